What follows belongs to an exercise in optimizing a design on an open flow for small area, a short achievable clock period and few clock cycles per item; a production flow would make more cautious choices.
RTL that was checked went through simulation tests only; none was proved equivalent to the original.
The runs stand in the order in which they began. Some may have run side by side, so a run need not build on the results above it, and the first need not be the original design.
Some runs may be left out. An edit can pass the tests and still lose a function that they never use.
Only the layout flow was run in runs 2 and 3; the RTL was not checked for function there.

==> design.v <==
module fl_comp (
    input  wire               clk,
    input  wire               rst,
    input  wire               in_valid,
    output wire               in_ready,
    input  wire               in_start,      
    input  wire               in_settle,     
    input  wire               in_forced,     
    input  wire               in_ff_en,      
    input  wire signed [23:0] in_p,          
    input  wire        [13:0] in_centre,     
    input  wire signed [8:0]  in_code,       
    input  wire signed [17:0] in_ffd,        
    input  wire signed [23:0] cfg_ki,
    input  wire signed [23:0] cfg_b0,
    input  wire signed [23:0] cfg_b1,
    input  wire signed [23:0] cfg_b2,
    input  wire signed [23:0] cfg_a1,
    input  wire signed [23:0] cfg_a2,
    input  wire        [3:0]  cfg_gsh,
    input  wire        [15:0] cfg_imin,
    input  wire        [15:0] cfg_imax,
    input  wire        [15:0] cfg_dmin,
    input  wire        [15:0] cfg_dmax,
    input  wire        [15:0] cfg_ipre,
    input  wire        [15:0] cfg_ffd_max,
    input  wire               cfg_ovr_int,
    output reg                out_valid,
    output reg         [15:0] out_d,
    output reg                out_dsat_hi,
    output reg                out_dsat_lo,
    output reg                out_hold,
    output reg  signed [17:0] out_x,
    output reg  signed [39:0] out_i
);
    localparam signed [39:0] MAX40 = 40'sh7F_FFFF_FFFF;
    localparam signed [39:0] MIN40 = 40'sh80_0000_0000;
    assign in_ready = 1'b1;
    wire accept = in_valid & in_ready & ~rst;
    reg signed [39:0] i_q, y1_q, y2_q;
    reg signed [17:0] x1_q, x2_q, xv_q;
    reg               hi_q, lo_q;
    reg        [3:0]  g_q;
    wire [4:0] s = 5'd8 + {1'b0, cfg_gsh};
    reg signed [39:0] i0, y1_0, y2_0;
    reg signed [17:0] x1_0, x2_0, xv0;
    reg               hi0, lo0;
    reg signed [55:0] i_l, y1_l, y2_l;
    reg        [3:0]  dg;
    always @* begin
        dg   = cfg_gsh - g_q;
        i_l  = {{16{i_q[39]}}, i_q} <<< dg;
        y1_l = {{16{y1_q[39]}}, y1_q} <<< dg;
        y2_l = {{16{y2_q[39]}}, y2_q} <<< dg;
        if (in_start) begin
            i0   = {24'd0, cfg_ipre} << s;
            y1_0 = 40'sd0;
            y2_0 = 40'sd0;
            x1_0 = 18'sd0;
            x2_0 = 18'sd0;
            xv0  = 18'sd0;
            hi0  = 1'b0;
            lo0  = 1'b0;
        end else begin
            x1_0 = x1_q;
            x2_0 = x2_q;
            xv0  = xv_q;
            hi0  = hi_q;
            lo0  = lo_q;
            if (cfg_gsh > g_q) begin
                i0   = (i_l[55:39]  == {17{i_l[55]}})  ? i_l[39:0]  : (i_l[55]  ? MIN40 : MAX40);
                y1_0 = (y1_l[55:39] == {17{y1_l[55]}}) ? y1_l[39:0] : (y1_l[55] ? MIN40 : MAX40);
                y2_0 = (y2_l[55:39] == {17{y2_l[55]}}) ? y2_l[39:0] : (y2_l[55] ? MIN40 : MAX40);
            end else begin
                i0   = i_q  >>> (g_q - cfg_gsh);
                y1_0 = y1_q >>> (g_q - cfg_gsh);
                y2_0 = y2_q >>> (g_q - cfg_gsh);
            end
        end
    end
    wire signed [25:0] ref_f = $signed({12'd0, in_centre}) * 26'sd100
                             + ($signed({{17{in_code[8]}}, in_code}) <<< 8);
    wire signed [25:0] xe    = $signed({{2{in_p[23]}}, in_p}) - ref_f;
    wire signed [17:0] xs    = (xe[25:17] == {9{xe[25]}}) ? xe[17:0]
                             : (xe[25] ? 18'sh2_0000 : 18'sh1_FFFF);
    wire signed [17:0] x     = in_settle ? xv0 : xs;
    wire ovr = (in_code == 9'sh100) || (in_code == 9'sh0FF);
    wire hold = (hi0 && (x > 18'sd0)) || (lo0 && (x < 18'sd0)) || in_forced
              || (ovr && !cfg_ovr_int);
    wire signed [41:0] kx    = cfg_ki * x;
    wire signed [41:0] kx6   = kx >>> 6;
    wire signed [40:0] isum  = $signed({i0[39], i0}) + $signed(kx6[40:0]);
    wire signed [39:0] isat  = (isum[40] == isum[39]) ? isum[39:0] : (isum[40] ? MIN40 : MAX40);
    wire signed [39:0] imin_s = {24'd0, cfg_imin} << s;
    wire signed [39:0] imax_s = {24'd0, cfg_imax} << s;
    wire signed [39:0] i_hi  = (isat > imax_s) ? imax_s : isat;
    wire signed [39:0] i_cl  = (i_hi < imin_s) ? imin_s : i_hi;
    wire signed [39:0] i_new = hold ? i0 : i_cl;
    wire signed [41:0] p_b0 = cfg_b0 * x;
    wire signed [41:0] p_b1 = cfg_b1 * x1_0;
    wire signed [41:0] p_b2 = cfg_b2 * x2_0;
    wire signed [63:0] p_a1 = cfg_a1 * y1_0;
    wire signed [63:0] p_a2 = cfg_a2 * y2_0;
    wire signed [43:0] bsum = p_b0 + p_b1 + p_b2;
    wire signed [64:0] asum = p_a1 + p_a2;
    wire signed [44:0] ysum = (bsum >>> 6) - (asum >>> 22);
    wire signed [39:0] y    = (ysum[44:39] == {6{ysum[44]}}) ? ysum[39:0]
                            : (ysum[44] ? MIN40 : MAX40);
    wire signed [40:0] usum = {i_new[39], i_new} + {y[39], y};
    wire signed [39:0] u    = (usum[40] == usum[39]) ? usum[39:0] : (usum[40] ? MIN40 : MAX40);
    wire signed [39:0] ush  = u >>> s;
    wire signed [18:0] fmax   = $signed({3'd0, cfg_ffd_max});
    wire signed [18:0] fd     = $signed({in_ffd[17], in_ffd});
    wire signed [18:0] fd_hi  = (fd > fmax) ? fmax : fd;
    wire signed [18:0] fd_cl  = (fd_hi < -fmax) ? -fmax : fd_hi;
    wire signed [18:0] ffd    = (in_ff_en && !in_forced) ? fd_cl : 19'sd0;
    wire signed [40:0] dsum = {ush[39], ush} + {{22{ffd[18]}}, ffd};
    wire        [15:0] dc   = dsum[40] ? 16'd0 : ((dsum[39:16] != 24'd0) ? 16'hFFFF : dsum[15:0]);
    wire        [15:0] d_hi = (dc > cfg_dmax) ? cfg_dmax : dc;
    wire        [15:0] d    = (d_hi < cfg_dmin) ? cfg_dmin : d_hi;
    wire dsat_hi = (dc >= cfg_dmax);
    wire dsat_lo = (dc <= cfg_dmin);
    always @(posedge clk) begin
        if (rst) begin
            out_valid <= 1'b0;
        end else begin
            out_valid <= accept;
        end
        if (accept) begin
            i_q  <= i_new;
            x1_q <= x;
            x2_q <= x1_0;
            y1_q <= y;
            y2_q <= y1_0;
            xv_q <= x;
            hi_q <= dsat_hi;
            lo_q <= dsat_lo;
            g_q  <= cfg_gsh;
            out_d       <= d;
            out_dsat_hi <= dsat_hi;
            out_dsat_lo <= dsat_lo;
            out_hold    <= hold;
            out_x       <= x;
            out_i       <= i_new;
        end
    end
endmodule
==> config.mk <==
export PLATFORM = sky130hd
export DESIGN_NAME = fl_comp
export DESIGN_NICKNAME = fl_comp
export VERILOG_FILES = /design/flow/design.v
export SDC_FILE = /design/flow/constraint.sdc
export NUM_CORES = 4
export LEC_CHECK = 0
export CAP_MARGIN = 20
export CORE_MARGIN = 2
export CORE_UTILIZATION = 40
export SLEW_MARGIN = 20
==> constraint.sdc <==
create_clock -name core_clock -period 45.0 [get_ports {clk}]
set_input_delay 9.0000 -clock core_clock [delete_from_list [all_inputs] [get_ports {clk}]]
set_output_delay 9.0000 -clock core_clock [all_outputs]
set_load 0.01 [all_outputs]
==> run.sh <==
#!/bin/bash
# synth_recipe.tcl (not shown) runs the flow's synth.tcl, then flattens the netlist and writes it again
# the make line also repeats each setting of config.mk as NAME=value (left out here)
make -C /OpenROAD-flow-scripts/flow DESIGN_CONFIG=/design/flow/config.mk WORK_HOME=/design/flow/orfs CLKGATE_MAP_FILE= SYNTH_SCRIPT=/design/flow/synth_recipe.tcl finish
==> metrics.cfg, run 1 <==
[run_status]
status=finished clean

[setup_path]
crit_type=in -> reg
crit_top_cell=ha_1
r2r_end=out_d[8]
max_stage_delay_ps=570
crit_path_end=out_d[8]
crit_required_ps=45340
start_kind=input port
cp-startpoint=in_centre[2]
rr_worst_depth=118
worst-r2r-setup-slack_ps=12010
cp_max_fo=42
critPathArrivalTime_ps=43470
r2r-start=g_q[0]
cp_slowest_cell=or4b_4
worst_setup_path_end_kind=flip-flop

[floorplan]
fp.dieH_um=647
initial_utilization_pct=40.2
rows=235
io-pin-count=396
core_um2=410000
die_w_um=647
dieArea_um2=418000

[placement]
dp_hpwl_um=460000
portBuffers=394
routabilityCongestion=0.982
placed_area_um2=176000

[routing]
wl_um=547000
drc=0
wl_per_cell_um=22.8
drtAntennaViolNets=0
drt_iter0_markers=10900
drt_pre_antenna_iters=6
avgViaCountPerCell=5.39
vias=129000

[clocking]
cts_tree=built
cts_buffers=25
clk_latency_ps=580
cts_root_buf=clkbuf_16
hold_buffers=0
htreeDepth=4
clkSinkCount=180
cts_buffer_depth=3
cts.clk_slew.worst_paths_ps=90

[synth]
synth_edf_count=179
synth_top_area_cell=fa_1
synth_top_area_share_pct=47.7
synth_area_per_cell_um2=8.83
syn-cell-area_um2=165000
yosysWarnings=1
ys_ff_latch=180
ys_top_cells_by_area=fa_1 48%, inv_1 9.2%, ha_1 7.8%
syn_inst=18700
synth-main-ff-cell=edfxtp_1
async_flop_share_pct=0
ys_seq_area_share_pct=3.27
netlist-cell-type-count=132

[global_routing]
grt_pass1_wl_um=843000
antenna_found_initial=29
grt_pass1_vias=136000
grt_usage_pct=26.4
grt_max_degree=138
grt-ovfl-total=0

[layout]
multi_input_area_um2=142000
layout-drive-gt1-share_pct=5.77
fillers=40600
fin_area_um2=177000
post-route-util_pct=43.2
syn_to_final_growth_pct=7.38
seq_area_um2=5400
fin_nets=23800

[min_path]
hold_path_class=reg -> reg

[timing]
timing.fmax_mhz=23.2
setup_tns_ps=0
min_period_ps=43140
finalSetupViolations=0
clock_skew_ps=46.9
slew_viol_final=0
max_slew.worst_pin.slew_ps=1320
maxSlewHeadroom_pct=11.4
final-hold-violation-count=0
fin_crit_sh_pct=95.9

[flow_run]
drv_cap=0

[flip-flops by register name (all words and copies together), names as in the netlist]
| register | flops |
|---|---|
| out_valid | 1 |
| out_i | 40 |
| x2_q | 18 |
| y2_q | 40 |
| out_hold | 1 |
| g_q | 4 |
| out_dsat_lo | 1 |
| out_x | 18 |
| out_dsat_hi | 1 |
| y1_q | 40 |
| out_d | 16 |
[what timing repair did]
item	CTS	global route
cloned	0	1
resized for setup	2	77
setup buffers	0	16
setup endpoints to repair	16	16
endpoints found under the hold margin	0	0
pin swaps	0	13
[cells in the final DEF, fill, tap and decap left out, types with 18 or more instances in the layout]
master           netlist  layout
conb_1                 2      18
a211oi_1             109      74
nor3_1               142     116
o21ai_0              437     425
a311oi_1              21      20
a211oi_4               2      31
nand2_1             3257    3254
o21a_1               120     114
a21oi_1              536     514
nand2b_1             177     177
mux2_2                98      98
or2_2                 46      46
o31ai_1               32      30
a21oi_2                1      21
and2_1              1022    1020
o211ai_1              69      69
clkbuf_16              0      25
o21bai_1              53      53
nor3_2                 1      25
inv_1               4040    4039
buf_4                  6     444
fa_1                3938    3936
mux4_2               157     157
nand4_1               69      69
xnor2_1              209     204
nor2_1               494     484
a21o_1               192     191
clkdlybuf4s50_1        0     375
edfxtp_1             179     179
mux2i_1              284     284
a31oi_1               55      55
o22ai_1               26      25
nor2b_1              128     104
xor2_1               111     108
nand3_1              149     148
ha_1                1028    1025
or3_1                 47      47
nor2b_2                0      23
and3_1                44      44
[cell type report]
type | instances | share of cell area (%)
multi-input cells | 13400 | 80.0
inverters | 4043 | 8.56
repair buffers | 845 | 4.14
well taps | 5451 | 3.85
flip-flops and latches | 180 | 3.04
clock buffers | 25 | 0.353
clock inverters | 6 | 0.0480
diodes | 11 | 0.0155
repair inverters | 1 | 0.00423
[stage by stage]
step	setup slack (ps)	instances	hold slack [ps]
4_1_cts	38.2	24000	1060
3_3_place_gp	-245	23900	1090
2_1_floorplan	1520	18700	898
3_5_place_dp	-601	23900	1080
6_report	1860	24000	1050
5_1_grt	-89.8	24000	1100
[kinds of logic (layout without fill, tap and decap cells)]
logic type / after synthesis / count (layout) / share of synthesized area (%)
DFF: 180 / 180 / 3.27
muxes: 541 / 541 / 4.55
and+or+nand+nor: 5672 / 5672 / 15.7
AOI/OAI and AO/OA: 1922 / 1922 / 7.51
other: 2 / 29 / 0.00455
xor gates and xnor gates: 321 / 321 / 1.71
adders and majority gates: 4967 / 4967 / 55.5
buffers and inverters: 5097 / 4920 / 11.7
[worst min path at each step]
stage / start / end / depth (start not counted)
after floorplan: out_dsat_hi / out_i[0] / 3
after global placement: out_x[10] / x2_q[10] / 2
after detailed placement: out_x[16] / x2_q[16] / 2
after CTS: out_x[16] / x2_q[16] / 2
after global routing: out_x[16] / x2_q[16] / 2
final: out_x[16] / x2_q[16] / 2
[Yosys cell counts (149+ instances only)]
master and number:
inv_1 4040, fa_1 3938, nand2_1 3257, ha_1 1028
and2_1 1022, clkbuf_1 883, a21oi_1 536, nor2_1 494
o21ai_0 437, mux2i_1 284, xnor2_1 209, a21o_1 192
edfxtp_1 179, nand2b_1 177, mux4_2 157, nand3_1 149
[metal layers]
| layer | share of wire, % | vias up | GRT usage [%] |
|---|---|---|---|
| met1 | 43 | 67400 | 36.9 |
| met5 | 0.010 | - | 0 |
| li1 | - | 56200 | - |
| met3 | 8.2 | 775 | 4.33 |
| met4 | 3.7 | 8 | 8.44 |
| met2 | 45 | 5091 | 42.0 |
[critical path, delay by kind of cell]
family | cells | cell delay (ps)
buf+inv | 15 | 2310
simple gates | 34 | 7010
compound gates | 81 | 15150
fa+ha+maj | 23 | 8080
mux | 3 | 1170
xor+xnor | 5 | 690
Testbench counts, summed over its fixed seeds: cycles 12,000, items 12,000.
Power of run 1 is not shown: default switching activity piles up to over one toggle a cycle in this logic, so the estimate is an artifact.
--- run 2: outline of the changes from run 1 ---
design.v: 147 -> 6181 lines; modules unchanged: 0
  fl_comp: edited, 147 -> 6181 lines, shown in part
==> module fl_comp as of run 2, first 45 of 6181 lines <==
module fl_comp (
    input  wire               clk,
    input  wire               rst,
    input  wire               in_valid,
    output wire               in_ready,
    input  wire               in_start,      
    input  wire               in_settle,     
    input  wire               in_forced,     
    input  wire               in_ff_en,      
    input  wire signed [23:0] in_p,          
    input  wire        [13:0] in_centre,     
    input  wire signed [8:0]  in_code,       
    input  wire signed [17:0] in_ffd,        
    input  wire signed [23:0] cfg_ki,
    input  wire signed [23:0] cfg_b0,
    input  wire signed [23:0] cfg_b1,
    input  wire signed [23:0] cfg_b2,
    input  wire signed [23:0] cfg_a1,
    input  wire signed [23:0] cfg_a2,
    input  wire        [3:0]  cfg_gsh,
    input  wire        [15:0] cfg_imin,
    input  wire        [15:0] cfg_imax,
    input  wire        [15:0] cfg_dmin,
    input  wire        [15:0] cfg_dmax,
    input  wire        [15:0] cfg_ipre,
    input  wire        [15:0] cfg_ffd_max,
    input  wire               cfg_ovr_int,
    output reg                out_valid,
    output reg         [15:0] out_d,
    output reg                out_dsat_hi,
    output reg                out_dsat_lo,
    output reg                out_hold,
    output reg  signed [17:0] out_x,
    output reg  signed [39:0] out_i
);
    localparam signed [39:0] MAX40 = 40'sh7F_FFFF_FFFF;
    localparam signed [39:0] MIN40 = 40'sh80_0000_0000;
    assign in_ready = 1'b1;
    reg               v0;
    reg               s0_start, s0_settle, s0_forced, s0_ff_en, s0_ovr_int;
    reg signed [23:0] s0_p;
    reg        [13:0] s0_centre;
    reg signed [8:0]  s0_code;
    reg signed [17:0] s0_ffd;
    reg signed [23:0] s0_ki, s0_b0, s0_b1, s0_b2, s0_a1, s0_a2;
--- a/config.mk
+++ b/config.mk
@@ -6,4 +6,5 @@
 export NUM_CORES = 4
 export LEC_CHECK = 0
+export ABC_AREA = 1
 export CAP_MARGIN = 20
 export CORE_MARGIN = 2
==> run 2 against run 1 <==
Critical path type is now reg -> reg. Critical path depth is 121 lower. Die area is 18% lower. Hold slack worse by 820 ps. Wire length is 7.7% higher. Area after synthesis is 18% lower. Utilization is 0.40 points higher. First-iteration DRC count is 47% higher. Setup slack better by 30000 ps. Global-route usage is 6.8 points higher. Sequential cell count is 703 higher.
==> metrics.cfg, run 2 <==
[synth]
syn-cell-area_um2=136000  ; -18%
ys_ff_latch=883  ; +390%
netlist-cell-type-count=67  ; -49%
yosysMostFrequentCell=inv_1
synth_top_area_cell=fa_1
ys_top_cells_by_area=fa_1 26%, xor2_1 13%, dfxtp_1 11%
synth_area_per_cell_um2=7.75  ; -12%
async_flop_share_pct=0  ; unchanged
synth_top_area_share_pct=25.8  ; -22 points
synth-main-ff-cell=dfxtp_1
synthTopCellsByCount=2728 x inv_1, 2341 x nand2_1, 1981 x xor2_1, 1756 x o22ai_1, 1751 x fa_1
yosysWarnings=1  ; unchanged
ys_seq_area_share_pct=14.2  ; +11 points
synth_edf_count=156  ; -13%
syn_inst=17500  ; -6.2%

[layout]
seq_area_um2=19300  ; +260%
layout.cells.non_filler=21900  ; -8.9%
final_common_cell=inv_1
multi_input_area_um2=102000  ; -28%
layout-drive-gt1-share_pct=4.40  ; -1.4 points
syn_to_final_growth_pct=8.75
fillers=34700  ; -15%
final_cell_mix=2716 x inv_1, 2320 x nand2_1, 1981 x xor2_1
fin_nets=19900  ; -17%

[setup_path]
cp_max_fo=71  ; +69%
worst-r2r-setup-slack_ps=31830  ; +19820 ps
crit_required_ps=45650  ; +310 ps
r2r_end=y1_q[36]
worst_setup_path_end_kind=flip-flop
critPathArrivalTime_ps=13810  ; -29660 ps
start_kind=flip-flop
crit_type=reg -> reg
rr_worst_depth=40  ; -66%
cp_slowest_cell=nand3_2
crit_top_cell=nand2_1
max_stage_delay_ps=840  ; +270 ps
r2r-start=s1_l[1]

[min_path]
hp-start=s2_x[7]
min_to=out_x[7]
hold_path_class=reg -> reg
worstHoldPathCells=0  ; -2

[placement]
dp.cells=21600  ; -9.7%
dp_hpwl_um=432000  ; -6.1%
routabilityCongestion=1.01  ; +3.3%
portBuffers=394  ; unchanged

[timing]
final-hold-violation-count=0  ; unchanged
finalSetupViolations=0  ; unchanged
fin_crit_sh_pct=29.3  ; -67 points
slew_viol_final=0  ; unchanged
max_slew.worst_pin.slew_ps=1230  ; -85.6 ps
timing.fmax_mhz=75.9  ; +230%
min_period_ps=13170  ; -29970 ps
setup_tns_ps=0  ; unchanged
clock_skew_ps=124  ; +76.8 ps
rsz0062_at_grt=false
maxSlewHeadroom_pct=18.0  ; +6.6 points

[floorplan]
fp.dieH_um=587  ; -9.2%
io-pin-count=396  ; unchanged
core_um2=339000  ; -17%
initial_utilization_pct=40.1  ; -0.14 points
rows=214  ; -8.9%
dieArea_um2=345000  ; -18%
die_w_um=587  ; -9.2%

[clocking]
cts_root_buf=clkbuf_16
clk_latency_ps=940  ; +360 ps
htreeDepth=3  ; -1
clkSinkCount=883  ; +390%
cts_buffer_depth=4  ; +1
cts_resized=0  ; -2
postCtsSetupRepairBufs=0  ; unchanged
cts_tree=built
cts.clk_slew.worst_paths_ps=70  ; -20 ps
cts_buffers=113  ; +350%
hold_buffers=0  ; unchanged

[routing]
highest_layer=met5
drc=0  ; unchanged
drt_pre_antenna_iters=10  ; +4
wl_per_cell_um=26.9  ; +18%
wl_met1_um=225000  ; -3.8%
wl_um=589000  ; +7.7%
drtAntennaViolNets=0  ; unchanged
vias=129000  ; -0.51%
route.met2.wl_um=248000  ; about the same
drt_iter0_markers=16100  ; +47%
avgViaCountPerCell=5.89  ; +9.3%
wl_met3_um=73900  ; +65%

[global_routing]
grt_pass1_wl_um=859000  ; +2.0%
grt_usage_pct=33.3  ; +6.8 points
grt-ovfl-total=0  ; unchanged
antenna_found_initial=35  ; +21%
grt_pass1_vias=126000  ; -7.0%
grt_max_degree=85  ; -38%

[flow_run]
drv_cap=0  ; unchanged

[run_status]
status=finished clean

run 2: cell types whose count changed in the layout (fill, tap and decap cells not counted), moves of 238 or more:
| cell | change |
|---|---|
| nand2_1 | -934 |
| xor2_1 | +1873 |
| inv_1 | -1323 |
| o21ai_0 | +590 |
| dfxtp_1 | +692 |
| nor2_1 | +610 |
| and2_1 | -1020 |
| o22ai_1 | +1731 |
| nand3_1 | +238 |
| ha_1 | -419 |
| mux2i_1 | -248 |
| fa_1 | -2185 |
run 2: cell families (layout without fill, tap and decap cells):
| group | count (synthesis) | count (layout) | share of synthesized area, % |
|---|---|---|---|
| multiplexers | 36 | 36 | 0.265 |
| flip-flops | 883 | 883 | 14.2 |
| XOR/XNOR | 2036 | 2036 | 13.1 |
| AND/OR/NAND/NOR | 4120 | 4120 | 12.2 |
| adder cells (fa/ha/maj) | 2357 | 2357 | 31.4 |
| AO/OA/AOI/OAI | 4059 | 4059 | 17.5 |
| buffers and inverters | 4041 | 3779 | 11.4 |
| other | 2 | 49 | 0.00552 |
run 2: layout make-up:
| cell class | instances | area share [%] |
|---|---|---|
| Sequential cell | 883 | 13.1 |
| Timing Repair Buffer | 692 | 4.20 |
| Inverter | 2880 | 7.32 |
| Antenna cell | 29 | 0.0491 |
| Clock inverter | 65 | 0.449 |
| Multi-Input combinational cell | 12600 | 68.9 |
| Tap cell | 4536 | 3.84 |
| Clock buffer | 142 | 2.17 |
run 2: worst max path at each step:
stage                     startpoint   endpoint  slack, ps  cells past startpoint
after floorplan               i_q[8]  out_d[11]      34590                     63
after global placement        i_q[8]   out_d[8]      32140                     63
after detailed placement      i_q[8]   out_d[5]      32160                     62
after CTS                     i_q[8]   out_d[5]      32090                     62
after global routing          i_q[8]   out_d[4]      30370                     62
final                        s1_l[1]   y1_q[36]      31830                     40
run 2: through the flow:
step                      worst slack, ps  util (%)  instance area [um^2]  hold slack [ps]
after floorplan                     34590         -                136000              310
after global placement              32140      42.4                144000              310
after detailed placement            32160      42.4                144000              312
after CTS                           32090      43.6                148000              235
after global routing                30370      43.6                148000              243
final                               31830      43.6                148000              233
run 2: metal layers:
layer | up-vias | global-route usage (%)
li1 | 56300 | -
met3 | 2183 | 10.4
met4 | 20 | 19.3
met5 | - | 0.360
met1 | 61600 | 42.4
met2 | 8703 | 49.4
run 2: worst max-delay path, delay by kind of cell (launching register included):
kind,cells,cell delay [ps]
buffers and inverters,8,2500
XOR/XNOR,2,300
flip-flops,1,720
adder cells (fa/ha/maj),8,3640
AO/OA/AOI/OAI,7,2420
AND/OR/NAND/NOR,15,3140
Power of run 2 is left out for the same reason.
==> run 3: too many edits to list; what changed since run 2 <==
design.v: 6181 -> 6292 lines; modules unchanged: 0
  fl_comp: edited, 6181 -> 6292 lines, shown in part
==> module fl_comp, changes in run 3, first 42 of 10985 lines <==
@@ -36,6 +36,7 @@
     localparam signed [39:0] MAX40 = 40'sh7F_FFFF_FFFF;
     localparam signed [39:0] MIN40 = 40'sh80_0000_0000;
-    assign in_ready = 1'b1;
     reg               v0;
+    reg               s0_ns;         
+    reg        [3:0]  la_g;          
     reg               s0_start, s0_settle, s0_forced, s0_ff_en, s0_ovr_int;
     reg signed [23:0] s0_p;
@@ -46,6 +47,11 @@
     reg        [3:0]  s0_gsh;
     reg        [15:0] s0_imin, s0_imax, s0_dmin, s0_dmax, s0_ipre, s0_fmax;
+    assign in_ready = ~s0_ns;
+    wire acc = in_valid & ~s0_ns & ~rst;
     always @(posedge clk) begin
-        v0         <= in_valid & ~rst;
+        v0         <= acc;
+        s0_ns      <= acc & ~in_start & (cfg_gsh != la_g);
+        if (acc)
+            la_g   <= cfg_gsh;
         s0_start   <= in_start;
         s0_settle  <= in_settle;
@@ -76,10 +82,15 @@
     wire signed [17:0] xv0  = s0_start ? 18'sd0 : xv_q;
     wire signed [17:0] x;
-    wire signed [18:0] fmax   = $signed({3'd0, s0_fmax});
-    wire signed [18:0] fd     = $signed({s0_ffd[17], s0_ffd});
-    wire signed [18:0] fd_hi  = (fd > fmax) ? fmax : fd;
-    wire signed [18:0] fd_cl  = (fd_hi < -fmax) ? -fmax : fd_hi;
-    wire signed [18:0] ffd    = (s0_ff_en && !s0_forced) ? fd_cl : 19'sd0;
-    wire ovr = (s0_code == 9'sh100) || (s0_code == 9'sh0FF);
+    reg               v1;
+    reg               s1_start, s1_ns, s1_hf;
+    reg signed [17:0] s1_x;
+    reg signed [42:0] s1_bp;
+    reg        [5:0]  s1_l6;
+    reg signed [23:0] s1_ki, s1_b0, s1_a1, s1_a2;
+    reg        [3:0]  s1_gsh;
+    reg        [15:0] s1_imin, s1_imax, s1_ipre, s1_dmin, s1_dmax;
+    reg signed [18:0] s1_ffd;
+    reg signed [39:0] y1_q, y2_q, i_q;
+    wire signed [39:0] y1_0, y2_0, i0;
==> run 3 against run 2 <==
Clock skew increased by 4.3 ps. Highest routed layer unchanged. Synthesized cell count grew 3.7%. Setup slack improved by 1900 ps. Via count grew 3.5%. Critical path type unchanged. Area after synthesis is 4.9% higher. Largest cell class unchanged.
==> metrics.cfg, run 3 <==
[clocking]
clk_latency_ps=950  ; about the same
cts_buffers=118  ; +4.4%
cts_resized=0  ; unchanged
cts.clk_slew.worst_paths_ps=60  ; about the same
postCtsSetupRepairBufs=0  ; unchanged
cts_root_buf=clkbuf_16
cts_tree=built
htreeDepth=3  ; unchanged
cts_buffer_depth=4  ; unchanged
hold_buffers=0  ; unchanged
clkSinkCount=922  ; +4.4%

[setup_path]
r2r-start=s1_gsh[0]
crit_top_cell=nand2_1
critical_path.top_delay_family=adder cells
cp_slowest_cell=a221oi_1
worst_setup_path_end_kind=flip-flop
worst-r2r-setup-slack_ps=33710  ; +1880 ps
r2r_end=i_q[26]
crit_required_ps=45600  ; -50 ps
cp_max_fo=75  ; +5.6%
max_stage_delay_ps=970  ; +130 ps
start_kind=flip-flop
worst-path-buf-inv=5  ; -3
crit_type=reg -> reg
critPathArrivalTime_ps=11890  ; -1920 ps
rr_worst_depth=41  ; +2.5%

[synth]
synth-main-ff-cell=dfxtp_1
synth_top_area_share_pct=25.3  ; -0.50 points
yosysMostFrequentCell=inv_1
synth_area_per_cell_um2=7.84  ; +1.2%
yosysWarnings=1  ; unchanged
ys_top_cells_by_area=fa_1 25%, xor2_1 12%, edfxtp_1 8.7%
synth_edf_count=414  ; +170%
async_flop_share_pct=0  ; unchanged
ys_ff_latch=922  ; +4.4%
syn_inst=18200  ; +3.7%
ys_seq_area_share_pct=15.8  ; +1.7 points
syn-cell-area_um2=143000  ; +4.9%
synth_top_area_cell=fa_1
netlist-cell-type-count=72  ; +7.5%
synthTopCellsByCount=2985 x inv_1, 2801 x nand2_1, 1927 x xor2_1, 1802 x fa_1, 1671 x o22ai_1

[routing]
avgViaCountPerCell=5.86  ; -0.51%
drtAntennaViolNets=0  ; unchanged
route.met2.wl_um=262000  ; +5.7%
wl_met1_um=236000  ; +5.1%
drc=0  ; unchanged
wl_um=615000  ; +4.5%
drt_pre_antenna_iters=7  ; -3
highest_layer=met5
wl_met3_um=68300  ; -7.6%
drt_iter0_markers=17200  ; +7.3%
vias=133000  ; +3.5%
wl_per_cell_um=27.1  ; +0.49%

[global_routing]
grt_pass1_wl_um=890000  ; +3.5%
grt_usage_pct=33.1  ; -0.18 points
grt_pass1_vias=129000  ; +2.4%
grt_max_degree=84  ; -1.2%
antenna_found_initial=39  ; +11%
grt-ovfl-total=0  ; unchanged

[floorplan]
die_w_um=601  ; +2.4%
dieArea_um2=361000  ; +4.9%
core_um2=355000  ; +4.8%
initial_utilization_pct=40.1  ; about the same
fp.dieH_um=601  ; +2.4%
rows=219  ; +2.3%
io-pin-count=396  ; unchanged

[layout]
final_cell_mix=2966 x inv_1, 2798 x nand2_1, 1923 x xor2_1
layout-drive-gt1-share_pct=4.17  ; -0.23 points
syn_to_final_growth_pct=8.77  ; about the same
layout.cells.non_filler=22700  ; +4.0%
fin_nets=20600  ; +3.7%
regMostFlops=s1_bp
fillers=36200  ; +4.2%
final_common_cell=inv_1
largest_reg_flops=43

[placement]
pre_cts_slack_ps=33980  ; +1810 ps
routabilityCongestion=1.04  ; +2.9%
portBuffers=395  ; +0.25%
dp_hpwl_um=468000  ; +8.2%
dp.cells=22500  ; +4.1%

[timing]
final-hold-violation-count=0  ; unchanged
timing.fmax_mhz=88.6  ; +17%
setup_ws_ps=33710  ; +1880 ps
slew_viol_final=0  ; unchanged
setup_tns_ps=0  ; unchanged
rsz0062_at_grt=false
hold-worst-slack_ps=328  ; +95.4 ps
maxSlewHeadroom_pct=17.8  ; -0.14 points
clock_skew_ps=128  ; +4.35 ps
min_period_ps=11290  ; -1880 ps
finalSetupViolations=0  ; unchanged
fin_crit_sh_pct=25.1  ; -4.2 points
max_slew.worst_pin.slew_ps=1220  ; -6.19 ps

[flow_run]
drv_cap=0  ; unchanged

[min_path]
worstHoldPathCells=0  ; unchanged
min_to=out_x[3]
hp-start=s2_x[3]
hold_path_class=reg -> reg

[run_status]
status=finished clean

run 3: per-layer routing:
layer	vias to the layer above	track usage (%)
met5	-	0
li1	58300	-
met2	8415	49.4
met4	20	21.5
met1	64600	42.5
met3	1923	8.22
run 3: final cells by class:
class	count	area, um^2	area share, %
Sequential cell	922	22600	14.6
Antenna cell	11	27.5	0.0177
Tap cell	4751	5940	3.83
Timing Repair Buffer	758	6690	4.31
Inverter	3106	11700	7.53
Clock inverter	73	843	0.544
Clock buffer	146	3300	2.13
Multi-Input combinational cell	13000	104000	67.1
run 3: kinds of logic after synthesis:
group | share of synthesized area [%]
AOI/OAI and AO/OA | 17.0
xor gates and xnor gates | 12.3
adders and majority gates | 30.8
muxes | 0.484
DFF | 15.8
buffers and inverters | 11.5
and+or+nand+nor | 12.1
other | 0.00526
run 3: per-stage QoR:
stage,instance area (um^2),util [%]
3_5_place_dp,151000,42.5
4_1_cts,155000,43.6
6_report,155000,43.7
2_1_floorplan,143000,-
5_1_grt,155000,43.6
3_3_place_gp,151000,42.5
run 3: worst max path at each step:
stage	endpoint	cells after the start	startpoint	slack [ps]
after global routing	i_q[26]	45	s1_gsh[0]	32990
final	i_q[26]	41	s1_gsh[0]	33710
after global placement	i_q[7]	47	s1_gsh[0]	33910
after CTS	i_q[26]	41	s1_gsh[0]	33930
after detailed placement	i_q[26]	41	s1_gsh[0]	33980
after floorplan	la_g[0]	2	in_valid	35380
run 3: worst reg2reg max path, delay by kind of cell (launching register included):
| kind | cells | cell delay [ps] |
|---|---|---|
| buf+inv | 5 | 2110 |
| simple gates | 21 | 2920 |
| fa+ha+maj | 7 | 3130 |
| xor+xnor | 1 | 520 |
| compound gates | 7 | 2020 |
| flops | 1 | 320 |
Power of run 3 is left out for the same reason.
==> run 4: too many edits to list; what changed since run 3 <==
design.v: 6292 -> 8274 lines; modules unchanged: 0
  fl_comp: edited, 6292 -> 8274 lines, shown in part
==> module fl_comp, changes in run 4, first 31 of 5947 lines <==
@@ -51,5 +51,5 @@
     always @(posedge clk) begin
         v0         <= acc;
-        s0_ns      <= acc & ~in_start & (cfg_gsh != la_g);
+        s0_ns      <= acc & (in_start | (cfg_gsh != la_g));
         if (acc)
             la_g   <= cfg_gsh;
@@ -87,5 +87,8 @@
     reg signed [42:0] s1_bp;
     reg        [5:0]  s1_l6;
-    reg signed [23:0] s1_ki, s1_b0, s1_a1, s1_a2;
+    reg        [11:0] s1_ki_one, s1_ki_two, s1_ki_neg;
+    reg        [11:0] s1_b0_one, s1_b0_two, s1_b0_neg;
+    reg        [11:0] s1_a1_one, s1_a1_two, s1_a1_neg;
+    reg        [11:0] s1_a2_one, s1_a2_two, s1_a2_neg;
     reg        [3:0]  s1_gsh;
     reg        [15:0] s1_imin, s1_imax, s1_ipre, s1_dmin, s1_dmax;
@@ -93,4 +96,6 @@
     reg signed [39:0] y1_q, y2_q, i_q;
     wire signed [39:0] y1_0, y2_0, i0;
+    reg        [15:0] s2_ffd;
+    wire signed [31:0] v;
     wire xe_ha_1_s = s0_p[6] ^ ~s0_centre[0];
     wire xe_ha_1_c = s0_p[6] & ~s0_centre[0];
@@ -209,4 +214,196 @@
     wire [25:0] xe_ra = {1'b1, 1'b1, xe_ha_57_c, xe_ha_56_c, xe_ha_55_c, xe_fa_54_c, xe_fa_53_c, xe_fa_52_c, xe_fa_51_c, xe_fa_50_c, xe_fa_49_c, xe_fa_48_c, xe_fa_47_c, xe_fa_46_c, xe_fa_45_c, xe_fa_44_c, xe_fa_43_c, xe_fa_42_c, xe_fa_41_c, xe_fa_40_c, xe_ha_39_c, xe_ha_38_c, xe_ha_37_c, xe_ha_37_s, s0_p[1], s0_p[0]};
     wire [25:0] xe_rb = {1'b0, 1'b0, ~s0_p[23], xe_ha_57_s, xe_ha_56_s, xe_ha_55_s, xe_fa_54_s, xe_fa_53_s, xe_fa_52_s, xe_fa_51_s, xe_fa_50_s, xe_fa_49_s, xe_fa_48_s, xe_fa_47_s, xe_fa_46_s, xe_fa_45_s, xe_fa_44_s, xe_fa_43_s, xe_fa_42_s, xe_fa_41_s, xe_fa_40_s, xe_ha_39_s, xe_ha_38_s, 1'b1, 1'b0, 1'b0};
+    wire xe_ad_p0 = xe_ra[0] ^ xe_rb[0];
+    wire xe_ad_g0 = xe_ra[0] & xe_rb[0];
+    wire xe_ad_p1 = xe_ra[1] ^ xe_rb[1];
+    wire xe_ad_g1 = xe_ra[1] & xe_rb[1];
removed: run.sh
==> flow/run.sh (new file) <==
#!/bin/bash
# The standard layout (standard.sh) with two changes in how it is made:
#  - Yosys's synth skips its early generic ABC pass (-noabc). The design's
#    carry-save trees are written out as full adders; that pass re-encodes
#    their polarity, so extract_fa then needs an inverter on many adder pins.
#    Registers are untouched; the final ABC mapping runs as usual.
#  - the port buffers are buf_2 cells instead of the default delay-buffer pick.
set -euo pipefail
export SYNTH_ARGS=-noabc
export BUFFER_PORTS_ARGS="-buffer_cell sky130_fd_sc_hd__buf_2"
bash standard.sh > standard_flow.log 2>&1
==> standard.sh (new file) <==
#!/bin/bash
# synth_recipe.tcl (not shown) runs the flow's synth.tcl, then flattens the netlist and writes it again
# the make line also repeats each setting of config.mk as NAME=value (left out here)
make -C /OpenROAD-flow-scripts/flow DESIGN_CONFIG=/design/flow/config.mk WORK_HOME=/design/flow/orfs CLKGATE_MAP_FILE= SYNTH_SCRIPT=/design/flow/synth_recipe.tcl "${@:-finish}"
==> run 4 against run 3 <==
Wire length down 7.8%. Critical path depth fell by 39. Critical path type is now reg -> out. Area after synthesis is 5.8% lower. Non-clock buffer count decreased by 7. Still clean.
==> metrics.cfg, run 4 <==
[timing]
setup_tns_ps=0  ; unchanged
clock_skew_ps=151  ; +22.8 ps
timing.fmax_mhz=95.1  ; +7.4%
min_period_ps=10510  ; -777 ps
finalSetupViolations=0  ; unchanged
rsz0062_at_grt=false
slew_viol_final=0  ; unchanged
final-hold-violation-count=0  ; unchanged
maxSlewHeadroom_pct=16.5  ; -1.3 points
setup_ws_ps=34490  ; +777 ps
fin_crit_sh_pct=23.4  ; -1.7 points
max_slew.worst_pin.slew_ps=1250  ; +24.0 ps

[routing]
drtAntennaViolNets=0  ; unchanged
drt_pre_antenna_iters=9  ; +2
vias=121000  ; -9.4%
drc=0  ; unchanged
avgViaCountPerCell=6.17  ; +5.2%
wl_per_cell_um=29.0  ; +7.0%
wl_um=567000  ; -7.8%
drt_iter0_markers=17600  ; +1.9%

[synth]
synth_area_per_cell_um2=8.73  ; +11%
yosysMostFrequentCell=nand2_1
yosysWarnings=1  ; unchanged
netlist-cell-type-count=71  ; -1.4%
ys_top_cells_by_area=fa_1 28%, xor2_1 13%, edfxtp_1 10%
ys_seq_area_share_pct=17.9  ; +2.1 points
syn-cell-area_um2=134000  ; -5.8%
synth_top_area_cell=fa_1
ys_ff_latch=970  ; +5.2%
synth-main-ff-cell=dfxtp_1
synth_edf_count=462  ; +12%
synth_top_area_share_pct=27.6  ; +2.4 points
synthTopCellsByCount=2426 x nand2_1, 1971 x xor2_1, 1855 x fa_1, 1748 x o22ai_1, 1143 x inv_1
syn_inst=15400  ; -15%
async_flop_share_pct=0  ; unchanged

[layout]
fin_nets=17900  ; -13%
final_common_cell=nand2_1
fin_area_um2=144000  ; -7.0%
largest_reg_flops=43  ; unchanged
multi_input_area_um2=101000  ; -2.9%
seq_area_um2=24100  ; +6.4%
fillers=33000  ; -8.7%
syn_to_final_growth_pct=7.43
layout-drive-gt1-share_pct=7.68  ; +3.5 points
final_cell_mix=2425 x nand2_1, 1969 x xor2_1, 1853 x fa_1
regMostFlops=s1_bp

[clocking]
cts_root_buf=clkbuf_16
clk_latency_ps=950  ; about the same
cts.clk_slew.worst_paths_ps=60  ; about the same
htreeDepth=3  ; unchanged
cts_buffers=115  ; -2.5%
cts_tree=built
postCtsSetupRepairBufs=0  ; unchanged
hold_buffers=0  ; unchanged
clkSinkCount=970  ; +5.2%
cts_buffer_depth=4  ; unchanged
cts_resized=0  ; unchanged

[setup_path]
cp_max_fo=3  ; -96%
critPathArrivalTime_ps=1510  ; -10380 ps
worst-r2r-setup-slack_ps=34800  ; +1090 ps
crit_type=reg -> out
r2r-start=y1_q[22]
r2r_end=y1_q[0]
worst_setup_path_end_kind=output port
cp-startpoint=s0_ns
rr_worst_depth=32  ; -22%
start_kind=flip-flop
crit_path_end=in_ready
crit_required_ps=36000  ; -9600 ps

[run_status]
status=finished clean

[global_routing]
grt_usage_pct=32.5  ; -0.57 points
grt_pass1_vias=119000  ; -8.4%
antenna_found_initial=16  ; -59%
grt-ovfl-total=0  ; unchanged
grt_pass1_wl_um=817000  ; -8.2%
grt_max_degree=215  ; +160%

[floorplan]
io-pin-count=396  ; unchanged
core_um2=334000  ; -6.0%
fp.dieH_um=584  ; -2.9%
dieArea_um2=340000  ; -5.8%
rows=212  ; -3.2%
initial_utilization_pct=40.2  ; +0.090 points
die_w_um=584  ; -2.9%

[flow_run]
drv_cap=0  ; unchanged

[placement]
routabilityCongestion=1.04  ; unchanged
pre_cts_slack_ps=34900  ; +923 ps
dp_hpwl_um=413000  ; -12%
portBuffers=395  ; unchanged
placed_area_um2=140000  ; -7.0%

[min_path]
hold_path_class=reg -> reg

==> run 4: cell count changes after synthesis, sizes merged, moves of 43 or more <==
cell / change
inv: -1854
a21oi: -456
nand2: -368
nor2: -317
clkinv: +107
mux2i: +93
o21ai: -82
o22ai: +77
fa: +53
clkbuf: -52
edfxtp: +48
xor2: +44
mux2: +43
==> run 4: routing by layer <==
layer / routed length (um) / global-route usage (%) / up-vias
met1: 213000 / 41.1 / 58700
met5: 582 / 0.638 / -
li1: - / - / 51100
met2: 233000 / 46.9 / 8869
met3: 82300 / 13.0 / 2050
met4: 38800 / 18.1 / 20
==> run 4: area by class of cell <==
type	count	share of cell area, %
diodes	14	0.0243
well taps	4387	3.80
flip-flops and latches	970	16.7
multi-input cells	11900	70.0
clock buffers	148	2.25
repair buffers	751	3.25
clock inverters	65	0.459
inverters	1359	3.54
==> run 4: worst min-delay path by stage <==
stage / endpoint / depth (start not counted) / startpoint
finish: out_x[0] / 0 / s2_x[0]
global route: out_x[0] / 0 / s2_x[0]
CTS: out_x[0] / 0 / s2_x[0]
detailed placement: out_x[0] / 0 / s2_x[0]
global placement: out_x[0] / 0 / s2_x[0]
floorplan: out_hold / 0 / s2_hold
==> run 4: cell families after synthesis <==
kind of cell	synth area share (%)
compound gates	15.8
xor+xnor	13.1
fa+ha+maj	33.7
buf+inv	7.20
flops	17.9
mux	1.57
other cells	0.00559
simple gates	10.7
==> run 4: metrics by stage <==
stage / utilization (%) / std cells / hold WS (ps)
6_report: 43.2 / 19600 / 326
5_1_grt: 43.2 / 19600 / 341
4_1_cts: 43.2 / 19600 / 328
3_5_place_dp: 42.0 / 19400 / 320
3_3_place_gp: 42.0 / 19400 / 313
2_1_floorplan: - / 15400 / 310
==> run 4: worst max-delay path, stage by stage (launching register included) <==
cell	delay, ps
dfxtp_1	380
inv_1	60
buf_2	130
Testbench counts for the RTL of run 4, summed over its fixed seeds: cycles 12,143, items 12,000.
Power of run 4 is left out for the same reason.
==> run 5: too many edits to list; what changed since run 4 <==
design.v: 8274 -> 8133 lines; modules unchanged: 0
  fl_comp: edited, 8274 -> 8133 lines, shown in part
==> module fl_comp, changes in run 5, first 45 of 1516 lines <==
@@ -37,5 +37,6 @@
     localparam signed [39:0] MIN40 = 40'sh80_0000_0000;
     reg               v0;
-    reg               s0_ns;         
+    reg        [3:0]  s0_cnt;        
+    reg               rdy_q;         
     reg        [3:0]  la_g;          
     reg               s0_start, s0_settle, s0_forced, s0_ff_en, s0_ovr_int;
@@ -47,9 +48,14 @@
     reg        [3:0]  s0_gsh;
     reg        [15:0] s0_imin, s0_imax, s0_dmin, s0_dmax, s0_ipre, s0_fmax;
-    assign in_ready = ~s0_ns;
-    wire acc = in_valid & ~s0_ns & ~rst;
+    assign in_ready = rdy_q;
+    wire acc = in_valid & rdy_q & ~rst;
+    wire [3:0] gdiff = (cfg_gsh > la_g) ? cfg_gsh - la_g : la_g - cfg_gsh;
+    wire [3:0] cnt_d = rst ? 4'd0
+                     : acc ? (in_start ? 4'd1 : gdiff)
+                     : ((s0_cnt != 4'd0) ? s0_cnt - 4'd1 : 4'd0);
     always @(posedge clk) begin
         v0         <= acc;
-        s0_ns      <= acc & (in_start | (cfg_gsh != la_g));
+        s0_cnt     <= cnt_d;
+        rdy_q      <= (cnt_d == 4'd0);
         if (acc)
             la_g   <= cfg_gsh;
@@ -83,5 +89,5 @@
     wire signed [17:0] x;
     reg               v1;
-    reg               s1_start, s1_ns, s1_hf;
+    reg               s1_start, s1_hf;
     reg signed [17:0] s1_x;
     reg signed [42:0] s1_bp;
@@ -96,5 +102,6 @@
     reg signed [39:0] y1_q, y2_q, i_q;
     wire signed [39:0] y1_0, y2_0, i0;
-    reg        [15:0] s2_ffd;
+    reg signed [18:0] s2_ffd;
+    reg        [15:0] s2_dmin, s2_dmax;
     wire signed [31:0] v;
     wire xe_ha_1_s = s0_p[6] ^ ~s0_centre[0];
@@ -2881,291 +2888,211 @@
     wire isum_ad_p46 = ik_ra[46] ^ ik_rb[46];
     wire isum_ad_g46 = ik_ra[46] & ik_rb[46];
-    wire isum_ad_Gs_1 = isum_ad_g1 | (isum_ad_p1 & isum_ad_g0);
==> run 5 against run 4 <==
Global-route usage fell by 1.2 points. Final cell count decreased by 15%. Critical path depth decreased by 1. Critical path type unchanged. Cell area shrank 8.6%. Setup slack gained 48 ps.
==> metrics.cfg, run 5 <==
[timing]
fin_crit_sh_pct=23.3  ; -0.11 points
min_period_ps=10460  ; -48.3 ps
finalSetupViolations=0  ; unchanged
clock_skew_ps=107  ; -43.6 ps
slew_viol_final=0  ; unchanged
hold-worst-slack_ps=338  ; +12.7 ps
rsz0062_at_grt=false
max_slew.worst_pin.slew_ps=1320  ; +74.5 ps
final-hold-violation-count=0  ; unchanged
maxSlewHeadroom_pct=11.5  ; -5.0 points
timing.fmax_mhz=95.6  ; +0.46%
setup_tns_ps=0  ; unchanged

[placement]
portBuffers=395  ; unchanged
dp.cells=16500  ; -15%
placed_area_um2=128000  ; -8.6%
dp_hpwl_um=358000  ; -13%
routabilityCongestion=1.04  ; -0.57%

[floorplan]
initial_utilization_pct=40.1  ; -0.11 points
die_w_um=557  ; -4.5%
io-pin-count=396  ; unchanged
rows=203  ; -4.2%
core_um2=305000  ; -8.7%
fp.dieH_um=557  ; -4.5%
dieArea_um2=310000  ; -8.9%

[routing]
wl_per_cell_um=29.5  ; +1.9%
drc=0  ; unchanged
drt_iter0_markers=13800  ; -22%
vias=103000  ; -15%
avgViaCountPerCell=6.15  ; -0.26%
drt_pre_antenna_iters=14  ; +5
drtAntennaViolNets=0  ; unchanged
wl_um=494000  ; -13%

[global_routing]
grt_pass1_wl_um=711000  ; -13%
grt_usage_pct=31.3  ; -1.2 points
antenna_found_initial=16  ; unchanged
grt_max_degree=67  ; -69%
grt_pass1_vias=102000  ; -14%
grt-ovfl-total=0  ; unchanged

[clocking]
postCtsSetupRepairBufs=0  ; unchanged
cts_root_buf=clkbuf_16
cts_tree=built
clkSinkCount=937  ; -3.4%
cts.clk_slew.worst_paths_ps=60  ; about the same
cts_resized=0  ; unchanged
hold_buffers=0  ; unchanged
htreeDepth=3  ; unchanged
cts_buffers=109  ; -5.2%
clk_latency_ps=920  ; -30 ps
cts_buffer_depth=4  ; unchanged

[layout]
final_common_cell=xor2_1
fin_area_um2=132000  ; -8.6%
largest_reg_flops=43  ; unchanged
fin_nets=15400  ; -14%
final_cell_mix=1976 x xor2_1, 1886 x fa_1, 1782 x o22ai_1
syn_to_final_growth_pct=7.84
layout.cells.non_filler=16700  ; -15%
layout-drive-gt1-share_pct=8.88  ; +1.2 points
regMostFlops=s1_bp

[min_path]
hold_path_class=reg -> reg

[setup_path]
start_kind=flip-flop
worst_setup_path_end_kind=output port
crit_required_ps=36000  ; about the same
cp_slowest_cell=dfxtp_1
crit_chain=buf_2
critical_path.top_delay_family=flip-flops
max_stage_delay_ps=410  ; +30 ps
crit_type=reg -> out
cp_max_fo=1  ; -2
worst-path-buf-inv=1  ; -1
critPathArrivalTime_ps=1460  ; -50 ps

[synth]
async_flop_share_pct=0  ; unchanged
synth-main-ff-cell=dfxtp_1
syn-cell-area_um2=122000  ; -8.9%
yosysMostFrequentCell=xor2_1
syn_inst=12700  ; -18%
synth_top_area_share_pct=30.9  ; +3.2 points
synth_area_per_cell_um2=9.65  ; +10%
synth_edf_count=461  ; -0.22%
ys_ff_latch=937  ; -3.4%
netlist-cell-type-count=79  ; +11%
yosysWarnings=1  ; unchanged
ys_top_cells_by_area=fa_1 31%, xor2_1 14%, edfxtp_1 11%
synthTopCellsByCount=1980 x xor2_1, 1886 x fa_1, 1782 x o22ai_1, 1180 x nand2_1, 1003 x inv_1
synth_top_area_cell=fa_1
ys_seq_area_share_pct=19.1  ; +1.2 points

[run_status]
status=finished clean

[flow_run]
drv_cap=0  ; unchanged

## run 5: cell count changes in the layout (fill, tap and decap cells not counted), sizes merged, moves of 108 or more
cell,previous run,this run
mux2i,162,28
a21oi,503,359
nor2,509,401
nand2,2437,1207
o21ai,919,511
inv,1214,1085
nand3,437,221
## run 5: layout make-up
class,instances,area (um^2)
Antenna cell,17,42.5
Clock buffer,143,3060
Clock inverter,56,510
Fill cell,29700,173000
Inverter,1188,4460
Multi-Input combinational cell,9604,91100
Sequential cell,937,23400
Tap cell,4100,5130
Timing Repair Buffer,694,4290
## run 5: cells by family (layout without fill, tap and decap cells)
logic type	after synthesis	in the layout	share of synthesized area [%]
other	2	37	0.00614
buffers and inverters	2163	2081	6.72
AND/OR/NAND/NOR	1989	1989	6.77
AO/OA/AOI/OAI	2972	2972	14.8
adder cells (fa/ha/maj)	2546	2546	37.6
XOR/XNOR	2006	2006	14.4
multiplexers	71	71	0.625
flip-flops	937	937	19.1
## run 5: final timing paths
check | start | to | slack (ps) | cells after the start
setup / recovery | out_i[7] | out_i[7] | 34540 | 1
hold / removal | s1_dmin[0] | s2_dmin[0] | 340 | 0
setup reg to reg | s1_ki_neg[3] | i_q[27] | 34720 | 34
hold reg to reg | s1_dmin[0] | s2_dmin[0] | 340 | 0
## run 5: layer usage
| metal | vias up | global-route usage [%] | routed length (um) |
|---|---|---|---|
| li1 | 42700 | - | - |
| met1 | 50700 | 39.1 | 183000 |
| met3 | 1822 | 13.7 | 73100 |
| met5 | - | 0.556 | 519 |
| met2 | 7676 | 44.2 | 201000 |
| met4 | 24 | 18.6 | 36400 |
## run 5: per-stage QoR
| stage | utilization [%] | setup WS [ps] |
|---|---|---|
| floorplan | - | 34290 |
| global placement | 42.0 | 33820 |
| detailed placement | 42.0 | 33830 |
| CTS | 43.2 | 34480 |
| global route | 43.2 | 34210 |
| finish | 43.3 | 34540 |
Testbench counts for the RTL of run 5, summed over its fixed seeds: cycles 12,143, items 12,000.
Power of run 5 is left out for the same reason.
## Run 6: large edit since run 5, in outline
design.v: 8133 -> 8403 lines; modules unchanged: 0
  fl_comp: edited, 8133 -> 8403 lines, shown in part
==> module fl_comp, changes in run 6, first 34 of 1133 lines <==
@@ -6974,433 +6974,703 @@
     wire yt_ad_p64 = ys_ra[64] ^ ys_rb[64];
     wire yt_ad_g64 = ys_ra[64] & ys_rb[64];
-    wire yt_ad_Gs_1 = yt_ad_g1 | (yt_ad_p1 & yt_ad_g0);
-    wire yt_ad_Ps_1 = yt_ad_p1 & yt_ad_p0;
-    wire yt_ad_Gs_2 = yt_ad_g3 | (yt_ad_p3 & yt_ad_g2);
-    wire yt_ad_Ps_2 = yt_ad_p3 & yt_ad_p2;
-    wire yt_ad_Gs_3 = yt_ad_g5 | (yt_ad_p5 & yt_ad_g4);
-    wire yt_ad_Ps_3 = yt_ad_p5 & yt_ad_p4;
-    wire yt_ad_Gs_4 = yt_ad_g7 | (yt_ad_p7 & yt_ad_g6);
-    wire yt_ad_Ps_4 = yt_ad_p7 & yt_ad_p6;
-    wire yt_ad_Gs_5 = yt_ad_g9 | (yt_ad_p9 & yt_ad_g8);
-    wire yt_ad_Ps_5 = yt_ad_p9 & yt_ad_p8;
-    wire yt_ad_Gs_6 = yt_ad_g11 | (yt_ad_p11 & yt_ad_g10);
-    wire yt_ad_Ps_6 = yt_ad_p11 & yt_ad_p10;
-    wire yt_ad_Gs_7 = yt_ad_g13 | (yt_ad_p13 & yt_ad_g12);
-    wire yt_ad_Ps_7 = yt_ad_p13 & yt_ad_p12;
-    wire yt_ad_Gs_8 = yt_ad_g15 | (yt_ad_p15 & yt_ad_g14);
-    wire yt_ad_Ps_8 = yt_ad_p15 & yt_ad_p14;
-    wire yt_ad_Gs_9 = yt_ad_g17 | (yt_ad_p17 & yt_ad_g16);
-    wire yt_ad_Ps_9 = yt_ad_p17 & yt_ad_p16;
-    wire yt_ad_Gs_10 = yt_ad_g19 | (yt_ad_p19 & yt_ad_g18);
-    wire yt_ad_Ps_10 = yt_ad_p19 & yt_ad_p18;
-    wire yt_ad_Gs_11 = yt_ad_g21 | (yt_ad_p21 & yt_ad_g20);
-    wire yt_ad_Ps_11 = yt_ad_p21 & yt_ad_p20;
-    wire yt_ad_Gs_12 = yt_ad_g23 | (yt_ad_p23 & yt_ad_g22);
-    wire yt_ad_Ps_12 = yt_ad_p23 & yt_ad_p22;
-    wire yt_ad_Gs_13 = yt_ad_g25 | (yt_ad_p25 & yt_ad_g24);
-    wire yt_ad_Ps_13 = yt_ad_p25 & yt_ad_p24;
-    wire yt_ad_Gs_14 = yt_ad_g27 | (yt_ad_p27 & yt_ad_g26);
-    wire yt_ad_Ps_14 = yt_ad_p27 & yt_ad_p26;
-    wire yt_ad_Gs_15 = yt_ad_g29 | (yt_ad_p29 & yt_ad_g28);
-    wire yt_ad_Ps_15 = yt_ad_p29 & yt_ad_p28;
-    wire yt_ad_Gs_16 = yt_ad_g31 | (yt_ad_p31 & yt_ad_g30);
--- a/config.mk
+++ b/config.mk
@@ -9,4 +9,4 @@
 export CAP_MARGIN = 20
 export CORE_MARGIN = 2
-export CORE_UTILIZATION = 40
+export CORE_UTILIZATION = 55
 export SLEW_MARGIN = 20
==> run 6 against run 5 <==
Sequential cell count did not move. Setup slack improved by 120 ps. Non-clock buffer count fell by 25. Via count rose by 4.4%. First-iteration DRC count rose by 19%. Critical path type is now reg -> reg.
==> metrics.cfg, run 6 <==
[run_status]
status=finished clean

[synth]
async_flop_share_pct=0  ; unchanged
ys_ff_latch=937  ; unchanged
yosysMostFrequentCell=xor2_1
synth-main-ff-cell=dfxtp_1
synth_edf_count=461  ; unchanged
synth_area_per_cell_um2=9.64  ; about the same
synth_top_area_cell=fa_1
synth_top_area_share_pct=30.8  ; -0.071 points
synthTopCellsByCount=2005 x xor2_1, 1885 x fa_1, 1783 x o22ai_1, 1125 x nand2_1, 974 x inv_1
syn_inst=12700  ; +0.27%
ys_seq_area_share_pct=19.1  ; -0.034 points
netlist-cell-type-count=65  ; -18%
syn-cell-area_um2=123000  ; +0.18%
yosysWarnings=1  ; unchanged
ys_top_cells_by_area=fa_1 31%, xor2_1 14%, edfxtp_1 11%

[setup_path]
cp_slowest_cell=o21ai_0
worst-path-buf-inv=3  ; +2
crit_required_ps=45640  ; +9640 ps
crit_type=reg -> reg
worst_setup_path_end_kind=flip-flop
r2r_end=y1_q[17]
cp_max_fo=39  ; +38
start_kind=flip-flop
rr_worst_depth=25  ; -26%
r2r-start=s1_a1_neg[5]
crit_top_cell=fa_1
critPathArrivalTime_ps=10990  ; +9530 ps
worst-r2r-setup-slack_ps=34660  ; -60 ps
critical_path.top_delay_family=adder cells
max_stage_delay_ps=820  ; +410 ps

[floorplan]
initial_utilization_pct=55.2  ; +15 points
io-pin-count=396  ; unchanged
core_um2=222000  ; -27%
dieArea_um2=227000  ; -27%
fp.dieH_um=476  ; -15%
die_w_um=476  ; -15%
rows=173  ; -15%

[layout]
final_cell_mix=1999 x xor2_1, 1885 x fa_1, 1783 x o22ai_1
largest_reg_flops=43  ; unchanged
fin_nets=15400  ; +0.14%
layout-drive-gt1-share_pct=8.60  ; -0.28 points
final_common_cell=xor2_1
regMostFlops=s1_bp
syn_to_final_growth_pct=6.68
fillers=19300  ; -35%

[timing]
slew_viol_final=0  ; unchanged
timing.fmax_mhz=96.7  ; +1.2%
fin_crit_sh_pct=23.0  ; -0.27 points
max_slew.worst_pin.slew_ps=1300  ; -23.0 ps
clock_skew_ps=80.1  ; -27.2 ps
rsz0062_at_grt=false
final-hold-violation-count=0  ; unchanged
maxSlewHeadroom_pct=13.1  ; +1.5 points
setup_tns_ps=0  ; unchanged
min_period_ps=10340  ; -120 ps
finalSetupViolations=0  ; unchanged

[global_routing]
antenna_found_initial=25  ; +9
grt_max_degree=124  ; +85%
grt_pass1_wl_um=746000  ; +4.8%
grt_usage_pct=45.4  ; +14 points
grt-ovfl-total=0  ; unchanged
grt_pass1_vias=108000  ; +5.3%

[clocking]
hold_buffers=0  ; unchanged
cts_root_buf=clkbuf_16
htreeDepth=3  ; unchanged
postCtsSetupRepairBufs=0  ; unchanged
cts_tree=built
cts_buffer_depth=3  ; -1
cts_buffers=103  ; -5.5%
clk_latency_ps=820  ; -100 ps
cts_resized=0  ; unchanged
cts.clk_slew.worst_paths_ps=70  ; about the same
clkSinkCount=937  ; unchanged

[routing]
wl_um=520000  ; +5.2%
vias=108000  ; +4.4%
drtAntennaViolNets=0  ; unchanged
avgViaCountPerCell=6.88  ; +12%
drt_pre_antenna_iters=12  ; -2
drt_iter0_markers=16400  ; +19%
drc=0  ; unchanged
wl_per_cell_um=33.2  ; +13%

[placement]
routabilityCongestion=1.14  ; +9.6%
dp_hpwl_um=366000  ; +2.3%
portBuffers=395  ; unchanged

[min_path]
min_to=s2_ffd[0]
hp-start=s1_ffd[0]
hold_path_class=reg -> reg
worstHoldPathCells=0  ; unchanged

[flow_run]
drv_cap=0  ; unchanged

==> run 6: layout make-up <==
| class | count | area [um^2] | area share [%] |
|---|---|---|---|
| clock inverters | 66 | 790 | 0.604 |
| well taps | 2975 | 3720 | 2.85 |
| multi-input cells | 9660 | 91400 | 69.9 |
| diodes | 21 | 52.6 | 0.0402 |
| repair buffers | 669 | 4050 | 3.10 |
| inverters | 1186 | 4470 | 3.41 |
| clock buffers | 128 | 2880 | 2.20 |
| flip-flops and latches | 937 | 23400 | 17.9 |
==> run 6: cell families (layout without fill, tap and decap cells) <==
group,after synthesis,count (layout),synth area share (%)
compound gates,3075,3075,15.2
xor+xnor,2041,2041,14.6
fa+ha+maj,2545,2545,37.5
buf+inv,2141,2049,6.59
flops,937,937,19.1
mux,67,67,0.590
other cells,2,41,0.00613
simple gates,1912,1912,6.44
==> run 6: how the worst max path moves through the flow <==
| stage | start | slack, ps | cells after the start | endpoint |
|---|---|---|---|---|
| 6_report | s1_a1_neg[5] | 34660 | 25 | y1_q[17] |
| 5_1_grt | s1_ki_neg[4] | 34320 | 32 | i_q[23] |
| 4_1_cts | out_i[1] | 34650 | 1 | out_i[1] |
| 3_5_place_dp | cfg_gsh[0] | 33950 | 11 | rdy_q |
| 3_3_place_gp | cfg_gsh[0] | 33780 | 11 | rdy_q |
| 2_1_floorplan | cfg_gsh[0] | 34400 | 10 | rdy_q |
==> run 6: worst reg2reg max path, delay by kind of cell (launching register included) <==
family,cells,cell delay [ps]
compound gates,1,820
xor+xnor,1,280
fa+ha+maj,8,4250
buf+inv,3,1390
flops,1,810
simple gates,12,2700
==> run 6: through the flow <==
stage	setup WS, ps	std cells	hold slack, ps	area, um^2	utilization [%]
after floorplan	34400	12700	310	123000	-
after global placement	33780	15400	315	127000	57.2
after detailed placement	33950	15400	312	127000	57.2
after CTS	34650	15600	315	131000	58.9
after global routing	34320	15600	335	131000	58.9
final	34660	15600	322	131000	58.9
==> run 6: per-layer routing <==
layer,vias to the layer above,track usage (%),share of wire (%)
li1,42900,-,-
met1,53100,57.2,36
met2,9122,63.9,40
met3,2503,19.6,15
met4,24,27.4,7.9
met5,-,2.05,0.13
Testbench counts for the RTL of run 6, summed over its fixed seeds: cycles 12,143, items 12,000.
Power of run 6 is left out for the same reason.
==> run 7, diff against run 6 <==
--- a/design.v
+++ b/design.v
@@ -2888,211 +2888,291 @@
     wire isum_ad_p46 = ik_ra[46] ^ ik_rb[46];
     wire isum_ad_g46 = ik_ra[46] & ik_rb[46];
-    wire isum_ad_Gu_1 = isum_ad_g1 | (isum_ad_p1 & isum_ad_g0);
-    wire isum_ad_Pu_1 = isum_ad_p1 & isum_ad_p0;
-    wire isum_ad_Gu_2 = isum_ad_g3 | (isum_ad_p3 & isum_ad_g2);
-    wire isum_ad_Pu_2 = isum_ad_p3 & isum_ad_p2;
-    wire isum_ad_Gu_3 = isum_ad_g5 | (isum_ad_p5 & isum_ad_g4);
-    wire isum_ad_Pu_3 = isum_ad_p5 & isum_ad_p4;
-    wire isum_ad_Gu_4 = isum_ad_g7 | (isum_ad_p7 & isum_ad_g6);
-    wire isum_ad_Pu_4 = isum_ad_p7 & isum_ad_p6;
-    wire isum_ad_Gu_5 = isum_ad_g9 | (isum_ad_p9 & isum_ad_g8);
-    wire isum_ad_Pu_5 = isum_ad_p9 & isum_ad_p8;
-    wire isum_ad_Gu_6 = isum_ad_g11 | (isum_ad_p11 & isum_ad_g10);
-    wire isum_ad_Pu_6 = isum_ad_p11 & isum_ad_p10;
-    wire isum_ad_Gu_7 = isum_ad_g13 | (isum_ad_p13 & isum_ad_g12);
-    wire isum_ad_Pu_7 = isum_ad_p13 & isum_ad_p12;
-    wire isum_ad_Gu_8 = isum_ad_g15 | (isum_ad_p15 & isum_ad_g14);
-    wire isum_ad_Pu_8 = isum_ad_p15 & isum_ad_p14;
-    wire isum_ad_Gu_9 = isum_ad_g17 | (isum_ad_p17 & isum_ad_g16);
-    wire isum_ad_Pu_9 = isum_ad_p17 & isum_ad_p16;
-    wire isum_ad_Gu_10 = isum_ad_g19 | (isum_ad_p19 & isum_ad_g18);
-    wire isum_ad_Pu_10 = isum_ad_p19 & isum_ad_p18;
-    wire isum_ad_Gu_11 = isum_ad_g21 | (isum_ad_p21 & isum_ad_g20);
-    wire isum_ad_Pu_11 = isum_ad_p21 & isum_ad_p20;
-    wire isum_ad_Gu_12 = isum_ad_g23 | (isum_ad_p23 & isum_ad_g22);
-    wire isum_ad_Pu_12 = isum_ad_p23 & isum_ad_p22;
-    wire isum_ad_Gu_13 = isum_ad_g25 | (isum_ad_p25 & isum_ad_g24);
-    wire isum_ad_Pu_13 = isum_ad_p25 & isum_ad_p24;
-    wire isum_ad_Gu_14 = isum_ad_g27 | (isum_ad_p27 & isum_ad_g26);
-    wire isum_ad_Pu_14 = isum_ad_p27 & isum_ad_p26;
-    wire isum_ad_Gu_15 = isum_ad_g29 | (isum_ad_p29 & isum_ad_g28);
-    wire isum_ad_Pu_15 = isum_ad_p29 & isum_ad_p28;
-    wire isum_ad_Gu_16 = isum_ad_g31 | (isum_ad_p31 & isum_ad_g30);
-    wire isum_ad_Pu_16 = isum_ad_p31 & isum_ad_p30;
-    wire isum_ad_Gu_17 = isum_ad_g33 | (isum_ad_p33 & isum_ad_g32);
-    wire isum_ad_Pu_17 = isum_ad_p33 & isum_ad_p32;
-    wire isum_ad_Gu_18 = isum_ad_g35 | (isum_ad_p35 & isum_ad_g34);
-    wire isum_ad_Pu_18 = isum_ad_p35 & isum_ad_p34;
-    wire isum_ad_Gu_19 = isum_ad_g37 | (isum_ad_p37 & isum_ad_g36);
-    wire isum_ad_Pu_19 = isum_ad_p37 & isum_ad_p36;
-    wire isum_ad_Gu_20 = isum_ad_g39 | (isum_ad_p39 & isum_ad_g38);
-    wire isum_ad_Pu_20 = isum_ad_p39 & isum_ad_p38;
-    wire isum_ad_Gu_21 = isum_ad_g41 | (isum_ad_p41 & isum_ad_g40);
-    wire isum_ad_Pu_21 = isum_ad_p41 & isum_ad_p40;
-    wire isum_ad_Gu_22 = isum_ad_g43 | (isum_ad_p43 & isum_ad_g42);
-    wire isum_ad_Pu_22 = isum_ad_p43 & isum_ad_p42;
-    wire isum_ad_Gu_23 = isum_ad_g45 | (isum_ad_p45 & isum_ad_g44);
-    wire isum_ad_Pu_23 = isum_ad_p45 & isum_ad_p44;
-    wire isum_ad_Gu_24 = isum_ad_Gu_2 | (isum_ad_Pu_2 & isum_ad_Gu_1);
-    wire isum_ad_Pu_24 = isum_ad_Pu_2 & isum_ad_Pu_1;
-    wire isum_ad_Gu_25 = isum_ad_Gu_4 | (isum_ad_Pu_4 & isum_ad_Gu_3);
-    wire isum_ad_Pu_25 = isum_ad_Pu_4 & isum_ad_Pu_3;
-    wire isum_ad_Gu_26 = isum_ad_Gu_6 | (isum_ad_Pu_6 & isum_ad_Gu_5);
-    wire isum_ad_Pu_26 = isum_ad_Pu_6 & isum_ad_Pu_5;
-    wire isum_ad_Gu_27 = isum_ad_Gu_8 | (isum_ad_Pu_8 & isum_ad_Gu_7);
-    wire isum_ad_Pu_27 = isum_ad_Pu_8 & isum_ad_Pu_7;
-    wire isum_ad_Gu_28 = isum_ad_Gu_10 | (isum_ad_Pu_10 & isum_ad_Gu_9);
-    wire isum_ad_Pu_28 = isum_ad_Pu_10 & isum_ad_Pu_9;
-    wire isum_ad_Gu_29 = isum_ad_Gu_12 | (isum_ad_Pu_12 & isum_ad_Gu_11);
-    wire isum_ad_Pu_29 = isum_ad_Pu_12 & isum_ad_Pu_11;
-    wire isum_ad_Gu_30 = isum_ad_Gu_14 | (isum_ad_Pu_14 & isum_ad_Gu_13);
-    wire isum_ad_Pu_30 = isum_ad_Pu_14 & isum_ad_Pu_13;
-    wire isum_ad_Gu_31 = isum_ad_Gu_16 | (isum_ad_Pu_16 & isum_ad_Gu_15);
-    wire isum_ad_Pu_31 = isum_ad_Pu_16 & isum_ad_Pu_15;
-    wire isum_ad_Gu_32 = isum_ad_Gu_18 | (isum_ad_Pu_18 & isum_ad_Gu_17);
-    wire isum_ad_Pu_32 = isum_ad_Pu_18 & isum_ad_Pu_17;
-    wire isum_ad_Gu_33 = isum_ad_Gu_20 | (isum_ad_Pu_20 & isum_ad_Gu_19);
-    wire isum_ad_Pu_33 = isum_ad_Pu_20 & isum_ad_Pu_19;
-    wire isum_ad_Gu_34 = isum_ad_Gu_22 | (isum_ad_Pu_22 & isum_ad_Gu_21);
-    wire isum_ad_Pu_34 = isum_ad_Pu_22 & isum_ad_Pu_21;
-    wire isum_ad_Gu_35 = isum_ad_Gu_25 | (isum_ad_Pu_25 & isum_ad_Gu_24);
-    wire isum_ad_Pu_35 = isum_ad_Pu_25 & isum_ad_Pu_24;
-    wire isum_ad_Gu_36 = isum_ad_Gu_27 | (isum_ad_Pu_27 & isum_ad_Gu_26);
-    wire isum_ad_Pu_36 = isum_ad_Pu_27 & isum_ad_Pu_26;
-    wire isum_ad_Gu_37 = isum_ad_Gu_29 | (isum_ad_Pu_29 & isum_ad_Gu_28);
-    wire isum_ad_Pu_37 = isum_ad_Pu_29 & isum_ad_Pu_28;
-    wire isum_ad_Gu_38 = isum_ad_Gu_31 | (isum_ad_Pu_31 & isum_ad_Gu_30);
-    wire isum_ad_Pu_38 = isum_ad_Pu_31 & isum_ad_Pu_30;
-    wire isum_ad_Gu_39 = isum_ad_Gu_33 | (isum_ad_Pu_33 & isum_ad_Gu_32);
-    wire isum_ad_Pu_39 = isum_ad_Pu_33 & isum_ad_Pu_32;
-    wire isum_ad_Gu_40 = isum_ad_Gu_36 | (isum_ad_Pu_36 & isum_ad_Gu_35);
-    wire isum_ad_Pu_40 = isum_ad_Pu_36 & isum_ad_Pu_35;
-    wire isum_ad_Gu_41 = isum_ad_Gu_38 | (isum_ad_Pu_38 & isum_ad_Gu_37);
-    wire isum_ad_Pu_41 = isum_ad_Pu_38 & isum_ad_Pu_37;
-    wire isum_ad_Gu_42 = isum_ad_Gu_41 | (isum_ad_Pu_41 & isum_ad_Gu_40);
-    wire isum_ad_Pu_42 = isum_ad_Pu_41 & isum_ad_Pu_40;
-    wire isum_ad_Gd_43 = isum_ad_Gu_37 | (isum_ad_Pu_37 & isum_ad_Gu_40);
-    wire isum_ad_Pd_43 = isum_ad_Pu_37 & isum_ad_Pu_40;
-    wire isum_ad_Gd_44 = isum_ad_Gu_39 | (isum_ad_Pu_39 & isum_ad_Gu_42);
-    wire isum_ad_Pd_44 = isum_ad_Pu_39 & isum_ad_Pu_42;
-    wire isum_ad_Gd_45 = isum_ad_Gu_26 | (isum_ad_Pu_26 & isum_ad_Gu_35);
-    wire isum_ad_Pd_45 = isum_ad_Pu_26 & isum_ad_Pu_35;
-    wire isum_ad_Gd_46 = isum_ad_Gu_28 | (isum_ad_Pu_28 & isum_ad_Gu_40);
-    wire isum_ad_Pd_46 = isum_ad_Pu_28 & isum_ad_Pu_40;
-    wire isum_ad_Gd_47 = isum_ad_Gu_30 | (isum_ad_Pu_30 & isum_ad_Gd_43);
-    wire isum_ad_Pd_47 = isum_ad_Pu_30 & isum_ad_Pd_43;
-    wire isum_ad_Gd_48 = isum_ad_Gu_32 | (isum_ad_Pu_32 & isum_ad_Gu_42);
-    wire isum_ad_Pd_48 = isum_ad_Pu_32 & isum_ad_Pu_42;
-    wire isum_ad_Gd_49 = isum_ad_Gu_34 | (isum_ad_Pu_34 & isum_ad_Gd_44);
-    wire isum_ad_Pd_49 = isum_ad_Pu_34 & isum_ad_Pd_44;
-    wire isum_ad_Gd_50 = isum_ad_Gu_3 | (isum_ad_Pu_3 & isum_ad_Gu_24);
-    wire isum_ad_Pd_50 = isum_ad_Pu_3 & isum_ad_Pu_24;
-    wire isum_ad_Gd_51 = isum_ad_Gu_5 | (isum_ad_Pu_5 & isum_ad_Gu_35);
-    wire isum_ad_Pd_51 = isum_ad_Pu_5 & isum_ad_Pu_35;
-    wire isum_ad_Gd_52 = isum_ad_Gu_7 | (isum_ad_Pu_7 & isum_ad_Gd_45);
-    wire isum_ad_Pd_52 = isum_ad_Pu_7 & isum_ad_Pd_45;
-    wire isum_ad_Gd_53 = isum_ad_Gu_9 | (isum_ad_Pu_9 & isum_ad_Gu_40);
-    wire isum_ad_Pd_53 = isum_ad_Pu_9 & isum_ad_Pu_40;
-    wire isum_ad_Gd_54 = isum_ad_Gu_11 | (isum_ad_Pu_11 & isum_ad_Gd_46);
-    wire isum_ad_Pd_54 = isum_ad_Pu_11 & isum_ad_Pd_46;
-    wire isum_ad_Gd_55 = isum_ad_Gu_13 | (isum_ad_Pu_13 & isum_ad_Gd_43);
-    wire isum_ad_Pd_55 = isum_ad_Pu_13 & isum_ad_Pd_43;
-    wire isum_ad_Gd_56 = isum_ad_Gu_15 | (isum_ad_Pu_15 & isum_ad_Gd_47);
-    wire isum_ad_Pd_56 = isum_ad_Pu_15 & isum_ad_Pd_47;
-    wire isum_ad_Gd_57 = isum_ad_Gu_17 | (isum_ad_Pu_17 & isum_ad_Gu_42);
-    wire isum_ad_Pd_57 = isum_ad_Pu_17 & isum_ad_Pu_42;
-    wire isum_ad_Gd_58 = isum_ad_Gu_19 | (isum_ad_Pu_19 & isum_ad_Gd_48);
-    wire isum_ad_Pd_58 = isum_ad_Pu_19 & isum_ad_Pd_48;
-    wire isum_ad_Gd_59 = isum_ad_Gu_21 | (isum_ad_Pu_21 & isum_ad_Gd_44);
-    wire isum_ad_Pd_59 = isum_ad_Pu_21 & isum_ad_Pd_44;
-    wire isum_ad_Gd_60 = isum_ad_Gu_23 | (isum_ad_Pu_23 & isum_ad_Gd_49);
-    wire isum_ad_Pd_60 = isum_ad_Pu_23 & isum_ad_Pd_49;
-    wire isum_ad_Gd_61 = isum_ad_g2 | (isum_ad_p2 & isum_ad_Gu_1);
-    wire isum_ad_Pd_61 = isum_ad_p2 & isum_ad_Pu_1;
-    wire isum_ad_Gd_62 = isum_ad_g4 | (isum_ad_p4 & isum_ad_Gu_24);
-    wire isum_ad_Pd_62 = isum_ad_p4 & isum_ad_Pu_24;
-    wire isum_ad_Gd_63 = isum_ad_g6 | (isum_ad_p6 & isum_ad_Gd_50);
-    wire isum_ad_Pd_63 = isum_ad_p6 & isum_ad_Pd_50;
-    wire isum_ad_Gd_64 = isum_ad_g8 | (isum_ad_p8 & isum_ad_Gu_35);
-    wire isum_ad_Pd_64 = isum_ad_p8 & isum_ad_Pu_35;
-    wire isum_ad_Gd_65 = isum_ad_g10 | (isum_ad_p10 & isum_ad_Gd_51);
-    wire isum_ad_Pd_65 = isum_ad_p10 & isum_ad_Pd_51;
-    wire isum_ad_Gd_66 = isum_ad_g12 | (isum_ad_p12 & isum_ad_Gd_45);
-    wire isum_ad_Pd_66 = isum_ad_p12 & isum_ad_Pd_45;
-    wire isum_ad_Gd_67 = isum_ad_g14 | (isum_ad_p14 & isum_ad_Gd_52);
-    wire isum_ad_Pd_67 = isum_ad_p14 & isum_ad_Pd_52;
-    wire isum_ad_Gd_68 = isum_ad_g16 | (isum_ad_p16 & isum_ad_Gu_40);
-    wire isum_ad_Pd_68 = isum_ad_p16 & isum_ad_Pu_40;
-    wire isum_ad_Gd_69 = isum_ad_g18 | (isum_ad_p18 & isum_ad_Gd_53);
-    wire isum_ad_Pd_69 = isum_ad_p18 & isum_ad_Pd_53;
-    wire isum_ad_Gd_70 = isum_ad_g20 | (isum_ad_p20 & isum_ad_Gd_46);
-    wire isum_ad_Pd_70 = isum_ad_p20 & isum_ad_Pd_46;
-    wire isum_ad_Gd_71 = isum_ad_g22 | (isum_ad_p22 & isum_ad_Gd_54);
-    wire isum_ad_Pd_71 = isum_ad_p22 & isum_ad_Pd_54;
-    wire isum_ad_Gd_72 = isum_ad_g24 | (isum_ad_p24 & isum_ad_Gd_43);
-    wire isum_ad_Pd_72 = isum_ad_p24 & isum_ad_Pd_43;
-    wire isum_ad_Gd_73 = isum_ad_g26 | (isum_ad_p26 & isum_ad_Gd_55);
-    wire isum_ad_Pd_73 = isum_ad_p26 & isum_ad_Pd_55;
-    wire isum_ad_Gd_74 = isum_ad_g28 | (isum_ad_p28 & isum_ad_Gd_47);
-    wire isum_ad_Pd_74 = isum_ad_p28 & isum_ad_Pd_47;
-    wire isum_ad_Gd_75 = isum_ad_g30 | (isum_ad_p30 & isum_ad_Gd_56);
-    wire isum_ad_Pd_75 = isum_ad_p30 & isum_ad_Pd_56;
-    wire isum_ad_Gd_76 = isum_ad_g32 | (isum_ad_p32 & isum_ad_Gu_42);
-    wire isum_ad_Pd_76 = isum_ad_p32 & isum_ad_Pu_42;
-    wire isum_ad_Gd_77 = isum_ad_g34 | (isum_ad_p34 & isum_ad_Gd_57);
-    wire isum_ad_Pd_77 = isum_ad_p34 & isum_ad_Pd_57;
-    wire isum_ad_Gd_78 = isum_ad_g36 | (isum_ad_p36 & isum_ad_Gd_48);
-    wire isum_ad_Pd_78 = isum_ad_p36 & isum_ad_Pd_48;
-    wire isum_ad_Gd_79 = isum_ad_g38 | (isum_ad_p38 & isum_ad_Gd_58);
-    wire isum_ad_Pd_79 = isum_ad_p38 & isum_ad_Pd_58;
-    wire isum_ad_Gd_80 = isum_ad_g40 | (isum_ad_p40 & isum_ad_Gd_44);
-    wire isum_ad_Pd_80 = isum_ad_p40 & isum_ad_Pd_44;
-    wire isum_ad_Gd_81 = isum_ad_g42 | (isum_ad_p42 & isum_ad_Gd_59);
-    wire isum_ad_Pd_81 = isum_ad_p42 & isum_ad_Pd_59;
-    wire isum_ad_Gd_82 = isum_ad_g44 | (isum_ad_p44 & isum_ad_Gd_49);
-    wire isum_ad_Pd_82 = isum_ad_p44 & isum_ad_Pd_49;
-    wire isum_ad_Gd_83 = isum_ad_g46 | (isum_ad_p46 & isum_ad_Gd_60);
-    wire isum_ad_Pd_83 = isum_ad_p46 & isum_ad_Pd_60;
-    wire isum_ad_s6 = isum_ad_p6 ^ isum_ad_Gd_50;
-    wire isum_ad_s7 = isum_ad_p7 ^ isum_ad_Gd_63;
-    wire isum_ad_s8 = isum_ad_p8 ^ isum_ad_Gu_35;
-    wire isum_ad_s9 = isum_ad_p9 ^ isum_ad_Gd_64;
-    wire isum_ad_s10 = isum_ad_p10 ^ isum_ad_Gd_51;
-    wire isum_ad_s11 = isum_ad_p11 ^ isum_ad_Gd_65;
-    wire isum_ad_s12 = isum_ad_p12 ^ isum_ad_Gd_45;
-    wire isum_ad_s13 = isum_ad_p13 ^ isum_ad_Gd_66;
-    wire isum_ad_s14 = isum_ad_p14 ^ isum_ad_Gd_52;
-    wire isum_ad_s15 = isum_ad_p15 ^ isum_ad_Gd_67;
-    wire isum_ad_s16 = isum_ad_p16 ^ isum_ad_Gu_40;
-    wire isum_ad_s17 = isum_ad_p17 ^ isum_ad_Gd_68;
-    wire isum_ad_s18 = isum_ad_p18 ^ isum_ad_Gd_53;
-    wire isum_ad_s19 = isum_ad_p19 ^ isum_ad_Gd_69;
-    wire isum_ad_s20 = isum_ad_p20 ^ isum_ad_Gd_46;
-    wire isum_ad_s21 = isum_ad_p21 ^ isum_ad_Gd_70;
-    wire isum_ad_s22 = isum_ad_p22 ^ isum_ad_Gd_54;
-    wire isum_ad_s23 = isum_ad_p23 ^ isum_ad_Gd_71;
-    wire isum_ad_s24 = isum_ad_p24 ^ isum_ad_Gd_43;
-    wire isum_ad_s25 = isum_ad_p25 ^ isum_ad_Gd_72;
-    wire isum_ad_s26 = isum_ad_p26 ^ isum_ad_Gd_55;
-    wire isum_ad_s27 = isum_ad_p27 ^ isum_ad_Gd_73;
-    wire isum_ad_s28 = isum_ad_p28 ^ isum_ad_Gd_47;
-    wire isum_ad_s29 = isum_ad_p29 ^ isum_ad_Gd_74;
-    wire isum_ad_s30 = isum_ad_p30 ^ isum_ad_Gd_56;
-    wire isum_ad_s31 = isum_ad_p31 ^ isum_ad_Gd_75;
-    wire isum_ad_s32 = isum_ad_p32 ^ isum_ad_Gu_42;
-    wire isum_ad_s33 = isum_ad_p33 ^ isum_ad_Gd_76;
-    wire isum_ad_s34 = isum_ad_p34 ^ isum_ad_Gd_57;
-    wire isum_ad_s35 = isum_ad_p35 ^ isum_ad_Gd_77;
-    wire isum_ad_s36 = isum_ad_p36 ^ isum_ad_Gd_48;
-    wire isum_ad_s37 = isum_ad_p37 ^ isum_ad_Gd_78;
-    wire isum_ad_s38 = isum_ad_p38 ^ isum_ad_Gd_58;
-    wire isum_ad_s39 = isum_ad_p39 ^ isum_ad_Gd_79;
-    wire isum_ad_s40 = isum_ad_p40 ^ isum_ad_Gd_44;
-    wire isum_ad_s41 = isum_ad_p41 ^ isum_ad_Gd_80;
-    wire isum_ad_s42 = isum_ad_p42 ^ isum_ad_Gd_59;
-    wire isum_ad_s43 = isum_ad_p43 ^ isum_ad_Gd_81;
-    wire isum_ad_s44 = isum_ad_p44 ^ isum_ad_Gd_49;
-    wire isum_ad_s45 = isum_ad_p45 ^ isum_ad_Gd_82;
-    wire isum_ad_s46 = isum_ad_p46 ^ isum_ad_Gd_60;
+    wire isum_ad_Gs_1 = isum_ad_g1 | (isum_ad_p1 & isum_ad_g0);
+    wire isum_ad_Ps_1 = isum_ad_p1 & isum_ad_p0;
+    wire isum_ad_Gs_2 = isum_ad_g3 | (isum_ad_p3 & isum_ad_g2);
+    wire isum_ad_Ps_2 = isum_ad_p3 & isum_ad_p2;
+    wire isum_ad_Gs_3 = isum_ad_g5 | (isum_ad_p5 & isum_ad_g4);
+    wire isum_ad_Ps_3 = isum_ad_p5 & isum_ad_p4;
+    wire isum_ad_Gs_4 = isum_ad_g7 | (isum_ad_p7 & isum_ad_g6);
+    wire isum_ad_Ps_4 = isum_ad_p7 & isum_ad_p6;
+    wire isum_ad_Gs_5 = isum_ad_g9 | (isum_ad_p9 & isum_ad_g8);
+    wire isum_ad_Ps_5 = isum_ad_p9 & isum_ad_p8;
+    wire isum_ad_Gs_6 = isum_ad_g11 | (isum_ad_p11 & isum_ad_g10);
+    wire isum_ad_Ps_6 = isum_ad_p11 & isum_ad_p10;
+    wire isum_ad_Gs_7 = isum_ad_g13 | (isum_ad_p13 & isum_ad_g12);
+    wire isum_ad_Ps_7 = isum_ad_p13 & isum_ad_p12;
+    wire isum_ad_Gs_8 = isum_ad_g15 | (isum_ad_p15 & isum_ad_g14);
+    wire isum_ad_Ps_8 = isum_ad_p15 & isum_ad_p14;
+    wire isum_ad_Gs_9 = isum_ad_g17 | (isum_ad_p17 & isum_ad_g16);
+    wire isum_ad_Ps_9 = isum_ad_p17 & isum_ad_p16;
+    wire isum_ad_Gs_10 = isum_ad_g19 | (isum_ad_p19 & isum_ad_g18);
+    wire isum_ad_Ps_10 = isum_ad_p19 & isum_ad_p18;
+    wire isum_ad_Gs_11 = isum_ad_g21 | (isum_ad_p21 & isum_ad_g20);
+    wire isum_ad_Ps_11 = isum_ad_p21 & isum_ad_p20;
+    wire isum_ad_Gs_12 = isum_ad_g23 | (isum_ad_p23 & isum_ad_g22);
+    wire isum_ad_Ps_12 = isum_ad_p23 & isum_ad_p22;
+    wire isum_ad_Gs_13 = isum_ad_g25 | (isum_ad_p25 & isum_ad_g24);
+    wire isum_ad_Ps_13 = isum_ad_p25 & isum_ad_p24;
+    wire isum_ad_Gs_14 = isum_ad_g27 | (isum_ad_p27 & isum_ad_g26);
+    wire isum_ad_Ps_14 = isum_ad_p27 & isum_ad_p26;
+    wire isum_ad_Gs_15 = isum_ad_g29 | (isum_ad_p29 & isum_ad_g28);
+    wire isum_ad_Ps_15 = isum_ad_p29 & isum_ad_p28;
+    wire isum_ad_Gs_16 = isum_ad_g31 | (isum_ad_p31 & isum_ad_g30);
+    wire isum_ad_Ps_16 = isum_ad_p31 & isum_ad_p30;
+    wire isum_ad_Gs_17 = isum_ad_g33 | (isum_ad_p33 & isum_ad_g32);
+    wire isum_ad_Ps_17 = isum_ad_p33 & isum_ad_p32;
+    wire isum_ad_Gs_18 = isum_ad_g35 | (isum_ad_p35 & isum_ad_g34);
+    wire isum_ad_Ps_18 = isum_ad_p35 & isum_ad_p34;
+    wire isum_ad_Gs_19 = isum_ad_g37 | (isum_ad_p37 & isum_ad_g36);
+    wire isum_ad_Ps_19 = isum_ad_p37 & isum_ad_p36;
+    wire isum_ad_Gs_20 = isum_ad_g39 | (isum_ad_p39 & isum_ad_g38);
+    wire isum_ad_Ps_20 = isum_ad_p39 & isum_ad_p38;
+    wire isum_ad_Gs_21 = isum_ad_g41 | (isum_ad_p41 & isum_ad_g40);
+    wire isum_ad_Ps_21 = isum_ad_p41 & isum_ad_p40;
+    wire isum_ad_Gs_22 = isum_ad_g43 | (isum_ad_p43 & isum_ad_g42);
+    wire isum_ad_Ps_22 = isum_ad_p43 & isum_ad_p42;
+    wire isum_ad_Gs_23 = isum_ad_g45 | (isum_ad_p45 & isum_ad_g44);
+    wire isum_ad_Ps_23 = isum_ad_p45 & isum_ad_p44;
+    wire isum_ad_Gs_24 = isum_ad_g2 | (isum_ad_p2 & isum_ad_Gs_1);
+    wire isum_ad_Ps_24 = isum_ad_p2 & isum_ad_Ps_1;
+    wire isum_ad_Gs_25 = isum_ad_Gs_2 | (isum_ad_Ps_2 & isum_ad_Gs_1);
+    wire isum_ad_Ps_25 = isum_ad_Ps_2 & isum_ad_Ps_1;
+    wire isum_ad_Gs_26 = isum_ad_g6 | (isum_ad_p6 & isum_ad_Gs_3);
+    wire isum_ad_Ps_26 = isum_ad_p6 & isum_ad_Ps_3;
+    wire isum_ad_Gs_27 = isum_ad_Gs_4 | (isum_ad_Ps_4 & isum_ad_Gs_3);
+    wire isum_ad_Ps_27 = isum_ad_Ps_4 & isum_ad_Ps_3;
+    wire isum_ad_Gs_28 = isum_ad_g10 | (isum_ad_p10 & isum_ad_Gs_5);
+    wire isum_ad_Ps_28 = isum_ad_p10 & isum_ad_Ps_5;
+    wire isum_ad_Gs_29 = isum_ad_Gs_6 | (isum_ad_Ps_6 & isum_ad_Gs_5);
+    wire isum_ad_Ps_29 = isum_ad_Ps_6 & isum_ad_Ps_5;
+    wire isum_ad_Gs_30 = isum_ad_g14 | (isum_ad_p14 & isum_ad_Gs_7);
+    wire isum_ad_Ps_30 = isum_ad_p14 & isum_ad_Ps_7;
+    wire isum_ad_Gs_31 = isum_ad_Gs_8 | (isum_ad_Ps_8 & isum_ad_Gs_7);
+    wire isum_ad_Ps_31 = isum_ad_Ps_8 & isum_ad_Ps_7;
+    wire isum_ad_Gs_32 = isum_ad_g18 | (isum_ad_p18 & isum_ad_Gs_9);
+    wire isum_ad_Ps_32 = isum_ad_p18 & isum_ad_Ps_9;
+    wire isum_ad_Gs_33 = isum_ad_Gs_10 | (isum_ad_Ps_10 & isum_ad_Gs_9);
+    wire isum_ad_Ps_33 = isum_ad_Ps_10 & isum_ad_Ps_9;
+    wire isum_ad_Gs_34 = isum_ad_g22 | (isum_ad_p22 & isum_ad_Gs_11);
+    wire isum_ad_Ps_34 = isum_ad_p22 & isum_ad_Ps_11;
+    wire isum_ad_Gs_35 = isum_ad_Gs_12 | (isum_ad_Ps_12 & isum_ad_Gs_11);
+    wire isum_ad_Ps_35 = isum_ad_Ps_12 & isum_ad_Ps_11;
+    wire isum_ad_Gs_36 = isum_ad_g26 | (isum_ad_p26 & isum_ad_Gs_13);
+    wire isum_ad_Ps_36 = isum_ad_p26 & isum_ad_Ps_13;
+    wire isum_ad_Gs_37 = isum_ad_Gs_14 | (isum_ad_Ps_14 & isum_ad_Gs_13);
+    wire isum_ad_Ps_37 = isum_ad_Ps_14 & isum_ad_Ps_13;
+    wire isum_ad_Gs_38 = isum_ad_g30 | (isum_ad_p30 & isum_ad_Gs_15);
+    wire isum_ad_Ps_38 = isum_ad_p30 & isum_ad_Ps_15;
+    wire isum_ad_Gs_39 = isum_ad_Gs_16 | (isum_ad_Ps_16 & isum_ad_Gs_15);
+    wire isum_ad_Ps_39 = isum_ad_Ps_16 & isum_ad_Ps_15;
+    wire isum_ad_Gs_40 = isum_ad_g34 | (isum_ad_p34 & isum_ad_Gs_17);
+    wire isum_ad_Ps_40 = isum_ad_p34 & isum_ad_Ps_17;
+    wire isum_ad_Gs_41 = isum_ad_Gs_18 | (isum_ad_Ps_18 & isum_ad_Gs_17);
+    wire isum_ad_Ps_41 = isum_ad_Ps_18 & isum_ad_Ps_17;
+    wire isum_ad_Gs_42 = isum_ad_g38 | (isum_ad_p38 & isum_ad_Gs_19);
+    wire isum_ad_Ps_42 = isum_ad_p38 & isum_ad_Ps_19;
+    wire isum_ad_Gs_43 = isum_ad_Gs_20 | (isum_ad_Ps_20 & isum_ad_Gs_19);
+    wire isum_ad_Ps_43 = isum_ad_Ps_20 & isum_ad_Ps_19;
+    wire isum_ad_Gs_44 = isum_ad_g42 | (isum_ad_p42 & isum_ad_Gs_21);
+    wire isum_ad_Ps_44 = isum_ad_p42 & isum_ad_Ps_21;
+    wire isum_ad_Gs_45 = isum_ad_Gs_22 | (isum_ad_Ps_22 & isum_ad_Gs_21);
+    wire isum_ad_Ps_45 = isum_ad_Ps_22 & isum_ad_Ps_21;
+    wire isum_ad_Gs_46 = isum_ad_g46 | (isum_ad_p46 & isum_ad_Gs_23);
+    wire isum_ad_Ps_46 = isum_ad_p46 & isum_ad_Ps_23;
+    wire isum_ad_Gs_47 = isum_ad_g4 | (isum_ad_p4 & isum_ad_Gs_25);
+    wire isum_ad_Ps_47 = isum_ad_p4 & isum_ad_Ps_25;
+    wire isum_ad_Gs_48 = isum_ad_Gs_3 | (isum_ad_Ps_3 & isum_ad_Gs_25);
+    wire isum_ad_Ps_48 = isum_ad_Ps_3 & isum_ad_Ps_25;
+    wire isum_ad_Gs_49 = isum_ad_Gs_26 | (isum_ad_Ps_26 & isum_ad_Gs_25);
+    wire isum_ad_Ps_49 = isum_ad_Ps_26 & isum_ad_Ps_25;
+    wire isum_ad_Gs_50 = isum_ad_Gs_27 | (isum_ad_Ps_27 & isum_ad_Gs_25);
+    wire isum_ad_Ps_50 = isum_ad_Ps_27 & isum_ad_Ps_25;
+    wire isum_ad_Gs_51 = isum_ad_g12 | (isum_ad_p12 & isum_ad_Gs_29);
+    wire isum_ad_Ps_51 = isum_ad_p12 & isum_ad_Ps_29;
+    wire isum_ad_Gs_52 = isum_ad_Gs_7 | (isum_ad_Ps_7 & isum_ad_Gs_29);
+    wire isum_ad_Ps_52 = isum_ad_Ps_7 & isum_ad_Ps_29;
+    wire isum_ad_Gs_53 = isum_ad_Gs_30 | (isum_ad_Ps_30 & isum_ad_Gs_29);
+    wire isum_ad_Ps_53 = isum_ad_Ps_30 & isum_ad_Ps_29;
+    wire isum_ad_Gs_54 = isum_ad_Gs_31 | (isum_ad_Ps_31 & isum_ad_Gs_29);
+    wire isum_ad_Ps_54 = isum_ad_Ps_31 & isum_ad_Ps_29;
+    wire isum_ad_Gs_55 = isum_ad_g20 | (isum_ad_p20 & isum_ad_Gs_33);
+    wire isum_ad_Ps_55 = isum_ad_p20 & isum_ad_Ps_33;
+    wire isum_ad_Gs_56 = isum_ad_Gs_11 | (isum_ad_Ps_11 & isum_ad_Gs_33);
+    wire isum_ad_Ps_56 = isum_ad_Ps_11 & isum_ad_Ps_33;
+    wire isum_ad_Gs_57 = isum_ad_Gs_34 | (isum_ad_Ps_34 & isum_ad_Gs_33);
+    wire isum_ad_Ps_57 = isum_ad_Ps_34 & isum_ad_Ps_33;
+    wire isum_ad_Gs_58 = isum_ad_Gs_35 | (isum_ad_Ps_35 & isum_ad_Gs_33);
+    wire isum_ad_Ps_58 = isum_ad_Ps_35 & isum_ad_Ps_33;
+    wire isum_ad_Gs_59 = isum_ad_g28 | (isum_ad_p28 & isum_ad_Gs_37);
+    wire isum_ad_Ps_59 = isum_ad_p28 & isum_ad_Ps_37;
+    wire isum_ad_Gs_60 = isum_ad_Gs_15 | (isum_ad_Ps_15 & isum_ad_Gs_37);
+    wire isum_ad_Ps_60 = isum_ad_Ps_15 & isum_ad_Ps_37;
+    wire isum_ad_Gs_61 = isum_ad_Gs_38 | (isum_ad_Ps_38 & isum_ad_Gs_37);
+    wire isum_ad_Ps_61 = isum_ad_Ps_38 & isum_ad_Ps_37;
+    wire isum_ad_Gs_62 = isum_ad_Gs_39 | (isum_ad_Ps_39 & isum_ad_Gs_37);
+    wire isum_ad_Ps_62 = isum_ad_Ps_39 & isum_ad_Ps_37;
+    wire isum_ad_Gs_63 = isum_ad_g36 | (isum_ad_p36 & isum_ad_Gs_41);
+    wire isum_ad_Ps_63 = isum_ad_p36 & isum_ad_Ps_41;
+    wire isum_ad_Gs_64 = isum_ad_Gs_19 | (isum_ad_Ps_19 & isum_ad_Gs_41);
+    wire isum_ad_Ps_64 = isum_ad_Ps_19 & isum_ad_Ps_41;
+    wire isum_ad_Gs_65 = isum_ad_Gs_42 | (isum_ad_Ps_42 & isum_ad_Gs_41);
+    wire isum_ad_Ps_65 = isum_ad_Ps_42 & isum_ad_Ps_41;
+    wire isum_ad_Gs_66 = isum_ad_Gs_43 | (isum_ad_Ps_43 & isum_ad_Gs_41);
+    wire isum_ad_Ps_66 = isum_ad_Ps_43 & isum_ad_Ps_41;
+    wire isum_ad_Gs_67 = isum_ad_g44 | (isum_ad_p44 & isum_ad_Gs_45);
+    wire isum_ad_Ps_67 = isum_ad_p44 & isum_ad_Ps_45;
+    wire isum_ad_Gs_68 = isum_ad_Gs_23 | (isum_ad_Ps_23 & isum_ad_Gs_45);
+    wire isum_ad_Ps_68 = isum_ad_Ps_23 & isum_ad_Ps_45;
+    wire isum_ad_Gs_69 = isum_ad_Gs_46 | (isum_ad_Ps_46 & isum_ad_Gs_45);
+    wire isum_ad_Ps_69 = isum_ad_Ps_46 & isum_ad_Ps_45;
+    wire isum_ad_Gs_70 = isum_ad_g8 | (isum_ad_p8 & isum_ad_Gs_50);
+    wire isum_ad_Ps_70 = isum_ad_p8 & isum_ad_Ps_50;
+    wire isum_ad_Gs_71 = isum_ad_Gs_5 | (isum_ad_Ps_5 & isum_ad_Gs_50);
+    wire isum_ad_Ps_71 = isum_ad_Ps_5 & isum_ad_Ps_50;
+    wire isum_ad_Gs_72 = isum_ad_Gs_28 | (isum_ad_Ps_28 & isum_ad_Gs_50);
+    wire isum_ad_Ps_72 = isum_ad_Ps_28 & isum_ad_Ps_50;
+    wire isum_ad_Gs_73 = isum_ad_Gs_29 | (isum_ad_Ps_29 & isum_ad_Gs_50);
+    wire isum_ad_Ps_73 = isum_ad_Ps_29 & isum_ad_Ps_50;
+    wire isum_ad_Gs_74 = isum_ad_Gs_51 | (isum_ad_Ps_51 & isum_ad_Gs_50);
+    wire isum_ad_Ps_74 = isum_ad_Ps_51 & isum_ad_Ps_50;
+    wire isum_ad_Gs_75 = isum_ad_Gs_52 | (isum_ad_Ps_52 & isum_ad_Gs_50);
+    wire isum_ad_Ps_75 = isum_ad_Ps_52 & isum_ad_Ps_50;
+    wire isum_ad_Gs_76 = isum_ad_Gs_53 | (isum_ad_Ps_53 & isum_ad_Gs_50);
+    wire isum_ad_Ps_76 = isum_ad_Ps_53 & isum_ad_Ps_50;
+    wire isum_ad_Gs_77 = isum_ad_Gs_54 | (isum_ad_Ps_54 & isum_ad_Gs_50);
+    wire isum_ad_Ps_77 = isum_ad_Ps_54 & isum_ad_Ps_50;
+    wire isum_ad_Gs_78 = isum_ad_g24 | (isum_ad_p24 & isum_ad_Gs_58);
+    wire isum_ad_Ps_78 = isum_ad_p24 & isum_ad_Ps_58;
+    wire isum_ad_Gs_79 = isum_ad_Gs_13 | (isum_ad_Ps_13 & isum_ad_Gs_58);
+    wire isum_ad_Ps_79 = isum_ad_Ps_13 & isum_ad_Ps_58;
+    wire isum_ad_Gs_80 = isum_ad_Gs_36 | (isum_ad_Ps_36 & isum_ad_Gs_58);
+    wire isum_ad_Ps_80 = isum_ad_Ps_36 & isum_ad_Ps_58;
+    wire isum_ad_Gs_81 = isum_ad_Gs_37 | (isum_ad_Ps_37 & isum_ad_Gs_58);
+    wire isum_ad_Ps_81 = isum_ad_Ps_37 & isum_ad_Ps_58;
+    wire isum_ad_Gs_82 = isum_ad_Gs_59 | (isum_ad_Ps_59 & isum_ad_Gs_58);
+    wire isum_ad_Ps_82 = isum_ad_Ps_59 & isum_ad_Ps_58;
+    wire isum_ad_Gs_83 = isum_ad_Gs_60 | (isum_ad_Ps_60 & isum_ad_Gs_58);
+    wire isum_ad_Ps_83 = isum_ad_Ps_60 & isum_ad_Ps_58;
+    wire isum_ad_Gs_84 = isum_ad_Gs_61 | (isum_ad_Ps_61 & isum_ad_Gs_58);
+    wire isum_ad_Ps_84 = isum_ad_Ps_61 & isum_ad_Ps_58;
+    wire isum_ad_Gs_85 = isum_ad_Gs_62 | (isum_ad_Ps_62 & isum_ad_Gs_58);
+    wire isum_ad_Ps_85 = isum_ad_Ps_62 & isum_ad_Ps_58;
+    wire isum_ad_Gs_86 = isum_ad_g40 | (isum_ad_p40 & isum_ad_Gs_66);
+    wire isum_ad_Ps_86 = isum_ad_p40 & isum_ad_Ps_66;
+    wire isum_ad_Gs_87 = isum_ad_Gs_21 | (isum_ad_Ps_21 & isum_ad_Gs_66);
+    wire isum_ad_Ps_87 = isum_ad_Ps_21 & isum_ad_Ps_66;
+    wire isum_ad_Gs_88 = isum_ad_Gs_44 | (isum_ad_Ps_44 & isum_ad_Gs_66);
+    wire isum_ad_Ps_88 = isum_ad_Ps_44 & isum_ad_Ps_66;
+    wire isum_ad_Gs_89 = isum_ad_Gs_45 | (isum_ad_Ps_45 & isum_ad_Gs_66);
+    wire isum_ad_Ps_89 = isum_ad_Ps_45 & isum_ad_Ps_66;
+    wire isum_ad_Gs_90 = isum_ad_Gs_67 | (isum_ad_Ps_67 & isum_ad_Gs_66);
+    wire isum_ad_Ps_90 = isum_ad_Ps_67 & isum_ad_Ps_66;
+    wire isum_ad_Gs_91 = isum_ad_Gs_68 | (isum_ad_Ps_68 & isum_ad_Gs_66);
+    wire isum_ad_Ps_91 = isum_ad_Ps_68 & isum_ad_Ps_66;
+    wire isum_ad_Gs_92 = isum_ad_Gs_69 | (isum_ad_Ps_69 & isum_ad_Gs_66);
+    wire isum_ad_Ps_92 = isum_ad_Ps_69 & isum_ad_Ps_66;
+    wire isum_ad_Gs_93 = isum_ad_g16 | (isum_ad_p16 & isum_ad_Gs_77);
+    wire isum_ad_Ps_93 = isum_ad_p16 & isum_ad_Ps_77;
+    wire isum_ad_Gs_94 = isum_ad_Gs_9 | (isum_ad_Ps_9 & isum_ad_Gs_77);
+    wire isum_ad_Ps_94 = isum_ad_Ps_9 & isum_ad_Ps_77;
+    wire isum_ad_Gs_95 = isum_ad_Gs_32 | (isum_ad_Ps_32 & isum_ad_Gs_77);
+    wire isum_ad_Ps_95 = isum_ad_Ps_32 & isum_ad_Ps_77;
+    wire isum_ad_Gs_96 = isum_ad_Gs_33 | (isum_ad_Ps_33 & isum_ad_Gs_77);
+    wire isum_ad_Ps_96 = isum_ad_Ps_33 & isum_ad_Ps_77;
+    wire isum_ad_Gs_97 = isum_ad_Gs_55 | (isum_ad_Ps_55 & isum_ad_Gs_77);
+    wire isum_ad_Ps_97 = isum_ad_Ps_55 & isum_ad_Ps_77;
+    wire isum_ad_Gs_98 = isum_ad_Gs_56 | (isum_ad_Ps_56 & isum_ad_Gs_77);
+    wire isum_ad_Ps_98 = isum_ad_Ps_56 & isum_ad_Ps_77;
+    wire isum_ad_Gs_99 = isum_ad_Gs_57 | (isum_ad_Ps_57 & isum_ad_Gs_77);
+    wire isum_ad_Ps_99 = isum_ad_Ps_57 & isum_ad_Ps_77;
+    wire isum_ad_Gs_100 = isum_ad_Gs_58 | (isum_ad_Ps_58 & isum_ad_Gs_77);
+    wire isum_ad_Ps_100 = isum_ad_Ps_58 & isum_ad_Ps_77;
+    wire isum_ad_Gs_101 = isum_ad_Gs_78 | (isum_ad_Ps_78 & isum_ad_Gs_77);
+    wire isum_ad_Ps_101 = isum_ad_Ps_78 & isum_ad_Ps_77;
+    wire isum_ad_Gs_102 = isum_ad_Gs_79 | (isum_ad_Ps_79 & isum_ad_Gs_77);
+    wire isum_ad_Ps_102 = isum_ad_Ps_79 & isum_ad_Ps_77;
+    wire isum_ad_Gs_103 = isum_ad_Gs_80 | (isum_ad_Ps_80 & isum_ad_Gs_77);
+    wire isum_ad_Ps_103 = isum_ad_Ps_80 & isum_ad_Ps_77;
+    wire isum_ad_Gs_104 = isum_ad_Gs_81 | (isum_ad_Ps_81 & isum_ad_Gs_77);
+    wire isum_ad_Ps_104 = isum_ad_Ps_81 & isum_ad_Ps_77;
+    wire isum_ad_Gs_105 = isum_ad_Gs_82 | (isum_ad_Ps_82 & isum_ad_Gs_77);
+    wire isum_ad_Ps_105 = isum_ad_Ps_82 & isum_ad_Ps_77;
+    wire isum_ad_Gs_106 = isum_ad_Gs_83 | (isum_ad_Ps_83 & isum_ad_Gs_77);
+    wire isum_ad_Ps_106 = isum_ad_Ps_83 & isum_ad_Ps_77;
+    wire isum_ad_Gs_107 = isum_ad_Gs_84 | (isum_ad_Ps_84 & isum_ad_Gs_77);
+    wire isum_ad_Ps_107 = isum_ad_Ps_84 & isum_ad_Ps_77;
+    wire isum_ad_Gs_108 = isum_ad_Gs_85 | (isum_ad_Ps_85 & isum_ad_Gs_77);
+    wire isum_ad_Ps_108 = isum_ad_Ps_85 & isum_ad_Ps_77;
+    wire isum_ad_Gs_109 = isum_ad_g32 | (isum_ad_p32 & isum_ad_Gs_108);
+    wire isum_ad_Ps_109 = isum_ad_p32 & isum_ad_Ps_108;
+    wire isum_ad_Gs_110 = isum_ad_Gs_17 | (isum_ad_Ps_17 & isum_ad_Gs_108);
+    wire isum_ad_Ps_110 = isum_ad_Ps_17 & isum_ad_Ps_108;
+    wire isum_ad_Gs_111 = isum_ad_Gs_40 | (isum_ad_Ps_40 & isum_ad_Gs_108);
+    wire isum_ad_Ps_111 = isum_ad_Ps_40 & isum_ad_Ps_108;
+    wire isum_ad_Gs_112 = isum_ad_Gs_41 | (isum_ad_Ps_41 & isum_ad_Gs_108);
+    wire isum_ad_Ps_112 = isum_ad_Ps_41 & isum_ad_Ps_108;
+    wire isum_ad_Gs_113 = isum_ad_Gs_63 | (isum_ad_Ps_63 & isum_ad_Gs_108);
+    wire isum_ad_Ps_113 = isum_ad_Ps_63 & isum_ad_Ps_108;
+    wire isum_ad_Gs_114 = isum_ad_Gs_64 | (isum_ad_Ps_64 & isum_ad_Gs_108);
+    wire isum_ad_Ps_114 = isum_ad_Ps_64 & isum_ad_Ps_108;
+    wire isum_ad_Gs_115 = isum_ad_Gs_65 | (isum_ad_Ps_65 & isum_ad_Gs_108);
+    wire isum_ad_Ps_115 = isum_ad_Ps_65 & isum_ad_Ps_108;
+    wire isum_ad_Gs_116 = isum_ad_Gs_66 | (isum_ad_Ps_66 & isum_ad_Gs_108);
+    wire isum_ad_Ps_116 = isum_ad_Ps_66 & isum_ad_Ps_108;
+    wire isum_ad_Gs_117 = isum_ad_Gs_86 | (isum_ad_Ps_86 & isum_ad_Gs_108);
+    wire isum_ad_Ps_117 = isum_ad_Ps_86 & isum_ad_Ps_108;
+    wire isum_ad_Gs_118 = isum_ad_Gs_87 | (isum_ad_Ps_87 & isum_ad_Gs_108);
+    wire isum_ad_Ps_118 = isum_ad_Ps_87 & isum_ad_Ps_108;
+    wire isum_ad_Gs_119 = isum_ad_Gs_88 | (isum_ad_Ps_88 & isum_ad_Gs_108);
+    wire isum_ad_Ps_119 = isum_ad_Ps_88 & isum_ad_Ps_108;
+    wire isum_ad_Gs_120 = isum_ad_Gs_89 | (isum_ad_Ps_89 & isum_ad_Gs_108);
+    wire isum_ad_Ps_120 = isum_ad_Ps_89 & isum_ad_Ps_108;
+    wire isum_ad_Gs_121 = isum_ad_Gs_90 | (isum_ad_Ps_90 & isum_ad_Gs_108);
+    wire isum_ad_Ps_121 = isum_ad_Ps_90 & isum_ad_Ps_108;
+    wire isum_ad_Gs_122 = isum_ad_Gs_91 | (isum_ad_Ps_91 & isum_ad_Gs_108);
+    wire isum_ad_Ps_122 = isum_ad_Ps_91 & isum_ad_Ps_108;
+    wire isum_ad_Gs_123 = isum_ad_Gs_92 | (isum_ad_Ps_92 & isum_ad_Gs_108);
+    wire isum_ad_Ps_123 = isum_ad_Ps_92 & isum_ad_Ps_108;
+    wire isum_ad_s6 = isum_ad_p6 ^ isum_ad_Gs_48;
+    wire isum_ad_s7 = isum_ad_p7 ^ isum_ad_Gs_49;
+    wire isum_ad_s8 = isum_ad_p8 ^ isum_ad_Gs_50;
+    wire isum_ad_s9 = isum_ad_p9 ^ isum_ad_Gs_70;
+    wire isum_ad_s10 = isum_ad_p10 ^ isum_ad_Gs_71;
+    wire isum_ad_s11 = isum_ad_p11 ^ isum_ad_Gs_72;
+    wire isum_ad_s12 = isum_ad_p12 ^ isum_ad_Gs_73;
+    wire isum_ad_s13 = isum_ad_p13 ^ isum_ad_Gs_74;
+    wire isum_ad_s14 = isum_ad_p14 ^ isum_ad_Gs_75;
+    wire isum_ad_s15 = isum_ad_p15 ^ isum_ad_Gs_76;
+    wire isum_ad_s16 = isum_ad_p16 ^ isum_ad_Gs_77;
+    wire isum_ad_s17 = isum_ad_p17 ^ isum_ad_Gs_93;
+    wire isum_ad_s18 = isum_ad_p18 ^ isum_ad_Gs_94;
+    wire isum_ad_s19 = isum_ad_p19 ^ isum_ad_Gs_95;
+    wire isum_ad_s20 = isum_ad_p20 ^ isum_ad_Gs_96;
+    wire isum_ad_s21 = isum_ad_p21 ^ isum_ad_Gs_97;
+    wire isum_ad_s22 = isum_ad_p22 ^ isum_ad_Gs_98;
+    wire isum_ad_s23 = isum_ad_p23 ^ isum_ad_Gs_99;
+    wire isum_ad_s24 = isum_ad_p24 ^ isum_ad_Gs_100;
+    wire isum_ad_s25 = isum_ad_p25 ^ isum_ad_Gs_101;
+    wire isum_ad_s26 = isum_ad_p26 ^ isum_ad_Gs_102;
+    wire isum_ad_s27 = isum_ad_p27 ^ isum_ad_Gs_103;
+    wire isum_ad_s28 = isum_ad_p28 ^ isum_ad_Gs_104;
+    wire isum_ad_s29 = isum_ad_p29 ^ isum_ad_Gs_105;
+    wire isum_ad_s30 = isum_ad_p30 ^ isum_ad_Gs_106;
+    wire isum_ad_s31 = isum_ad_p31 ^ isum_ad_Gs_107;
+    wire isum_ad_s32 = isum_ad_p32 ^ isum_ad_Gs_108;
+    wire isum_ad_s33 = isum_ad_p33 ^ isum_ad_Gs_109;
+    wire isum_ad_s34 = isum_ad_p34 ^ isum_ad_Gs_110;
+    wire isum_ad_s35 = isum_ad_p35 ^ isum_ad_Gs_111;
+    wire isum_ad_s36 = isum_ad_p36 ^ isum_ad_Gs_112;
+    wire isum_ad_s37 = isum_ad_p37 ^ isum_ad_Gs_113;
+    wire isum_ad_s38 = isum_ad_p38 ^ isum_ad_Gs_114;
+    wire isum_ad_s39 = isum_ad_p39 ^ isum_ad_Gs_115;
+    wire isum_ad_s40 = isum_ad_p40 ^ isum_ad_Gs_116;
+    wire isum_ad_s41 = isum_ad_p41 ^ isum_ad_Gs_117;
+    wire isum_ad_s42 = isum_ad_p42 ^ isum_ad_Gs_118;
+    wire isum_ad_s43 = isum_ad_p43 ^ isum_ad_Gs_119;
+    wire isum_ad_s44 = isum_ad_p44 ^ isum_ad_Gs_120;
+    wire isum_ad_s45 = isum_ad_p45 ^ isum_ad_Gs_121;
+    wire isum_ad_s46 = isum_ad_p46 ^ isum_ad_Gs_122;
     wire [40:0] isum = {isum_ad_s46, isum_ad_s45, isum_ad_s44, isum_ad_s43, isum_ad_s42, isum_ad_s41, isum_ad_s40, isum_ad_s39, isum_ad_s38, isum_ad_s37, isum_ad_s36, isum_ad_s35, isum_ad_s34, isum_ad_s33, isum_ad_s32, isum_ad_s31, isum_ad_s30, isum_ad_s29, isum_ad_s28, isum_ad_s27, isum_ad_s26, isum_ad_s25, isum_ad_s24, isum_ad_s23, isum_ad_s22, isum_ad_s21, isum_ad_s20, isum_ad_s19, isum_ad_s18, isum_ad_s17, isum_ad_s16, isum_ad_s15, isum_ad_s14, isum_ad_s13, isum_ad_s12, isum_ad_s11, isum_ad_s10, isum_ad_s9, isum_ad_s8, isum_ad_s7, isum_ad_s6};
     wire bd_749_neg = s1_b0_neg[0];
--- a/config.mk
+++ b/config.mk
@@ -9,4 +9,4 @@
 export CAP_MARGIN = 20
 export CORE_MARGIN = 2
-export CORE_UTILIZATION = 55
-export SLEW_MARGIN = 20
+export CORE_UTILIZATION = 40
+export SLEW_MARGIN = 30
==> run 7 against run 6 <==
Setup slack worse by 120 ps. Final cell count up 9.2%. Fmax down 1.1%.
==> metrics.cfg, run 7 <==
[run_status]
status=finished clean

[setup_path]
worst-r2r-setup-slack_ps=34540  ; -120 ps
max_stage_delay_ps=1010  ; +190 ps
crit_top_cell=nand2_1
r2r_end=i_q[39]
worst_setup_path_end_kind=flip-flop
rr_worst_depth=36  ; +44%
critPathArrivalTime_ps=11090  ; +100 ps
r2r-start=s1_ki_neg[3]
crit_type=reg -> reg
crit_required_ps=45630  ; about the same
cp_slowest_cell=edfxtp_1
start_kind=flip-flop
cp-startpoint=s1_ki_neg[3]
cp_max_fo=33  ; -15%

[synth]
synth-main-ff-cell=dfxtp_1
synth_area_per_cell_um2=9.49  ; -1.6%
synth_top_area_cell=fa_1
synth_mux_area_share_pct=0.563  ; -0.027 points
yosysMostFrequentCell=xor2_1
synth_edf_count=461  ; unchanged
synth_compound_area_share_pct=15.2  ; +0.018 points
synth_top_area_share_pct=30.3  ; -0.46 points
synth_comb_area_leader=adder cells
ys_seq_area_share_pct=19.0  ; -0.12 points
syn-cell-area_um2=123000  ; +0.61%
synthTopCellsByCount=1978 x xor2_1, 1868 x fa_1, 1780 x o22ai_1, 1295 x nand2_1, 1044 x inv_1
synthAdderAreaFrac_pct=37.0  ; -0.50 points
ys_ff_latch=937  ; unchanged
netlist-cell-type-count=73  ; +12%
synth-xor-area-share_pct=14.3  ; -0.29 points
syn_inst=13000  ; +2.2%
async_flop_share_pct=0  ; unchanged
ys_top_cells_by_area=fa_1 30%, xor2_1 14%, edfxtp_1 11%
synth-simple-area-share_pct=7.19  ; +0.75 points
yosysWarnings=1  ; unchanged

[layout]
fin_area_um2=133000  ; +2.1%
final_common_cell=xor2_1
layout.cells.non_filler=17100  ; +9.2%
final_cell_mix=1965 x xor2_1, 1868 x fa_1, 1780 x o22ai_1
layout-drive-gt1-share_pct=8.83  ; +0.22 points
largest_reg_flops=43  ; unchanged
syn_to_final_growth_pct=8.23
regMostFlops=s1_bp
fin_nets=15700  ; +2.0%

[min_path]
hp-start=s1_dmin[9]
hold_path_class=reg -> reg
worstHoldPathCells=0  ; unchanged
min_to=s2_dmin[9]

[floorplan]
io-pin-count=396  ; unchanged
rows=203  ; +17%
core_um2=306000  ; +38%
dieArea_um2=313000  ; +38%
die_w_um=559  ; +17%
fp.dieH_um=559  ; +17%
initial_utilization_pct=40.3  ; -15 points

[global_routing]
grtUsageMet2_pct=45.4  ; -19 points
antenna_found_initial=30  ; +20%
grt_max_degree=81  ; -35%
use_met1_pct=41.0  ; -16 points
met3_usage_pct=14.3  ; -5.3 points
top_usage_layer=met2
grt-ovfl-total=0  ; unchanged
grt_pass1_vias=104000  ; -3.3%
grt_pass1_wl_um=745000  ; about the same
grt_usage_pct=32.5  ; -13 points

[placement]
placed_area_um2=129000  ; +2.0%
dp_hpwl_um=376000  ; +2.5%
dp.cells=16900  ; +9.3%
routabilityCongestion=1.04  ; -8.5%
portBuffers=395  ; unchanged

[clocking]
htreeDepth=3  ; unchanged
clkSinkCount=937  ; unchanged
cts_resized=0  ; unchanged
clk_latency_ps=950  ; +130 ps
cts_root_buf=clkbuf_16
hold_buffers=0  ; unchanged
cts_buffer_depth=4  ; +1
postCtsSetupRepairBufs=0  ; unchanged
cts_buffers=115  ; +12%
cts_tree=built
cts.clk_slew.worst_paths_ps=60  ; about the same

[routing]
wl_um=523000  ; +0.55%
drc=0  ; unchanged
drt_pre_antenna_iters=10  ; -2
wl_per_cell_um=30.6  ; -7.9%
drtAntennaViolNets=0  ; unchanged
avgViaCountPerCell=6.19  ; -9.9%
drt_iter0_markers=14900  ; -9.6%
vias=106000  ; -1.6%

[timing]
clock_skew_ps=98.6  ; +18.5 ps
finalSetupViolations=0  ; unchanged
hold-worst-slack_ps=339  ; +17.2 ps
setup_tns_ps=0  ; unchanged
timing.fmax_mhz=95.6  ; -1.1%
maxSlewHeadroom_pct=25.3  ; +12 points
min_period_ps=10460  ; +119 ps
fin_crit_sh_pct=23.2  ; +0.26 points
max_slew.worst_pin.slew_ps=1090  ; -210 ps
slew_viol_final=0  ; unchanged
rsz0062_at_grt=false
final-hold-violation-count=0  ; unchanged

[flow_run]
drv_cap=0  ; unchanged

-- run 7: metrics by stage --
step | util, % | worst slack, ps
2_1_floorplan | - | 34150
3_3_place_gp | 42.2 | 33610
3_5_place_dp | 42.3 | 33680
4_1_cts | 43.5 | 34500
5_1_grt | 43.6 | 33930
6_report | 43.6 | 34540
-- run 7: worst max-delay path, delay by kind of cell (launching register included) --
kind	cells	cell delay, ps
AO/OA/AOI/OAI	6	980
XOR/XNOR	3	630
adder cells (fa/ha/maj)	7	3080
buffers and inverters	6	1710
flip-flops	1	1010
AND/OR/NAND/NOR	14	2730
-- run 7: cell families (layout without fill, tap and decap cells) --
group,count (synthesis),count (layout)
AO/OA/AOI/OAI,3103,3103
adder cells (fa/ha/maj),2528,2528
flip-flops,937,937
AND/OR/NAND/NOR,2151,2151
multiplexers,64,64
XOR/XNOR,2014,2014
buffers and inverters,2201,2155
other,2,33
-- run 7: layer usage --
layer / share of wire, % / vias to the layer above
met5: 0.16 / -
met4: 7.5 / 24
li1: - / 43800
met3: 15 / 2031
met1: 37 / 51800
met2: 40 / 8185
-- run 7: worst max path at each step --
| stage | cells after the start | slack (ps) | end |
|---|---|---|---|
| 2_1_floorplan | 10 | 34150 | rdy_q |
| 3_3_place_gp | 11 | 33610 | rdy_q |
| 3_5_place_dp | 11 | 33680 | rdy_q |
| 4_1_cts | 1 | 34500 | in_ready |
| 5_1_grt | 37 | 33930 | i_q[39] |
| 6_report | 36 | 34540 | i_q[39] |
-- run 7: final cells by class --
class / count / area, um^2
Fill cell: 29800 / 173000
Antenna cell: 13 / 32.5
Multi-Input combinational cell: 9880 / 92000
Clock buffer: 146 / 3290
Tap cell: 4100 / 5130
Timing Repair Buffer: 706 / 4330
Inverter: 1236 / 4640
Sequential cell: 937 / 23400
Clock inverter: 67 / 633
Testbench counts for the RTL of run 7, summed over its fixed seeds: cycles 12,143, items 12,000.
Power of run 7 is left out for the same reason.
==> run 8, diff against run 7 <==
--- a/config.mk
+++ b/config.mk
@@ -9,4 +9,4 @@
 export CAP_MARGIN = 20
 export CORE_MARGIN = 2
-export CORE_UTILIZATION = 40
-export SLEW_MARGIN = 30
+export CORE_UTILIZATION = 55
+export SLEW_MARGIN = 20
==> run 8 against run 7 <==
First-iteration DRC count is 14% higher. Setup slack worse by 170 ps. Fmax fell by 1.6%. Final cell count decreased by 6.7%. Critical endpoint is now rdy_q. Highest routed layer unchanged.
==> metrics.cfg, run 8 <==
[run_status]
status=finished clean

[synth]
syn-cell-area_um2=123000  ; unchanged
synth_mux_area_share_pct=0.563  ; unchanged
synthTopCellsByCount=1978 x xor2_1, 1868 x fa_1, 1780 x o22ai_1, 1295 x nand2_1, 1044 x inv_1
synth_top_area_cell=fa_1
ys_ff_latch=937  ; unchanged
synth-xor-area-share_pct=14.3  ; unchanged
synth_comb_area_leader=adder cells
synth_edf_count=461  ; unchanged
synth-main-ff-cell=dfxtp_1
synthAdderAreaFrac_pct=37.0  ; unchanged
synth_compound_area_share_pct=15.2  ; unchanged
netlist-cell-type-count=73  ; unchanged
synth_area_per_cell_um2=9.49  ; unchanged
ys_top_cells_by_area=fa_1 30%, xor2_1 14%, edfxtp_1 11%
async_flop_share_pct=0  ; unchanged
yosysWarnings=1  ; unchanged
yosysMostFrequentCell=xor2_1
syn_inst=13000  ; unchanged
synth-simple-area-share_pct=7.19  ; unchanged
ys_seq_area_share_pct=19.0  ; unchanged
synth_top_area_share_pct=30.3  ; unchanged

[clocking]
postCtsSetupRepairBufs=0  ; unchanged
htreeDepth=3  ; unchanged
cts_resized=0  ; unchanged
clk_latency_ps=870  ; -80 ps
cts_tree=built
hold_buffers=0  ; unchanged
clkSinkCount=937  ; unchanged
cts_root_buf=clkbuf_16
cts_buffer_depth=3  ; -1
cts.clk_slew.worst_paths_ps=70  ; about the same
cts_buffers=109  ; -5.2%

[routing]
wl_per_cell_um=34.1  ; +12%
avgViaCountPerCell=6.87  ; +11%
vias=110000  ; +3.5%
drt_pre_antenna_iters=14  ; +4
drtAntennaViolNets=0  ; unchanged
wl_um=544000  ; +4.1%
drt_iter0_markers=16900  ; +14%
drc=0  ; unchanged

[timing]
setup_ws_ps=34370  ; -169 ps
finalSetupViolations=0  ; unchanged
min_period_ps=10630  ; +169 ps
setup_tns_ps=0  ; unchanged
timing.fmax_mhz=94.1  ; -1.6%
slew_viol_final=0  ; unchanged
fin_crit_sh_pct=23.6  ; +0.38 points
final-hold-violation-count=0  ; unchanged
rsz0062_at_grt=false
maxSlewHeadroom_pct=7.09  ; -18 points
max_slew.worst_pin.slew_ps=1390  ; +299 ps
clock_skew_ps=94.6  ; -4.00 ps

[setup_path]
worst_setup_path_end_kind=flip-flop
start_kind=input port
crit_type=in -> reg
critPathArrivalTime_ps=11340  ; +250 ps
crit_required_ps=45710  ; +80 ps
cp_max_fo=5  ; -85%

[global_routing]
grt_usage_pct=47.0  ; +14 points
grt_pass1_vias=110000  ; +5.6%
grt_pass1_wl_um=776000  ; +4.2%
grt_max_degree=118  ; +46%
antenna_found_initial=30  ; unchanged
grt-ovfl-total=0  ; unchanged

[min_path]
hold_path_class=reg -> reg

[floorplan]
die_w_um=478  ; -15%
dieArea_um2=228000  ; -27%
core_um2=223000  ; -27%
io-pin-count=396  ; unchanged
fp.dieH_um=478  ; -15%
initial_utilization_pct=55.4  ; +15 points
rows=173  ; -15%

[placement]
portBuffers=395  ; unchanged
routabilityCongestion=1.10  ; +6.0%
pre_cts_slack_ps=33560  ; -121 ps
dp_hpwl_um=388000  ; +3.2%
placed_area_um2=128000  ; -1.3%

[layout]
final_cell_mix=1966 x xor2_1, 1868 x fa_1, 1780 x o22ai_1
fin_area_um2=132000  ; -1.2%
syn_to_final_growth_pct=6.98
fin_nets=15700  ; -0.18%
layout-drive-gt1-share_pct=8.67  ; -0.16 points
regMostFlops=s1_bp
final_common_cell=xor2_1
largest_reg_flops=43  ; unchanged

[flow_run]
drv_cap=0  ; unchanged

## run 8: cell counts after synthesis
No cell type changed its count.
## run 8: final timing paths
kind	cells after the start	slack [ps]	start	end
max	11	34370	cfg_gsh[0]	rdy_q
min	0	280	s1_dmin[9]	s2_dmin[9]
max reg2reg	35	34720	s1_ki_neg[4]	i_q[1]
min reg2reg	0	280	s1_dmin[9]	s2_dmin[9]
## run 8: metrics by stage
stage | instances | hold slack, ps | utilization [%]
finish | 15900 | 284 | 59.3
global placement | 15700 | 319 | 57.4
CTS | 15900 | 304 | 59.2
global route | 15900 | 315 | 59.3
floorplan | 13000 | 310 | -
detailed placement | 15700 | 315 | 57.4
## run 8: cell type report
| cell class | instances | area (um^2) |
|---|---|---|
| antenna | 12 | 30.0 |
| clock inverter | 77 | 881 |
| multi-input combinational | 9880 | 92100 |
| sequential | 937 | 23400 |
| inverter | 1236 | 4650 |
| tap | 2975 | 3720 |
| fill | 19200 | 90600 |
| timing repair buffer | 684 | 4260 |
| clock buffer | 131 | 2930 |
## run 8: cell families (layout without fill, tap and decap cells)
logic type                 Yosys count  in the layout
and+or+nand+nor                   2151           2151
DFF                                937            937
xor gates and xnor gates          2014           2014
muxes                               64             64
AOI/OAI and AO/OA                 3103           3103
adders and majority gates         2528           2528
other                                2             32
buffers and inverters             2201           2128
## run 8: layer usage
layer  vias to the layer above  GRT usage, %  routed length, um
li1                      43700             -                  -
met1                     53300          56.6             188000
met2                      9629          64.9             218000
met3                      2851          22.2              83500
met4                        56          34.1              52500
met5                         -          5.76               2070
## run 8: critical path: stages
cell and delay [ps]:
buf_2 140, inv_1 80, ha_1 230, fa_1 410
nor2_1 120, nor2_1 50, a21boi_0 430, inv_1 170
o211ai_1 210, o21ai_0 150, nor4_1 350
Power of run 8 is left out for the same reason.
==> run 9, diff against run 8 <==
--- a/config.mk
+++ b/config.mk
@@ -9,4 +9,4 @@
 export CAP_MARGIN = 20
 export CORE_MARGIN = 2
-export CORE_UTILIZATION = 55
-export SLEW_MARGIN = 20
+export CORE_UTILIZATION = 40
+export SLEW_MARGIN = 45
==> run 9 against run 8 <==
Still clean. Sequential share of layout area fell by 0.23 points. Register-to-register slack barely moved. Sequential cell count unchanged. Final cell count increased by 7.3%. Die area rose by 37%. Non-clock buffer count rose by 42. Clock-buffer cell count rose by 19. Via count decreased by 3.4%. Critical path depth down 10. Critical endpoint is now in_ready.
==> metrics.cfg, run 9 <==
[run_status]
status=finished clean

[synth]
synth_area_per_cell_um2=9.49  ; unchanged
yosysWarnings=1  ; unchanged
yosysMostFrequentCell=xor2_1
synthTopCellsByCount=1978 x xor2_1, 1868 x fa_1, 1780 x o22ai_1, 1295 x nand2_1, 1044 x inv_1
netlist-cell-type-count=73  ; unchanged
ys_top_cells_by_area=fa_1 30%, xor2_1 14%, edfxtp_1 11%
synth-main-ff-cell=dfxtp_1
syn-cell-area_um2=123000  ; unchanged
async_flop_share_pct=0  ; unchanged
synth_top_area_share_pct=30.3  ; unchanged
synth_top_area_cell=fa_1
ys_seq_area_share_pct=19.0  ; unchanged
ys_ff_latch=937  ; unchanged
synth_edf_count=461  ; unchanged
syn_inst=13000  ; unchanged

[timing]
timing.fmax_mhz=96.1  ; +2.2%
slew_viol_final=0  ; unchanged
min_period_ps=10400  ; -229 ps
hold-worst-slack_ps=322  ; +37.4 ps
maxSlewHeadroom_pct=36.1  ; +29 points
setup_tns_ps=0  ; unchanged
clock_skew_ps=93.4  ; -1.23 ps
fin_crit_sh_pct=23.1  ; -0.51 points
rsz0062_at_grt=false
max_slew.worst_pin.slew_ps=955  ; -434 ps
final-hold-violation-count=0  ; unchanged
finalSetupViolations=0  ; unchanged

[setup_path]
critical_path.top_delay_family=flip-flops
r2r-start=x1_q[11]
crit_chain=buf_2
max_stage_delay_ps=330  ; -100 ps
start_kind=flip-flop
crit_cells=1  ; -10
rr_worst_depth=37  ; +5.7%
cp_slowest_cell=dfxtp_1
crit_required_ps=36000  ; -9710 ps
crit_type=reg -> out
worst-r2r-setup-slack_ps=34710  ; about the same
worst_setup_path_end_kind=output port
r2r_end=i_q[39]
worst-path-buf-inv=1  ; -2
cp-startpoint=rdy_q
cp_max_fo=2  ; -3
critPathArrivalTime_ps=1400  ; -9940 ps

[clocking]
cts_tree=built
cts.clk_slew.worst_paths_ps=60  ; about the same
cts_resized=0  ; unchanged
clk_latency_ps=930  ; +60 ps
clkSinkCount=937  ; unchanged
cts_buffers=112  ; +2.8%
hold_buffers=0  ; unchanged
cts_buffer_depth=4  ; +1
cts_root_buf=clkbuf_16
postCtsSetupRepairBufs=0  ; unchanged
htreeDepth=3  ; unchanged

[routing]
wl_per_cell_um=30.6  ; -10%
vias=106000  ; -3.4%
drt_iter0_markers=15200  ; -9.7%
drc=0  ; unchanged
drt_pre_antenna_iters=9  ; -5
drtAntennaViolNets=0  ; unchanged
wl_um=523000  ; -3.9%
avgViaCountPerCell=6.19  ; -10%

[min_path]
hold_path_class=reg -> reg
min_to=s2_dmin[8]
hp-start=s1_dmin[8]
worstHoldPathCells=0  ; unchanged

[global_routing]
grt_usage_pct=32.5  ; -14 points
grt_max_degree=81  ; -31%
antenna_found_initial=32  ; +6.7%
grt-ovfl-total=0  ; unchanged
grt_pass1_wl_um=745000  ; -4.0%
grt_pass1_vias=104000  ; -5.3%

[layout]
largest_reg_flops=43  ; unchanged
final_cell_mix=1958 x xor2_1, 1868 x fa_1, 1780 x o22ai_1
fillers=29800  ; +56%
final_common_cell=xor2_1
syn_to_final_growth_pct=8.40
layout-drive-gt1-share_pct=9.14  ; +0.48 points
regMostFlops=s1_bp
layout.cells.non_filler=17100  ; +7.3%
fin_nets=15700  ; +0.29%

[floorplan]
io-pin-count=396  ; unchanged
die_w_um=559  ; +17%
core_um2=306000  ; +38%
initial_utilization_pct=40.3  ; -15 points
dieArea_um2=313000  ; +37%
rows=203  ; +17%
fp.dieH_um=559  ; +17%

[flow_run]
drv_cap=0  ; unchanged

[placement]
dp.cells=16900  ; +7.5%
dp_hpwl_um=377000  ; -2.8%
portBuffers=395  ; unchanged
routabilityCongestion=1.04  ; -5.6%

## run 9: cell counts after synthesis
No cell type changed its count.
## run 9: layout make-up
class / instances / area, um^2 / area share, %
sequential: 937 / 23400 / 17.5
tap: 4100 / 5130 / 3.84
inverter: 1236 / 4670 / 3.49
timing repair buffer: 726 / 4650 / 3.48
clock buffer: 150 / 3240 / 2.43
multi-input combinational: 9880 / 92100 / 68.9
clock inverter: 53 / 465 / 0.348
antenna: 10 / 25.0 / 0.0187
## run 9: worst max path at each step
stage,end
floorplan,rdy_q
global placement,rdy_q
detailed placement,rdy_q
CTS,in_ready
global route,i_q[39]
finish,in_ready
## run 9: metal layers
metal | track usage, % | wire, um | vias to the layer above
met5 | 0.198 | 448 | -
met2 | 45.8 | 211000 | 8134
met3 | 14.6 | 79100 | 2007
met1 | 40.9 | 194000 | 51800
met4 | 19.0 | 37900 | 32
li1 | - | - | 43800
## run 9: kinds of logic after synthesis
kind of cell / after synthesis / synth area share [%]
fa+ha+maj: 2528 / 37.0
other cells: 2 / 0.00609
mux: 64 / 0.563
flops: 937 / 19.0
compound gates: 3103 / 15.2
simple gates: 2151 / 7.19
xor+xnor: 2014 / 14.3
buf+inv: 2201 / 6.76
## run 9: per-stage QoR
step                      worst slack [ps]  utilization [%]  area (um^2)
final                                34600             43.6       134000
after global placement               33610             42.2       129000
after floorplan                      34150                -       123000
after detailed placement             33690             42.4       130000
after global routing                 34220             43.6       134000
after CTS                            34540             43.6       134000
Power of run 9 is left out for the same reason.
==> run 10, diff against run 9 <==
--- a/design.v
+++ b/design.v
@@ -57,5 +57,5 @@
         v0         <= acc;
         s0_cnt     <= cnt_d;
-        rdy_q      <= (cnt_d == 4'd0);
+        rdy_q      <= rst | (acc ? (~in_start & (cfg_gsh == la_g)) : (s0_cnt[3:1] == 3'd0));
         if (acc)
             la_g   <= cfg_gsh;
==> run 10 against run 9 <==
Sequential cell count did not move. Clock skew rose by 31 ps. Via count increased by 0.94%. Non-clock buffer count increased by 2.
==> metrics.cfg, run 10 <==
[routing]
wl_um=529000  ; +1.2%
avgViaCountPerCell=6.23  ; +0.72%
wl_per_cell_um=30.9  ; +1.0%
drt_iter0_markers=14900  ; -1.9%
drt_pre_antenna_iters=9  ; unchanged
drc=0  ; unchanged
vias=107000  ; +0.94%
drtAntennaViolNets=0  ; unchanged

[layout]
layout-drive-gt1-share_pct=9.29  ; +0.14 points
largest_reg_flops=43  ; unchanged
fin_area_um2=134000  ; +0.26%
seq_area_um2=23400  ; unchanged
final_common_cell=xor2_1
multi_input_area_um2=92300  ; +0.14%
fin_nets=15800  ; +0.14%
final_cell_mix=1985 x xor2_1, 1868 x fa_1, 1782 x o22ai_1
syn_to_final_growth_pct=8.68
regMostFlops=s1_bp
fillers=30000  ; +0.58%

[global_routing]
grt_pass1_wl_um=755000  ; +1.3%
grt_usage_pct=33.0  ; +0.45 points
grt_max_degree=79  ; -2.5%
antenna_found_initial=39  ; +22%
grt-ovfl-total=0  ; unchanged
grt_pass1_vias=106000  ; +1.7%

[timing]
min_period_ps=10470  ; +71.7 ps
finalSetupViolations=0  ; unchanged
final-hold-violation-count=0  ; unchanged
slew_viol_final=0  ; unchanged
max_slew.worst_pin.slew_ps=945  ; -10.0 ps
rsz0062_at_grt=false
maxSlewHeadroom_pct=37.0  ; +0.88 points
timing.fmax_mhz=95.5  ; -0.68%
clock_skew_ps=124  ; +30.9 ps
fin_crit_sh_pct=23.3  ; +0.16 points
setup_tns_ps=0  ; unchanged

[synth]
synth_comb_area_leader=adder cells
ys_top_cells_by_area=fa_1 30%, xor2_1 14%, edfxtp_1 11%
ys_seq_area_share_pct=19.0  ; about the same
synth_edf_count=461  ; unchanged
synth-xor-area-share_pct=14.5  ; +0.16 points
yosysMostFrequentCell=xor2_1
synth_area_per_cell_um2=9.47  ; -0.13%
synthAdderAreaFrac_pct=37.0  ; about the same
synth_compound_area_share_pct=14.8  ; -0.42 points
synth_top_area_cell=fa_1
syn_inst=13000  ; +0.13%
async_flop_share_pct=0  ; unchanged
synth_top_area_share_pct=30.3  ; about the same
synth-main-ff-cell=dfxtp_1
synth_mux_area_share_pct=0.586  ; +0.023 points
synth-simple-area-share_pct=7.51  ; +0.32 points
netlist-cell-type-count=73  ; unchanged
ys_ff_latch=937  ; unchanged
synthTopCellsByCount=2001 x xor2_1, 1868 x fa_1, 1782 x o22ai_1, 1348 x nand2_1, 1018 x inv_1
yosysWarnings=1  ; unchanged
syn-cell-area_um2=123000  ; about the same

[setup_path]
crit_required_ps=36000  ; about the same
crit_chain=buf_2
r2r-start=x1_q[13]
max_stage_delay_ps=320  ; about the same
worst-r2r-setup-slack_ps=34580  ; -130 ps
crit_type=reg -> out
start_kind=flip-flop
critical_path.top_delay_family=flip-flops
worst_setup_path_end_kind=output port
critPathArrivalTime_ps=1470  ; +70 ps
cp_slowest_cell=dfxtp_1
worst-path-buf-inv=1  ; unchanged
r2r_end=i_q[39]
cp_max_fo=1  ; -1
rr_worst_depth=38  ; +2.7%

[clocking]
hold_buffers=0  ; unchanged
cts_tree=built
clk_latency_ps=980  ; +50 ps
cts_buffers=114  ; +1.8%
cts_resized=0  ; unchanged
postCtsSetupRepairBufs=0  ; unchanged
cts.clk_slew.worst_paths_ps=60  ; about the same
cts_root_buf=clkbuf_16
htreeDepth=3  ; unchanged
clkSinkCount=937  ; unchanged
cts_buffer_depth=4  ; unchanged

[min_path]
hp-start=s1_ffd[14]
worstHoldPathCells=0  ; unchanged
min_to=s2_ffd[14]
hold_path_class=reg -> reg

[floorplan]
io-pin-count=396  ; unchanged
fp.dieH_um=559  ; about the same
dieArea_um2=313000  ; about the same
core_um2=306000  ; unchanged
initial_utilization_pct=40.3  ; about the same
die_w_um=559  ; about the same
rows=203  ; unchanged

[placement]
routabilityCongestion=1.04  ; +0.30%
placed_area_um2=130000  ; about the same
dp_hpwl_um=377000  ; about the same
portBuffers=395  ; unchanged

[flow_run]
drv_cap=0  ; unchanged

[run_status]
status=finished clean

==> run 10: cell families after synthesis <==
logic type / count (synthesis)
muxes: 67
buffers and inverters: 2180
other: 2
DFF: 937
and+or+nand+nor: 2256
xor gates and xnor gates: 2037
adders and majority gates: 2528
AOI/OAI and AO/OA: 3010
==> run 10: worst max path at each step <==
stage	from	to	slack [ps]	depth (start not counted)
5_1_grt	x1_q[13]	i_q[39]	34010	39
2_1_floorplan	cfg_gsh[0]	s0_cnt[3]	34570	9
3_3_place_gp	cfg_gsh[0]	s0_cnt[3]	34140	10
4_1_cts	out_valid	out_valid	34510	1
3_5_place_dp	cfg_gsh[0]	s0_cnt[3]	34150	10
6_report	out_valid	out_valid	34530	1
==> run 10: layer usage <==
metal / global-route usage [%] / share of wire (%) / wire [um] / vias up
li1: - / - / - / 43800
met1: 41.5 / 37 / 196000 / 52500
met2: 46.1 / 40 / 212000 / 8236
met3: 14.5 / 15 / 79400 / 2129
met4: 20.2 / 7.7 / 41000 / 26
met5: 0.549 / 0.11 / 582 / -
==> run 10: through the flow <==
stage	setup WS, ps	utilization [%]	hold WS, ps	std cells
detailed placement	34150	42.4	327	16900
global placement	34140	42.2	325	16900
finish	34530	43.8	339	17100
global route	34010	43.7	344	17100
CTS	34510	43.7	340	17100
floorplan	34570	-	310	13000
==> run 10: final cells by class <==
type	instances	share of cell area (%)
Sequential cell	937	17.4
Clock inverter	71	0.608
Antenna cell	19	0.0355
Multi-Input combinational cell	9918	68.8
Inverter	1216	3.43
Clock buffer	140	2.34
Timing Repair Buffer	728	3.48
Tap cell	4100	3.83
Testbench counts for the RTL of run 10, summed over its fixed seeds: cycles 12,143, items 12,000.
Power of run 10 is left out for the same reason.

-- separate check: timing with driven ports --
The flow's constraints put no driver on any port. The routed layouts listed below were extracted and timed again, unchanged, in two steps. Step 1, drivers: a clkbuf_16 drives clk and a buf_2 each remaining input, both assumed. Step 2, shift: input delay + t, output delay - t, t = (earliest + latest rising clock arrival at the registers) / 2. This alone moves slack from input paths to output paths. a / b / c = ideal ports / drivers / drivers and shift; a / b = the first two.
| run | t (ns) | slack for setup (ns) | hold slack, ns | latest minus earliest clock arrival (ns) | slew at the worst register clock pin (ns) |
|---|---|---|---|---|---|
| run 1 | 0.617 | 1.863 / 1.887 / 1.269 | 1.054 / 1.054 / 1.054 | 0.047 / 0.047 | 0.10 / 0.10 |
| run 2 | 0.989 | 31.832 / 31.832 / 31.832 | 0.233 / 0.233 / 0.233 | 0.124 / 0.124 | 0.08 / 0.08 |
| run 3 | 1.019 | 33.711 / 33.711 / 33.711 | 0.328 / 0.328 / 0.328 | 0.152 / 0.152 | 0.09 / 0.09 |
| run 4 | 0.978 | 34.488 / 34.383 / 34.805 | 0.326 / 0.326 / 0.326 | 0.154 / 0.153 | 0.08 / 0.08 |
| run 5 | 0.986 | 34.536 / 34.423 / 33.880 | 0.338 / 0.338 / 0.338 | 0.121 / 0.121 | 0.10 / 0.10 |
| run 6 | 0.895 | 34.657 / 34.578 / 33.954 | 0.322 / 0.322 / 0.322 | 0.086 / 0.087 | 0.07 / 0.07 |
| run 7 | 1.004 | 34.538 / 34.451 / 33.691 | 0.339 / 0.339 / 0.339 | 0.105 / 0.104 | 0.09 / 0.09 |
| run 8 | 0.923 | 34.368 / 34.447 / 33.523 | 0.284 / 0.284 / 0.284 | 0.097 / 0.097 | 0.08 / 0.08 |
| run 9 | 0.993 | 34.598 / 34.485 / 33.714 | 0.322 / 0.322 / 0.322 | 0.095 / 0.094 | 0.09 / 0.09 |
| run 10 | 1.022 | 34.526 / 34.427 / 34.198 | 0.339 / 0.339 / 0.339 | 0.134 / 0.133 | 0.08 / 0.08 |
After both steps setup and hold are still met in every run listed. For run 9, which loses most, drivers alone change the setup slack by -0.113 ns; drivers and shift together by -0.884 ns.
